Background: an optimization exercise with open tools, aiming at small area, a short achievable clock period and few clock cycles. Do not read the settings as production practice.
Only simulation tests tie the RTL to the original design; equivalence was not proved.
Order is by start time. A run may have started before the one above it ended, and the first run may already hold edits.
The series may have gaps, and a smaller design here may also do less where the tests do not look.
Power is estimated from default activity; no workload was simulated.

===== design/flow/constraint.sdc =====
create_clock -name core_clock -period 14.0 [get_ports {clk}]
set_input_delay 2.8000 -clock core_clock [delete_from_list [all_inputs] [get_ports {clk}]]
set_output_delay 2.8000 -clock core_clock [all_outputs]
set_load 0.01 [all_outputs]

===== design/flow/run.sh =====
#!/bin/bash
# synth_recipe.tcl (not shown) runs the flow's synth.tcl, then flattens the netlist and writes it again
# the make line also repeats each setting of config.mk as NAME=value (left out here)
make -C /OpenROAD-flow-scripts/flow DESIGN_CONFIG=/design/flow/config.mk WORK_HOME=/design/flow/orfs CLKGATE_MAP_FILE= SYNTH_SCRIPT=/design/flow/synth_recipe.tcl finish

===== design/flow/design.v =====
module cu_unit (
    input  wire        clk,
    input  wire        rst,           
    input  wire        cfg_type,      
    input  wire [31:0] cfg_b0,
    input  wire [31:0] cfg_b1,
    input  wire [31:0] cfg_b2,
    input  wire [31:0] cfg_b3,
    input  wire [31:0] cfg_a1,
    input  wire [31:0] cfg_a2,
    input  wire [31:0] cfg_a3,
    input  wire [5:0]  cfg_shift,     
    input  wire [31:0] cfg_emax,      
    input  wire [15:0] cfg_sat_max,   
    input  wire [31:0] cfg_omin,
    input  wire [31:0] cfg_omax,
    input  wire        start,
    input  wire [1:0]  cmd,           
    input  wire [31:0] ref_in,
    input  wire [31:0] meas_in,
    input  wire [31:0] force_in,      
    output reg         busy,
    output reg         done,
    output reg  [31:0] out,
    output reg  [31:0] e1,
    output reg  [31:0] e2,
    output reg  [31:0] e3,
    output reg  [47:0] u1,
    output reg  [47:0] u2,
    output reg  [47:0] u3,
    output reg         fenced,
    output reg         wrap_flt,
    output reg         sat_flt
);
    localparam CMD_RUN     = 2'd0;
    localparam CMD_TRACK   = 2'd1;
    localparam CMD_PRELOAD = 2'd2;
    localparam ST_IDLE = 2'd0;
    localparam ST_MAC  = 2'd1;
    localparam ST_FIN  = 2'd2;
    reg  [1:0]  state;
    reg  [2:0]  step;         
    reg  [31:0] e0;           
    reg  [83:0] acc;          
    reg  [15:0] satcount;
    wire signed [33:0] diff  = $signed({{2{ref_in[31]}}, ref_in}) -
                               $signed({{2{meas_in[31]}}, meas_in});
    wire signed [33:0] emax_p = $signed({2'b00, cfg_emax});
    wire signed [33:0] emax_n = -emax_p;
    wire signed [33:0] e_clamped = (diff < emax_n) ? emax_n :
                                   (diff > emax_p) ? emax_p : diff;
    wire signed [79:0] force_shl = $signed({{48{force_in[31]}}, force_in}) <<< cfg_shift;
    wire        [47:0] force_u   = force_shl[47:0];
    reg [31:0] coef;
    reg [47:0] opnd;
    always @(*) begin
        case (step)
            3'd0: begin coef = cfg_b0; opnd = {{16{e0[31]}}, e0}; end
            3'd1: begin coef = cfg_b1; opnd = {{16{e1[31]}}, e1}; end
            3'd2: begin coef = cfg_b2; opnd = {{16{e2[31]}}, e2}; end
            3'd3: begin coef = cfg_a1; opnd = u1;                 end
            3'd4: begin coef = cfg_a2; opnd = u2;                 end
            3'd5: begin coef = cfg_b3; opnd = {{16{e3[31]}}, e3}; end
            default: begin coef = cfg_a3; opnd = u3;              end
        endcase
    end
    wire signed [79:0] prod    = $signed(coef) * $signed(opnd);
    wire signed [83:0] acc_nxt = $signed(acc) + $signed({{4{prod[79]}}, prod});
    wire        [2:0]  last    = cfg_type ? 3'd6 : 3'd4;
    wire signed [53:0] p_sh   = $signed(acc[83:30]);
    wire               wrap_d = (p_sh < -54'sd140737488355328) ||
                                (p_sh >= 54'sd140737488355328);
    wire        [47:0] u0     = p_sh[47:0];
    wire signed [47:0] x      = $signed(u0) >>> cfg_shift;
    wire signed [47:0] omin_w = $signed(cfg_omin);
    wire signed [47:0] omax_w = $signed(cfg_omax);
    wire signed [47:0] y      = (x < omin_w) ? omin_w :
                                (x > omax_w) ? omax_w : x;
    wire               clip   = (y != x);
    wire        [15:0] sat_nx = clip ? satcount + 16'd1 : 16'd0;
    always @(posedge clk) begin
        if (rst) begin
            state    <= ST_IDLE;
            step     <= 3'd0;
            busy     <= 1'b0;
            done     <= 1'b0;
            e0       <= 32'd0;
            acc      <= 84'd0;
            satcount <= 16'd0;
            out      <= 32'd0;
            e1       <= 32'd0;
            e2       <= 32'd0;
            e3       <= 32'd0;
            u1       <= 48'd0;
            u2       <= 48'd0;
            u3       <= 48'd0;
            fenced   <= 1'b0;
            wrap_flt <= 1'b0;
            sat_flt  <= 1'b0;
        end else begin
            done <= 1'b0;
            case (state)
                ST_IDLE: begin
                    if (start) begin
                        if (fenced || cmd == 2'd3) begin
                            done <= 1'b1;
                        end else if (cmd == CMD_PRELOAD) begin
                            u1       <= force_u;
                            u2       <= force_u;
                            u3       <= force_u;
                            e1       <= 32'd0;
                            e2       <= 32'd0;
                            e3       <= 32'd0;
                            satcount <= 16'd0;
                            done     <= 1'b1;
                        end else if (cmd == CMD_TRACK) begin
                            e1       <= e_clamped[31:0];
                            e2       <= e1;
                            e3       <= e2;
                            u1       <= force_u;
                            u2       <= u1;
                            u3       <= u2;
                            out      <= force_in;
                            satcount <= 16'd0;
                            done     <= 1'b1;
                        end else begin
                            e0    <= e_clamped[31:0];
                            acc   <= 84'd0;
                            step  <= 3'd0;
                            busy  <= 1'b1;
                            state <= ST_MAC;
                        end
                    end
                end
                ST_MAC: begin
                    acc <= acc_nxt;
                    if (step == last) begin
                        state <= ST_FIN;
                    end else begin
                        step <= step + 3'd1;
                    end
                end
                default: begin  
                    e1       <= e0;
                    e2       <= e1;
                    e3       <= e2;
                    u1       <= u0;
                    u2       <= u1;
                    u3       <= u2;
                    out      <= y[31:0];
                    satcount <= sat_nx;
                    if (wrap_d) begin
                        fenced   <= 1'b1;
                        wrap_flt <= 1'b1;
                    end else if (sat_nx >= cfg_sat_max) begin
                        fenced   <= 1'b1;
                        sat_flt  <= 1'b1;
                    end
                    busy  <= 1'b0;
                    done  <= 1'b1;
                    state <= ST_IDLE;
                end
            endcase
        end
    end
endmodule

===== design/flow/config.mk =====
export PLATFORM = sky130hd
export DESIGN_NAME = cu_unit
export DESIGN_NICKNAME = cu_unit
export VERILOG_FILES = /design/flow/design.v
export SDC_FILE = /design/flow/constraint.sdc
export NUM_CORES = 4
export LEC_CHECK = 0
export CAP_MARGIN = 20
export CORE_MARGIN = 2
export CORE_UTILIZATION = 35
export SLEW_MARGIN = 20

==> impl_metrics.tcl, run 1 <==
set metrics [dict create \
    tightest_slew_ns 1.31 \
    place_area_sq_um 101000 \
    drt-met1-wl_um 151000 \
    fin_crit_sh_pct 93.6 \
    track_usage_pct 32.2 \
    grt_max_degree 94 \
    dieArea_sq_um 260000 \
    drcViolationCount 0 \
    via_per_inst 5.69 \
    grt_pass1_vias 82000 \
    critPathMostFrequentCell "fa_1" \
    hpwl_um 348000 \
    antenna_found_initial 44 \
    start_util_pct 35.2 \
    netlist_instances 10600 \
    crit_slowest_cell "o31ai_1" \
    cp_max_fo 13 \
    syn2layout_area_growth_pct 15.4 \
    wl_met2_um 179000 \
    numCtsBuffers 52 \
    layout-drive-gt1-share_pct 6.66 \
    ys_seq_elements 414 \
    period_minus_slack_ns 13.10 \
    die-height_um 510 \
    die_width_um 510 \
    dr_total_vias 82500 \
    syn_area_sq_um 89500 \
    cts_resized 0 \
    first_pass_iters 8 \
    start_kind "input port" \
    postSynthAreaPerCell_sq_um 8.41 \
    cp_slowest_stage_delay_ns 0.89 \
    fin_util_pct 40.6 \
    status "finished clean" \
    cp_data_required_time_ns 14.56 \
    final_cell_area_sq_um 103000 \
    synth_nets 13300 \
    ctsHoldBuffers 0 \
    final_net_count 13700 \
    yosysWarnings 1 \
    worst-path-buf-inv 7 \
    tritoncts "built" \
    slew_headroom_pct 12.9 \
    synthFlopType "dfxtp_1" \
    postRouteAntennaNets 0 \
    core-area_sq_um 254000 \
    rows 185 \
    root_buffer "clkbuf_16" \
    grt_pass1_wl_um 599000 \
    drt-total-wl_um 422000 \
    drv_cap 0 \
    fmax_mhz 76.3 \
    ys_seq_area_share_pct 9.26 \
    htreeDepth 2 \
    async_flop_share_pct 0 \
    crit_type "input port to flop" \
    wl_met3_um 57100 \
    grt.overflow.total 0 \
    clockBufferDepth 3 \
    drtIter0Drc 9683 \
    synth_cell_type_count 92 \
    synth_edf_count 0 \
    place_congestion 1.06 \
    topRoutingLayerUsed "met5" \
    report.final.slew_viol_count 0 \
    cts.sinks 414 \
    crit_family "adder cells" \
    cp.arrival_ns 13.66 \
    io_buffer_count 720 \
    wl_per_cell_um 29.1 \
    worst_setup_path_end_kind "flop" \
    min_path_type "flop to flop" \
    clk_pin_slew_ns 0.06 \
    worst_skew_pair.late_latency_ns 0.75 \
    hold_viol_final 0 \
    fin_skew_ns 0.0488 \
    finalSetupViolations 0 \
    rsz0062_at_grt "false" \
    ioPinCount 721 \
    postCtsSetupRepairBufs 0 \
]
==> worst reg2reg max path, delay by kind of cell (launching register included) <==
family	cells	cell delay [ns]
AND/OR/NAND/NOR	7	3.06
flip-flops	1	0.36
adder cells (fa/ha/maj)	10	4.57
buffers and inverters	8	1.38
AO/OA/AOI/OAI	10	3.24
XOR/XNOR	1	0.14
==> final timing paths <==
| kind | startpoint | endpoint | slack [ns] | cells past startpoint |
|---|---|---|---|---|
| worst min register to register | out[25] | out[25] | 0.45 | 2 |
| worst max-delay path | cfg_b3[22] | acc[82] | 0.90 | 34 |
| worst max register to register | step[0] | acc[82] | 1.10 | 36 |
| worst min-delay path | out[25] | out[25] | 0.45 | 2 |
==> area by class of cell <==
class                           instances  area (sq um)
Timing Repair Buffer                 1014          9560
Fill cell                           26100        151000
Antenna cell                           28          70.1
Clock inverter                         28           422
Clock buffer                           70          1500
Tap cell                             3366          4210
Multi-Input combinational cell       7644         72000
Sequential cell                       414          8300
Inverter                             1925          7230
==> cell families (layout without fill, tap and decap cells) <==
group / after synthesis / count (layout) / synth area share (%)
compound gates: 1785 / 1785 / 13.2
xor+xnor: 190 / 190 / 1.86
fa+ha+maj: 2225 / 2225 / 45.8
buf+inv: 2579 / 3037 / 10.9
flops: 414 / 414 / 9.26
mux: 300 / 300 / 4.32
other cells: 0 / 28 / 0
simple gates: 3144 / 3144 / 14.6
==> cell usage after synthesis (41+ instances only) <==
cell	n	share of area, %
fa_1	1749	39
a211oi_1	99	0.83
dfxtp_1	414	9.3
o211ai_1	70	0.59
a22o_1	42	0.41
inv_1	1922	8.1
nor2b_1	42	0.29
a21o_1	84	0.70
o22ai_1	64	0.45
xnor2_1	139	1.4
mux4_2	54	1.4
xor2_1	51	0.50
nor3_1	121	0.68
nor2_1	1053	4.4
ha_1	476	6.7
nand4_1	79	0.55
mux2i_1	97	1.1
and2_1	41	0.29
clkbuf_1	553	2.3
o21a_1	63	0.53
o21ai_0	272	1.5
buf_1	79	0.33
nand2_1	1517	6.4
a31oi_1	63	0.44
nand2b_1	46	0.32
a21oi_1	454	2.5
mux2_2	148	1.9
a22oi_1	277	2.3
nand3_1	92	0.51
==> sequential cells by signal, indices dropped and copies added (netlist names), 2 cells and up <==
name      cells
out          32
e0           32
e2           32
u1           48
step          3
e1           32
u2           48
state         2
e3           32
u3           48
acc          84
satcount     16
==> per-stage QoR <==
step	instances	TNS (ns)	setup slack, ns	hold WS [ns]
floorplan	10600	0	1.81	0.432
global placement	14400	-1.57	-0.455	0.443
detailed placement	14400	0	0.591	0.448
CTS	14500	0	1.29	0.456
global route	14500	0	0.775	0.478
finish	14500	0	0.902	0.452
==> per-layer routing <==
layer,GRT usage [%],vias up
met5,0,-
met1,39.2,41900
li1,-,34800
met4,21.7,30
met2,47.5,4767
met3,12.0,1024
==> cell usage in the layout (no fill, tap or decap), types with 46 or more instances in the layout <==
master / count
ha_1: 473
nand4_1: 79
mux4_2: 54
xor2_1: 51
fa_1: 1749
a31oi_1: 54
o211ai_1: 70
nor3_1: 121
mux2_2: 148
a22oi_1: 277
mux2i_1: 92
a21o_1: 84
o22ai_1: 64
clkdlybuf4s50_1: 713
xnor2_1: 139
dfxtp_1: 412
o21a_1: 59
o21ai_0: 254
buf_4: 282
nand2b_1: 46
clkbuf_16: 53
inv_1: 1918
nor2_1: 1037
a211oi_1: 99
nand2_1: 1514
nand3_1: 92
a21oi_1: 453
Testbench counts, summed over its fixed seeds: cycles 75,246.
Power of run 1 is not shown: default switching activity piles up to over one toggle a cycle in this logic, so the estimate is an artifact.
--- run 2: outline of the changes from run 1 ---
design/flow/design.v: 166 -> 2221 lines; modules unchanged: 0
  cu_unit: edited, 166 -> 260 lines
  cu_unit_mac: new, 1961 lines, shown in part
==> module cu_unit as of run 2 <==
module cu_unit (
    input  wire        clk,
    input  wire        rst,           
    input  wire        cfg_type,      
    input  wire [31:0] cfg_b0,
    input  wire [31:0] cfg_b1,
    input  wire [31:0] cfg_b2,
    input  wire [31:0] cfg_b3,
    input  wire [31:0] cfg_a1,
    input  wire [31:0] cfg_a2,
    input  wire [31:0] cfg_a3,
    input  wire [5:0]  cfg_shift,     
    input  wire [31:0] cfg_emax,      
    input  wire [15:0] cfg_sat_max,   
    input  wire [31:0] cfg_omin,
    input  wire [31:0] cfg_omax,
    input  wire        start,
    input  wire [1:0]  cmd,           
    input  wire [31:0] ref_in,
    input  wire [31:0] meas_in,
    input  wire [31:0] force_in,      
    output reg         busy,
    output reg         done,
    output reg  [31:0] out,
    output reg  [31:0] e1,
    output reg  [31:0] e2,
    output reg  [31:0] e3,
    output reg  [47:0] u1,
    output reg  [47:0] u2,
    output reg  [47:0] u3,
    output reg         fenced,
    output reg         wrap_flt,
    output reg         sat_flt
);
    reg        ph_t1;         
    reg        ph_mac;        
    reg        ph_f1;         
    reg        ph_f2;         
    reg        first;         
    reg        t1_pre;        
    reg  [2:0] step;          
    reg  [31:0] e0;           
    reg  [31:0] meas_r;
    reg  [31:0] force_r;
    reg  [31:0] emax_r;
    reg  [5:0]  shift_r;
    reg  [15:0] satmax_r;
    reg         type_r;
    reg  [31:0] coef;
    reg  [23:0] bd_one, bd_two, bd_neg;
    reg  [83:0] acc_s, acc_c;
    reg         wrap_r;
    reg  [15:0] satcount;
    wire last    = type_r ? (step == 3'd6) : (step == 3'd4);
    wire prelast = type_r ? (step == 3'd5) : (step == 3'd3);
    wire signed [34:0] ref_x  = $signed({{3{e0[31]}}, e0});
    wire signed [34:0] meas_x = $signed({{3{meas_r[31]}}, meas_r});
    wire signed [34:0] emax_x = $signed({3'b000, emax_r});
    wire signed [34:0] diff   = ref_x - meas_x;
    wire        [34:0] ov_s   = ref_x ^ ~meas_x ^ ~emax_x;
    wire        [34:0] ov_c   = (ref_x & ~meas_x) | (ref_x & ~emax_x) | (~meas_x & ~emax_x);
    wire        [34:0] un_s   = ref_x ^ ~meas_x ^ emax_x;
    wire        [34:0] un_c   = (ref_x & ~meas_x) | (ref_x & emax_x) | (~meas_x & emax_x);
    wire        [34:0] ov_t   = ov_s + {ov_c[33:0], 1'b1};
    wire        [34:0] un_t   = un_s + {un_c[33:0], 1'b1};
    wire               over   = ~ov_t[34];
    wire               under  = un_t[34];
    wire        [31:0] emax_n = ~emax_r + 32'd1;
    wire        [31:0] e_cl   = over ? emax_r : under ? emax_n : diff[31:0];
    wire        [47:0] force_u = {{16{force_r[31]}}, force_r} << shift_r;
    wire [2:0] nxt = ph_mac ? step + 3'd1 : 3'd0;
    reg  [47:0] opnd_n;
    reg  [31:0] coef_n;
    always @(*) begin
        if (ph_mac && last || ph_f1 || ph_f2) begin
            coef_n = cfg_omax;
            opnd_n = 48'd0;
        end else if (!type_r) begin
            case (nxt)
                3'd0: begin coef_n = cfg_b1; opnd_n = {{16{e1[31]}}, e1}; end
                3'd1: begin coef_n = cfg_b2; opnd_n = {{16{e2[31]}}, e2}; end
                3'd2: begin coef_n = cfg_a1; opnd_n = u1; end
                3'd3: begin coef_n = cfg_a2; opnd_n = u2; end
                default: begin coef_n = cfg_b0; opnd_n = {{16{e0[31]}}, e0}; end
            endcase
        end else begin
            case (nxt)
                3'd0: begin coef_n = cfg_b1; opnd_n = {{16{e1[31]}}, e1}; end
                3'd1: begin coef_n = cfg_b2; opnd_n = {{16{e2[31]}}, e2}; end
                3'd2: begin coef_n = cfg_b3; opnd_n = {{16{e3[31]}}, e3}; end
                3'd3: begin coef_n = cfg_a1; opnd_n = u1; end
                3'd4: begin coef_n = cfg_a2; opnd_n = u2; end
                3'd5: begin coef_n = cfg_a3; opnd_n = u3; end
                default: begin coef_n = cfg_b0; opnd_n = {{16{e0[31]}}, e0}; end
            endcase
        end
    end
    wire [48:0] opx = {opnd_n, 1'b0};
    reg  [23:0] one_n, two_n, neg_n;
    integer k;
    always @(*) begin
        for (k = 0; k < 24; k = k + 1) begin
            one_n[k] = opx[2*k+1] ^ opx[2*k];
            two_n[k] = (opx[2*k+2] & ~opx[2*k+1] & ~opx[2*k]) |
                       (~opx[2*k+2] & opx[2*k+1] & opx[2*k]);
            neg_n[k] = opx[2*k+2];
        end
    end
    wire [83:0] acc_k = type_r ? 84'hdaaaaaaaaaaad00000000 : 84'he55555555555700000000;
    wire [83:0] si = first ? acc_k : acc_s;
    wire [83:0] ci = first ? 84'd0 : acc_c;
    wire [83:0] so, co;
    cu_unit_mac mac (
        .si(si), .ci(ci), .cf(coef),
        .one(bd_one), .two(bd_two), .neg(bd_neg),
        .so(so), .co(co)
    );
    wire [83:0] p      = acc_s + acc_c;
    wire [53:0] p_sh   = p[83:30];
    wire        wrap_d = !((&p_sh[53:47]) || !(|p_sh[53:47]));
    wire [47:0] u0     = p_sh[47:0];
    wire [47:0] x      = $signed(u1) >>> shift_r;
    wire [31:0] x32    = x[31:0];
    reg  [15:0] hi_msk;
    integer j;
    always @(*) begin
        for (j = 0; j < 16; j = j + 1)
            hi_msk[j] = ({1'b0, shift_r} + 7'd31 <= j + 31);
    end
    wire        fits   = ~|((u1[46:31] ^ {16{u1[47]}}) & hi_msk);
    wire        lt     = fits ? ($signed(x32) < $signed(out))  : u1[47];
    wire        gt     = fits ? ($signed(x32) > $signed(coef)) : ~u1[47];
    wire [31:0] y      = lt ? out : gt ? coef : x32;
    wire        clip   = lt | gt;
    wire [15:0] sat_p1 = satcount + 16'd1;
    wire [15:0] sat_nx = clip ? sat_p1 : 16'd0;
    wire        sat_ge = clip ? (sat_p1 >= satmax_r) : (satmax_r == 16'd0);
    always @(posedge clk) begin
        meas_r   <= meas_in;
        force_r  <= force_in;
        emax_r   <= cfg_emax;
        shift_r  <= cfg_shift;
        satmax_r <= cfg_sat_max;
        type_r   <= cfg_type;
        coef     <= coef_n;
        bd_one   <= one_n;
        bd_two   <= two_n;
        bd_neg   <= neg_n;
        if (!busy)
            e0 <= ref_in;
        else if (first || ph_t1)
            e0 <= e_cl;
        if (ph_mac) begin
            acc_s <= so;
            acc_c <= co;
        end
        if (ph_f1)
            wrap_r <= wrap_d;
    end
    always @(posedge clk) begin
        if (rst) begin
            busy     <= 1'b0;
            done     <= 1'b0;
            ph_t1    <= 1'b0;
            ph_mac   <= 1'b0;
            ph_f1    <= 1'b0;
            ph_f2    <= 1'b0;
            first    <= 1'b0;
            t1_pre   <= 1'b0;
            step     <= 3'd0;
            satcount <= 16'd0;
            out      <= 32'd0;
            e1       <= 32'd0;
            e2       <= 32'd0;
            e3       <= 32'd0;
            u1       <= 48'd0;
            u2       <= 48'd0;
            u3       <= 48'd0;
            fenced   <= 1'b0;
            wrap_flt <= 1'b0;
            sat_flt  <= 1'b0;
        end else begin
            done  <= 1'b0;
            first <= 1'b0;
            if (!busy) begin
                if (start) begin
                    if (fenced || cmd == 2'd3) begin
                        done <= 1'b1;
                    end else if (cmd == 2'd0) begin
                        busy   <= 1'b1;
                        ph_mac <= 1'b1;
                        first  <= 1'b1;
                        step   <= 3'd0;
                    end else begin
                        busy   <= 1'b1;
                        ph_t1  <= 1'b1;
                        t1_pre <= cmd[1];
                    end
                end
            end
            if (ph_t1) begin
                if (t1_pre) begin
                    u1 <= force_u;
                    u2 <= force_u;
                    u3 <= force_u;
                    e1 <= 32'd0;
                    e2 <= 32'd0;
                    e3 <= 32'd0;
                end else begin
                    e1  <= e_cl;
                    e2  <= e1;
                    e3  <= e2;
                    u1  <= force_u;
                    u2  <= u1;
                    u3  <= u2;
                    out <= force_r;
                end
                satcount <= 16'd0;
                ph_t1    <= 1'b0;
                busy     <= 1'b0;
                done     <= 1'b1;
            end
            if (ph_mac) begin
                if (prelast) begin
                    e1 <= e0;
                    e2 <= e1;
                    e3 <= e2;
                    u2 <= u1;
                    u3 <= u2;
                end
                if (last) begin
                    ph_mac <= 1'b0;
                    ph_f1  <= 1'b1;
                end else begin
                    step <= step + 3'd1;
                end
            end
            if (ph_f1) begin
                u1    <= u0;
                out   <= cfg_omin;
                ph_f1 <= 1'b0;
                ph_f2 <= 1'b1;
            end
            if (ph_f2) begin
                out      <= y;
                satcount <= sat_nx;
                if (wrap_r) begin
                    fenced   <= 1'b1;
                    wrap_flt <= 1'b1;
                end else if (sat_ge) begin
                    fenced   <= 1'b1;
                    sat_flt  <= 1'b1;
                end
                ph_f2 <= 1'b0;
                busy  <= 1'b0;
                done  <= 1'b1;
            end
        end
    end
endmodule
==> module cu_unit_mac as of run 2, first 37 of 1961 lines <==
module cu_unit_mac (
    input  wire [83:0] si,
    input  wire [83:0] ci,
    input  wire [31:0] cf,
    input  wire [23:0] one,
    input  wire [23:0] two,
    input  wire [23:0] neg,
    output wire [83:0] so,
    output wire [83:0] co
);
    wire [32:0] r0;
    assign r0[0] = (one[0] & cf[0]) ^ neg[0];
    assign r0[31:1] = ((({31{one[0]}}) & cf[31:1]) | (({31{two[0]}}) & cf[30:0])) ^ {31{neg[0]}};
    assign r0[32] = ~(((one[0] | two[0]) & cf[31]) ^ neg[0]);
    wire [32:0] r1;
    assign r1[0] = (one[1] & cf[0]) ^ neg[1];
    assign r1[31:1] = ((({31{one[1]}}) & cf[31:1]) | (({31{two[1]}}) & cf[30:0])) ^ {31{neg[1]}};
    assign r1[32] = ~(((one[1] | two[1]) & cf[31]) ^ neg[1]);
    wire [32:0] r2;
    assign r2[0] = (one[2] & cf[0]) ^ neg[2];
    assign r2[31:1] = ((({31{one[2]}}) & cf[31:1]) | (({31{two[2]}}) & cf[30:0])) ^ {31{neg[2]}};
    assign r2[32] = ~(((one[2] | two[2]) & cf[31]) ^ neg[2]);
    wire [32:0] r3;
    assign r3[0] = (one[3] & cf[0]) ^ neg[3];
    assign r3[31:1] = ((({31{one[3]}}) & cf[31:1]) | (({31{two[3]}}) & cf[30:0])) ^ {31{neg[3]}};
    assign r3[32] = ~(((one[3] | two[3]) & cf[31]) ^ neg[3]);
    wire [32:0] r4;
    assign r4[0] = (one[4] & cf[0]) ^ neg[4];
    assign r4[31:1] = ((({31{one[4]}}) & cf[31:1]) | (({31{two[4]}}) & cf[30:0])) ^ {31{neg[4]}};
    assign r4[32] = ~(((one[4] | two[4]) & cf[31]) ^ neg[4]);
    wire [32:0] r5;
    assign r5[0] = (one[5] & cf[0]) ^ neg[5];
    assign r5[31:1] = ((({31{one[5]}}) & cf[31:1]) | (({31{two[5]}}) & cf[30:0])) ^ {31{neg[5]}};
    assign r5[32] = ~(((one[5] | two[5]) & cf[31]) ^ neg[5]);
    wire [32:0] r6;
    assign r6[0] = (one[6] & cf[0]) ^ neg[6];
    assign r6[31:1] = ((({31{one[6]}}) & cf[31:1]) | (({31{two[6]}}) & cf[30:0])) ^ {31{neg[6]}};
==> impl_metrics.tcl, run 2 <==
set metrics [dict create \
    worst-r2r-cell-count 19 \
    synth_comb_area_leader "adder cells" \
    drt-met1-wl_um 147000 \
    largest_register "acc_s" \
    timing.rr.start "shift_r[0]" \
    drt-total-wl_um 414000 \
    synth_nets 10600 \
    fmax_mhz 142 \
    start_util_pct 35.2 \
    reg.largest.list "acc_s: 84 flops, acc_c: 55 flops" \
    place_congestion 0.994 \
    synth_cell_type_count 94 \
    numCtsBuffers 90 \
    ctsHoldBuffers 0 \
    final_cell_mix "1137 x inv_1, 879 x fa_1, 844 x a22oi_1" \
    core-area_sq_um 227000 \
    drcViolationCount 0 \
    rsz0062_at_grt "false" \
    drtIter0Drc 10900 \
    cts_resized 0 \
    synthMuxAreaShare_pct 4.44 \
    min_path_type "flop to flop" \
    wl_met3_um 47600 \
    async_flop_share_pct 0 \
    synth_edf_count 172 \
    hold_end "sat_flt" \
    period_minus_slack_ns 7.06 \
    yosys-top-cells-count "1140 x inv_1, 879 x fa_1, 844 x a22oi_1" \
    tritoncts "built" \
    yosysWarnings 1 \
    die_width_um 482 \
    via_per_inst 6.31 \
    final_cell_area_sq_um 93000 \
    fin_crit_sh_pct 50.4 \
    worst_setup_path_end_kind "flop" \
    synth_compound_area_share_pct 22.3 \
    final.setup.tns_ns 0 \
    htreeDepth 3 \
    post-synth-top-count-cell "inv_1" \
    dr_total_vias 77700 \
    rows 175 \
    synth_top_area_share_pct 22.0 \
    final_net_count 10800 \
    crit_type "flop to flop" \
    synth_top_area_cell "fa_1" \
    hold_viol_final 0 \
    ioPinCount 721 \
    root_buffer "clkbuf_16" \
    postSynthAreaPerCell_sq_um 8.87 \
    syn2layout_area_growth_pct 16.0 \
    antenna_found_initial 35 \
    hpwl_um 293000 \
    ys_seq_area_share_pct 19.6 \
    fin_skew_ns 0.111 \
    place_area_sq_um 89700 \
    path_cells "buf_4 > mux4_2 > mux2i_1 > nand2_1 > o21ai_0 > a21oi_1 > nor2_1 > nor2_1 > ha_1 > nand3_1 > nor4_1 > nand3_1 > o31ai_1 > nor3_1 > a211oi_1 > or4b_1 > o311a_2 > nor2_4 > a32o_1" \
    track_usage_pct 34.7 \
    ys_seq_elements 697 \
    worstHoldPathCells 2 \
    layout-drive-gt1-share_pct 6.91 \
    grt_max_degree 192 \
    drv_cap 0 \
    status "finished clean" \
    postCtsSetupRepairBufs 0 \
    cp_max_fo 52 \
    synth_xor_area_share_pct 9.66 \
    cp_data_required_time_ns 14.70 \
    worstReg2RegEnd "out[13]" \
    synthFlopType "dfxtp_1" \
    hp-start "sat_flt" \
    worst_skew_pair.late_latency_ns 0.83 \
    cts.sinks 697 \
    final_common_cell "inv_1" \
    die-height_um 482 \
    grt.overflow.total 0 \
    crit_slowest_cell "dfxtp_4" \
    wl_per_cell_um 33.6 \
    io_buffer_count 720 \
    clockBufferDepth 3 \
    tightest_slew_ns 1.29 \
    cp_slowest_stage_delay_ns 0.80 \
    synth-simple-area-share_pct 8.51 \
    cp.arrival_ns 7.76 \
    synth-adder-area-share_pct 26.1 \
    report.final.slew_viol_count 0 \
    worst-r2r-setup-slack_ns 6.94 \
    wl_met2_um 181000 \
    synth_area_leaders "fa_1 22%, dfxtp_1 13%, a22oi_1 7.9%" \
    start_kind "flop" \
    first_pass_iters 10 \
    postRouteAntennaNets 0 \
    num-fill-cells 22500 \
    netlist_instances 9032 \
    largest_reg_flops 84 \
    dieArea_sq_um 233000 \
    slew_headroom_pct 14.0 \
    syn_area_sq_um 80100 \
    grt_pass1_wl_um 580000 \
    grt_pass1_vias 78000 \
    topRoutingLayerUsed "met5" \
    finalSetupViolations 0 \
    whs_ns 0.507 \
    clk_pin_slew_ns 0.07 \
]
## run 2: layer usage
| metal | GRT usage (%) | up-vias |
|---|---|---|
| met5 | 0.102 | - |
| met3 | 9.51 | 1486 |
| met2 | 53.2 | 6018 |
| met4 | 25.9 | 8 |
| li1 | - | 31600 |
| met1 | 41.4 | 38500 |
## run 2: cell families after synthesis
logic type	after synthesis
fa+ha+maj	1142
compound gates	2547
mux	262
flops	697
buf+inv	1995
simple gates	1505
xor+xnor	884
## run 2: cell type report
type	instances	area (sq um)	share of cell area, %
antenna	11	27.5	0.0296
clock buffer	114	2550	2.74
clock inverter	52	693	0.746
inverter	1152	4330	4.65
multi-input combinational	6340	57000	61.3
sequential	697	15800	17.0
tap	3009	3760	4.05
timing repair buffer	926	8780	9.44
## run 2: worst max path at each step
stage	end	from	slack, ns	cells after the start
after global placement	out[21]	shift_r[0]	6.78	19
after global routing	out[11]	shift_r[0]	6.44	19
final	out[13]	shift_r[0]	6.94	19
after detailed placement	out[6]	shift_r[0]	7.15	19
after floorplan	bd_two[16]	ph_mac	8.09	10
after CTS	out[13]	shift_r[0]	7.08	19
## run 2: critical path: cells and delay by family (launching register included)
kind,cells,cell delay [ns]
flip-flops,1,0.80
buffers and inverters,1,0.72
adder cells (fa/ha/maj),1,0.33
AND/OR/NAND/NOR,9,2.66
AO/OA/AOI/OAI,6,1.58
multiplexers,2,0.83
## run 2: through the flow
| step | instances | utilization [%] | setup slack (ns) |
|---|---|---|---|
| floorplan | 9032 | - | 8.09 |
| global placement | 12100 | 39.4 | 6.78 |
| detailed placement | 12100 | 39.4 | 7.15 |
| CTS | 12300 | 40.8 | 7.08 |
| global route | 12300 | 40.9 | 6.44 |
| finish | 12300 | 40.9 | 6.94 |
Testbench counts for the RTL of run 2, summed over its fixed seeds: cycles 87,246.
Power of run 2 is not shown: the default activity estimate is doubtful for this run.
## Run 3: large edit since run 2, in outline
design/flow/design.v: 2221 -> 2254 lines; modules unchanged: 0
  cu_unit: edited, 260 -> 293 lines
  cu_unit_mac: edited, 1961 -> 1961 lines, shown in part
==> module cu_unit as of run 3 <==
module cu_unit (
    input  wire        clk,
    input  wire        rst,           
    input  wire        cfg_type,      
    input  wire [31:0] cfg_b0,
    input  wire [31:0] cfg_b1,
    input  wire [31:0] cfg_b2,
    input  wire [31:0] cfg_b3,
    input  wire [31:0] cfg_a1,
    input  wire [31:0] cfg_a2,
    input  wire [31:0] cfg_a3,
    input  wire [5:0]  cfg_shift,     
    input  wire [31:0] cfg_emax,      
    input  wire [15:0] cfg_sat_max,   
    input  wire [31:0] cfg_omin,
    input  wire [31:0] cfg_omax,
    input  wire        start,
    input  wire [1:0]  cmd,           
    input  wire [31:0] ref_in,
    input  wire [31:0] meas_in,
    input  wire [31:0] force_in,      
    output reg         busy,
    output reg         done,
    output reg  [31:0] out,
    output reg  [31:0] e1,
    output reg  [31:0] e2,
    output reg  [31:0] e3,
    output reg  [47:0] u1,
    output reg  [47:0] u2,
    output reg  [47:0] u3,
    output reg         fenced,
    output reg         wrap_flt,
    output reg         sat_flt
);
    reg        ph_t1;         
    reg        ph_mac;        
    reg        ph_f1;         
    reg        ph_f2;         
    reg        first;         
    reg        t1_pre;        
    localparam S_B1 = 0, S_B2 = 1, S_B3 = 2, S_A1 = 3, S_A2 = 4, S_A3 = 5,
               S_B0 = 6, S_OM = 7;
    reg  [7:0] sel;
    reg  [31:0] e0;           
    reg  [31:0] meas_r;
    reg  [31:0] force_r;
    reg  [31:0] emax_r;
    reg  [7:0]  shl_r;        
    reg  [7:0]  shh_r;        
    reg  [15:0] fmsk_r;       
    reg  [15:0] satmax_r;
    reg         type_r;
    reg  [31:0] coef;
    reg  [23:0] bd_one, bd_two, bd_neg;
    reg  [83:0] acc_s, acc_c;
    reg         wrap_r;
    reg  [15:0] satcount;
    wire last    = sel[S_OM];
    wire prelast = sel[S_B0];
    wire signed [34:0] ref_x  = $signed({{3{e0[31]}}, e0});
    wire signed [34:0] meas_x = $signed({{3{meas_r[31]}}, meas_r});
    wire signed [34:0] emax_x = $signed({3'b000, emax_r});
    wire signed [34:0] diff   = ref_x - meas_x;
    wire        [34:0] ov_s   = ref_x ^ ~meas_x ^ ~emax_x;
    wire        [34:0] ov_c   = (ref_x & ~meas_x) | (ref_x & ~emax_x) | (~meas_x & ~emax_x);
    wire        [34:0] un_s   = ref_x ^ ~meas_x ^ emax_x;
    wire        [34:0] un_c   = (ref_x & ~meas_x) | (ref_x & emax_x) | (~meas_x & emax_x);
    wire        [34:0] ov_t   = ov_s + {ov_c[33:0], 1'b1};
    wire        [34:0] un_t   = un_s + {un_c[33:0], 1'b1};
    wire               over   = ~ov_t[34];
    wire               under  = un_t[34];
    wire        [31:0] emax_n = ~emax_r + 32'd1;
    wire        [31:0] e_cl   = over ? emax_r : under ? emax_n : diff[31:0];
    wire [47:0] fx = {{16{force_r[31]}}, force_r};
    reg  [47:0] fsh1, force_u;
    wire [95:0] ux = {{48{u1[47]}}, u1};
    reg  [38:0] ush1;
    reg  [31:0] x32;
    integer i, a;
    always @(*) begin
        fsh1 = 48'd0;
        for (a = 0; a < 8; a = a + 1)
            fsh1 = fsh1 | ({48{shl_r[a]}} & (fx << a));
        force_u = 48'd0;
        for (a = 0; a < 6; a = a + 1)
            force_u = force_u | ({48{shh_r[a]}} & (fsh1 << (8 * a)));
        for (i = 0; i < 39; i = i + 1) begin
            ush1[i] = 1'b0;
            for (a = 0; a < 8; a = a + 1)
                ush1[i] = ush1[i] | (shh_r[a] & ux[i + 8 * a]);
        end
        for (i = 0; i < 32; i = i + 1) begin
            x32[i] = 1'b0;
            for (a = 0; a < 8; a = a + 1)
                x32[i] = x32[i] | (shl_r[a] & ush1[i + a]);
        end
    end
    wire [47:0] opnd_n = ({48{sel[S_B1]}} & {{16{e1[31]}}, e1}) |
                         ({48{sel[S_B2]}} & {{16{e2[31]}}, e2}) |
                         ({48{sel[S_B3]}} & {{16{e3[31]}}, e3}) |
                         ({48{sel[S_A1]}} & u1) |
                         ({48{sel[S_A2]}} & u2) |
                         ({48{sel[S_A3]}} & u3) |
                         ({48{sel[S_B0]}} & {{16{e0[31]}}, e0});
    wire [31:0] coef_n = ({32{sel[S_B1]}} & cfg_b1) |
                         ({32{sel[S_B2]}} & cfg_b2) |
                         ({32{sel[S_B3]}} & cfg_b3) |
                         ({32{sel[S_A1]}} & cfg_a1) |
                         ({32{sel[S_A2]}} & cfg_a2) |
                         ({32{sel[S_A3]}} & cfg_a3) |
                         ({32{sel[S_B0]}} & cfg_b0) |
                         ({32{sel[S_OM]}} & cfg_omax);
    wire [48:0] opx = {opnd_n, 1'b0};
    reg  [23:0] one_n, two_n, neg_n;
    integer k;
    always @(*) begin
        for (k = 0; k < 24; k = k + 1) begin
            one_n[k] = opx[2*k+1] ^ opx[2*k];
            two_n[k] = (opx[2*k+2] & ~opx[2*k+1] & ~opx[2*k]) |
                       (~opx[2*k+2] & opx[2*k+1] & opx[2*k]);
            neg_n[k] = opx[2*k+2];
        end
    end
    wire [83:0] so, co;
    cu_unit_mac mac (
        .si(acc_s), .ci(acc_c), .cf(coef),
        .one(bd_one), .two(bd_two), .neg(bd_neg),
        .so(so), .co(co)
    );
    wire [83:0] p      = acc_s + acc_c;
    wire [53:0] p_sh   = p[83:30];
    wire        wrap_d = !((&p_sh[53:47]) || !(|p_sh[53:47]));
    wire [47:0] u0     = p_sh[47:0];
    wire        fits   = ~|((u1[46:31] ^ {16{u1[47]}}) & fmsk_r);
    wire        lt     = fits ? ($signed(x32) < $signed(out))  : u1[47];
    wire        gt     = fits ? ($signed(x32) > $signed(coef)) : ~u1[47];
    wire [31:0] y      = lt ? out : gt ? coef : x32;
    wire        clip   = lt | gt;
    wire [15:0] sat_p1 = satcount + 16'd1;
    wire        ge_p1  = (sat_p1 >= satmax_r);
    wire        ge_0   = (satmax_r == 16'd0);
    wire        sat_ge = clip ? ge_p1 : ge_0;
    wire run_go = start && cmd == 2'd0 && !fenced;
    reg  [7:0] sel_n;
    always @(*) begin
        sel_n = 8'd0;
        if (!busy) begin
            sel_n[S_B1] = !run_go;
            sel_n[S_B2] = run_go;
        end else if (ph_t1 || ph_f2) begin
            sel_n[S_B1] = 1'b1;
        end else begin
            sel_n[S_B3] = sel[S_B2] && type_r;
            sel_n[S_A1] = sel[S_B2] && !type_r || sel[S_B3];
            sel_n[S_A2] = sel[S_A1];
            sel_n[S_A3] = sel[S_A2] && type_r;
            sel_n[S_B0] = sel[S_A2] && !type_r || sel[S_A3];
            sel_n[S_OM] = sel[S_B0] || sel[S_OM];
        end
    end
    wire [7:0] shl_n = 8'd1 << cfg_shift[2:0];
    wire [7:0] shh_n = 8'd1 << cfg_shift[5:3];
    reg  [15:0] fmsk_n;
    integer j;
    always @(*) begin
        for (j = 0; j < 16; j = j + 1)
            fmsk_n[j] = (cfg_shift <= j);
    end
    always @(posedge clk) begin
        meas_r   <= meas_in;
        force_r  <= force_in;
        emax_r   <= cfg_emax;
        shl_r    <= shl_n;
        shh_r    <= shh_n;
        fmsk_r   <= fmsk_n;
        satmax_r <= cfg_sat_max;
        type_r   <= cfg_type;
        coef     <= coef_n;
        bd_one   <= one_n;
        bd_two   <= two_n;
        bd_neg   <= neg_n;
        if (!busy)
            e0 <= ref_in;
        else if (first || ph_t1)
            e0 <= e_cl;
        if (!busy) begin
            acc_s <= cfg_type ? 84'hdaaaaaaaaaaad00000000 : 84'he55555555555700000000;
            acc_c <= 84'd0;
        end else begin
            acc_s <= so;
            acc_c <= co;
        end
        wrap_r <= wrap_d;
    end
    always @(posedge clk) begin
        if (rst) begin
            busy     <= 1'b0;
            done     <= 1'b0;
            ph_t1    <= 1'b0;
            ph_mac   <= 1'b0;
            ph_f1    <= 1'b0;
            ph_f2    <= 1'b0;
            first    <= 1'b0;
            t1_pre   <= 1'b0;
            sel      <= 8'd1;
            satcount <= 16'd0;
            out      <= 32'd0;
            e1       <= 32'd0;
            e2       <= 32'd0;
            e3       <= 32'd0;
            u1       <= 48'd0;
            u2       <= 48'd0;
            u3       <= 48'd0;
            fenced   <= 1'b0;
            wrap_flt <= 1'b0;
            sat_flt  <= 1'b0;
        end else begin
            done  <= 1'b0;
            first <= 1'b0;
            sel   <= sel_n;
            if (!busy) begin
                if (start) begin
                    if (fenced || cmd == 2'd3) begin
                        done <= 1'b1;
                    end else if (cmd == 2'd0) begin
                        busy   <= 1'b1;
                        ph_mac <= 1'b1;
                        first  <= 1'b1;
                    end else begin
                        busy   <= 1'b1;
                        ph_t1  <= 1'b1;
                        t1_pre <= cmd[1];
                    end
                end
            end
            if (ph_t1) begin
                if (t1_pre) begin
                    u1 <= force_u;
                    u2 <= force_u;
                    u3 <= force_u;
                    e1 <= 32'd0;
                    e2 <= 32'd0;
                    e3 <= 32'd0;
                end else begin
                    e1  <= e_cl;
                    e2  <= e1;
                    e3  <= e2;
                    u1  <= force_u;
                    u2  <= u1;
                    u3  <= u2;
                    out <= force_r;
                end
                satcount <= 16'd0;
                ph_t1    <= 1'b0;
                busy     <= 1'b0;
                done     <= 1'b1;
            end
            if (ph_mac) begin
                if (prelast) begin
                    e1 <= e0;
                    e2 <= e1;
                    e3 <= e2;
                    u2 <= u1;
                    u3 <= u2;
                end
                if (last) begin
                    ph_mac <= 1'b0;
                    ph_f1  <= 1'b1;
                end
            end
            if (ph_f1) begin
                u1    <= u0;
                out   <= cfg_omin;
                ph_f1 <= 1'b0;
                ph_f2 <= 1'b1;
            end
            if (ph_f2) begin
                out      <= y;
                satcount <= clip ? sat_p1 : 16'd0;
                if (wrap_r) begin
                    fenced   <= 1'b1;
                    wrap_flt <= 1'b1;
                end else if (sat_ge) begin
                    fenced   <= 1'b1;
                    sat_flt  <= 1'b1;
                end
                ph_f2 <= 1'b0;
                busy  <= 1'b0;
                done  <= 1'b1;
            end
        end
    end
endmodule
==> module cu_unit_mac, changes in run 3, first 33 of 1924 lines <==
@@ -104,48 +104,48 @@
     assign r23[0] = (one[23] & cf[0]) ^ neg[23];
     assign r23[31:1] = ((({31{one[23]}}) & cf[31:1]) | (({31{two[23]}}) & cf[30:0])) ^ {31{neg[23]}};
     assign r23[32] = ~(((one[23] | two[23]) & cf[31]) ^ neg[23]);
-    wire fs0 = neg[0] ^ si[0] ^ r0[0];
-    wire fc0 = (neg[0] & si[0]) | (neg[0] & r0[0]) | (si[0] & r0[0]);
+    wire fs0 = si[0] ^ neg[0] ^ r0[0];
+    wire fc0 = (si[0] & neg[0]) | (si[0] & r0[0]) | (neg[0] & r0[0]);
     wire fs1 = si[1] ^ ci[1] ^ r0[1];
     wire fc1 = (si[1] & ci[1]) | (si[1] & r0[1]) | (ci[1] & r0[1]);
-    wire fs2 = neg[1] ^ si[2] ^ ci[2];
-    wire fc2 = (neg[1] & si[2]) | (neg[1] & ci[2]) | (si[2] & ci[2]);
+    wire fs2 = si[2] ^ ci[2] ^ neg[1];
+    wire fc2 = (si[2] & ci[2]) | (si[2] & neg[1]) | (ci[2] & neg[1]);
     wire fs3 = r0[2] ^ r1[0] ^ fs2;
     wire fc3 = (r0[2] & r1[0]) | (r0[2] & fs2) | (r1[0] & fs2);
-    wire fs4 = si[3] ^ ci[3] ^ r0[3];
-    wire fc4 = (si[3] & ci[3]) | (si[3] & r0[3]) | (ci[3] & r0[3]);
-    wire fs5 = r1[1] ^ fc2 ^ fs4;
-    wire fc5 = (r1[1] & fc2) | (r1[1] & fs4) | (fc2 & fs4);
-    wire fs6 = neg[2] ^ si[4] ^ ci[4];
-    wire fc6 = (neg[2] & si[4]) | (neg[2] & ci[4]) | (si[4] & ci[4]);
+    wire fs4 = si[3] ^ ci[3] ^ fc2;
+    wire fc4 = (si[3] & ci[3]) | (si[3] & fc2) | (ci[3] & fc2);
+    wire fs5 = r0[3] ^ r1[1] ^ fc3;
+    wire fc5 = (r0[3] & r1[1]) | (r0[3] & fc3) | (r1[1] & fc3);
+    wire fs6 = si[4] ^ ci[4] ^ neg[2];
+    wire fc6 = (si[4] & ci[4]) | (si[4] & neg[2]) | (ci[4] & neg[2]);
     wire fs7 = r0[4] ^ r1[2] ^ r2[0];
     wire fc7 = (r0[4] & r1[2]) | (r0[4] & r2[0]) | (r1[2] & r2[0]);
     wire fs8 = fs6 ^ fc4 ^ fs7;
     wire fc8 = (fs6 & fc4) | (fs6 & fs7) | (fc4 & fs7);
-    wire fs9 = si[5] ^ ci[5] ^ r0[5];
==> impl_metrics.tcl, run 3 <==
set metrics [dict create \
    status "finished clean" \
    hpwl_um 272000 \
    async_flop_share_pct 0 \
    synth_top_area_share_pct 23.1 \
    cts_resized 0 \
    ioPinCount 721 \
    io_buffer_count 720 \
    ctsHoldBuffers 0 \
    layout-drive-gt1-share_pct 5.93 \
    crit_family "compound AO/OA/AOI/OAI gates" \
    whs_ns 0.481 \
    netlist_instances 8580 \
    slew_headroom_pct 18.4 \
    drtIter0Drc 11400 \
    postRouteAntennaNets 0 \
    cp_max_fo 34 \
    power.density_nw_per_um2 150 \
    yosys-top-cells-count "1336 x a22oi_1, 1174 x inv_1, 879 x fa_1" \
    first_pass_iters 14 \
    grt_pass1_vias 72800 \
    synth_edf_count 32 \
    cp_data_required_time_ns 14.64 \
    crit_slowest_cell "a31oi_4" \
    synth_top_area_cell "fa_1" \
    numCtsBuffers 90 \
    rows 171 \
    cp_slowest_stage_delay_ns 0.85 \
    worst_setup_path_end_kind "flop" \
    grt_max_degree 83 \
    fmax_mhz 158 \
    ys_seq_elements 728 \
    largest_reg_flops 84 \
    crit_type "flop to flop" \
    critPathMostFrequentCell "nand3_1" \
    drcViolationCount 0 \
    dr_total_vias 73300 \
    synth_cell_type_count 96 \
    die_width_um 470 \
    track_usage_pct 33.6 \
    period_minus_slack_ns 6.33 \
    htreeDepth 3 \
    post-synth-top-count-cell "a22oi_1" \
    syn2layout_area_growth_pct 16.7 \
    cp.arrival_ns 6.97 \
    grt.busiest_layer "met2" \
    fin_skew_ns 0.0885 \
    dieArea_sq_um 221000 \
    final.setup.tns_ns 0 \
    grt_pass1_wl_um 543000 \
    final_common_cell "a22oi_1" \
    ys_seq_area_share_pct 19.6 \
    place_congestion 0.982 \
    tightest_slew_ns 1.22 \
    clockBufferDepth 3 \
    grt.met3_usage_pct 11.8 \
    grt.overflow.total 0 \
    ir_drop_v 0.000149 \
    clk_pin_slew_ns 0.07 \
    path_cells "or4_4 > o21ai_4 > nand2_4 > a221o_1 > a22o_1 > a221oi_2 > nand3_1 > ha_1 > nand3_1 > nor4_1 > nand2_1 > nor3_1 > a21oi_1 > nand3_1 > o211ai_1 > a31oi_4 > buf_4 > o21ai_1 > a21oi_1" \
    antenna_found_initial 44 \
    synth_nets 10200 \
    final_net_count 10300 \
    wl_per_cell_um 32.7 \
    grt_util_met2_pct 48.9 \
    cts.sinks 728 \
    largest_register "acc_s" \
    via_per_inst 6.26 \
    hold_viol_final 0 \
    start_kind "flop" \
    finalSetupViolations 0 \
    final_cell_mix "1336 x a22oi_1, 1171 x inv_1, 879 x fa_1" \
    start_util_pct 35.1 \
    drt-total-wl_um 384000 \
    synthFlopType "dfxtp_1" \
    min_path_type "flop to flop" \
    worst-path-buf-inv 1 \
    rsz0062_at_grt "false" \
    yosysWarnings 1 \
    report.final.slew_viol_count 0 \
    tritoncts "built" \
    synth_area_leaders "fa_1 23%, dfxtp_1 18%, a22oi_1 13%" \
    postSynthAreaPerCell_sq_um 8.87 \
    syn_area_sq_um 76100 \
    worst_skew_pair.late_latency_ns 0.80 \
    reg.largest.list "acc_s: 84 flops, acc_c: 55 flops" \
    fin_crit_sh_pct 45.2 \
    postCtsSetupRepairBufs 0 \
    gr-usage-met1_pct 43.1 \
    core-area_sq_um 217000 \
    root_buffer "clkbuf_16" \
    p_leak_uw 0.0347 \
    die-height_um 470 \
    drv_cap 0 \
]
-- run 3: worst paths after layout --
check / end / depth (start not counted) / slack, ns / startpoint
min: satcount[5] / 1 / 0.48 / satcount[5]
max reg2reg: out[13] / 19 / 7.67 / shh_r[5]
max: out[13] / 19 / 7.67 / shh_r[5]
min reg2reg: satcount[5] / 1 / 0.48 / satcount[5]
-- run 3: cell type report --
type	instances	area (sq um)
repair buffers	905	8590
multi-input cells	5846	53700
clock buffers	125	2610
fillers	21500	128000
flip-flops and latches	728	15100
inverters	1177	4420
well taps	2854	3570
clock inverters	45	753
diodes	43	108
-- run 3: kinds of logic (layout without fill, tap and decap cells) --
logic type / count (synthesis) / after routing / synth area share (%)
compound gates: 2518 / 2518 / 23.7
buf+inv: 2006 / 2252 / 9.94
simple gates: 1202 / 1202 / 7.72
fa+ha+maj: 1139 / 1139 / 27.4
xor+xnor: 889 / 889 / 10.2
flops: 728 / 728 / 19.6
mux: 98 / 98 / 1.38
other cells: 0 / 43 / 0
-- run 3: through the flow --
step / cells / power, uW / setup WS [ns] / instance area [sq um] / utilization (%)
floorplan: 8580 / 7910 / 8.44 / 76100 / -
global placement: 11500 / 10300 / 8.07 / 85300 / 39.4
detailed placement: 11500 / 10400 / 7.93 / 85300 / 39.4
CTS: 11700 / 13200 / 7.85 / 88700 / 41.0
global route: 11700 / 14400 / 7.33 / 88700 / 41.0
finish: 11700 / 13300 / 7.67 / 88800 / 41.0
-- run 3: power breakdown --
group | leakage, uW | switching [uW] | internal [uW]
Sequential | 0.00607 | 453 | 2320
Clock | 0.00163 | 1110 | 1580
Combinational | 0.0270 | 4690 | 3160
-- run 3: routing by layer --
layer,vias to the layer above,routed length [um]
met5,-,166
met4,26,25400
met3,1197,52300
met2,5870,161000
met1,36200,145000
li1,30000,-
Testbench counts for the RTL of run 3, summed over its fixed seeds: cycles 87,246.
==> run 4: too many edits to list; what changed since run 3 <==
design/flow/design.v: 2254 -> 2402 lines; modules unchanged: 0
  cu_unit: edited, 293 -> 306 lines
  cu_unit_add: new, 23 lines
  cu_unit_ltu: new, 18 lines
  cu_unit_mac: edited, 1961 -> 2055 lines, shown in part
==> module cu_unit, changes in run 4 <==
@@ -48,10 +48,11 @@
     reg  [7:0]  shl_r;        
     reg  [7:0]  shh_r;        
     reg  [15:0] fmsk_r;       
-    reg  [15:0] satmax_r;
     reg         type_r;
     reg  [31:0] coef;
+    reg  [31:0] coef_nb;      
     reg  [23:0] bd_one, bd_two, bd_neg;
+    reg  [23:0] bd_oneb, bd_twob, bd_negb;    
     reg  [83:0] acc_s, acc_c;
     reg         wrap_r;
     reg  [15:0] satcount;
@@ -60,20 +61,23 @@
     wire signed [34:0] ref_x  = $signed({{3{e0[31]}}, e0});
     wire signed [34:0] meas_x = $signed({{3{meas_r[31]}}, meas_r});
     wire signed [34:0] emax_x = $signed({3'b000, emax_r});
-    wire signed [34:0] diff   = ref_x - meas_x;
     wire        [34:0] ov_s   = ref_x ^ ~meas_x ^ ~emax_x;
     wire        [34:0] ov_c   = (ref_x & ~meas_x) | (ref_x & ~emax_x) | (~meas_x & ~emax_x);
     wire        [34:0] un_s   = ref_x ^ ~meas_x ^ emax_x;
     wire        [34:0] un_c   = (ref_x & ~meas_x) | (ref_x & emax_x) | (~meas_x & emax_x);
-    wire        [34:0] ov_t   = ov_s + {ov_c[33:0], 1'b1};
-    wire        [34:0] un_t   = un_s + {un_c[33:0], 1'b1};
+    wire        [34:0] ov_t, un_t, diff_t;
+    cu_unit_add #(35) add_ov (.a(ov_s), .b({ov_c[33:0], 1'b1}), .ci(1'b0), .s(ov_t));
+    cu_unit_add #(35) add_un (.a(un_s), .b({un_c[33:0], 1'b1}), .ci(1'b0), .s(un_t));
     wire               over   = ~ov_t[34];
     wire               under  = un_t[34];
-    wire        [31:0] emax_n = ~emax_r + 32'd1;
-    wire        [31:0] e_cl   = over ? emax_r : under ? emax_n : diff[31:0];
+    wire        [31:0] emax_n;
+    cu_unit_add #(32) add_en (.a(~emax_r), .b(32'd0), .ci(1'b1), .s(emax_n));
+    wire        [31:0] diff;
+    cu_unit_add #(32) add_df (.a(e0), .b(~meas_r), .ci(1'b1), .s(diff));
+    wire        [31:0] e_cl   = over ? emax_r : under ? emax_n : diff;
     wire [47:0] fx = {{16{force_r[31]}}, force_r};
     reg  [47:0] fsh1, force_u;
-    wire [95:0] ux = {{48{u1[47]}}, u1};
+    wire [95:0] ux = {{48{u0[47]}}, u0};
     reg  [38:0] ush1;
     reg  [31:0] x32;
     integer i, a;
@@ -92,7 +96,7 @@
         for (i = 0; i < 32; i = i + 1) begin
             x32[i] = 1'b0;
             for (a = 0; a < 8; a = a + 1)
-                x32[i] = x32[i] | (shl_r[a] & ush1[i + a]);
+                x32[i] = x32[i] | (shl_r[a] & acc_c[i + a]);
         end
     end
     wire [47:0] opnd_n = ({48{sel[S_B1]}} & {{16{e1[31]}}, e1}) |
@@ -123,22 +127,26 @@
     end
     wire [83:0] so, co;
     cu_unit_mac mac (
-        .si(acc_s), .ci(acc_c), .cf(coef),
+        .si(acc_s), .ci(acc_c), .cf(coef), .cfb(~coef_nb),
         .one(bd_one), .two(bd_two), .neg(bd_neg),
+        .oneb(bd_oneb), .twob(bd_twob), .negb(bd_negb),
         .so(so), .co(co)
     );
-    wire [83:0] p      = acc_s + acc_c;
+    wire [83:0] p;
+    cu_unit_add #(84) add_p (.a(acc_s), .b(acc_c), .ci(1'b0), .s(p));
     wire [53:0] p_sh   = p[83:30];
     wire        wrap_d = !((&p_sh[53:47]) || !(|p_sh[53:47]));
     wire [47:0] u0     = p_sh[47:0];
     wire        fits   = ~|((u1[46:31] ^ {16{u1[47]}}) & fmsk_r);
-    wire        lt     = fits ? ($signed(x32) < $signed(out))  : u1[47];
-    wire        gt     = fits ? ($signed(x32) > $signed(coef)) : ~u1[47];
+    wire        lt_m, gt_m;
+    cu_unit_ltu #(32) cmp_lo (.a({~x32[31], x32[30:0]}), .b({~out[31], out[30:0]}), .lt(lt_m));
+    cu_unit_ltu #(32) cmp_hi (.a({~coef[31], coef[30:0]}), .b({~x32[31], x32[30:0]}), .lt(gt_m));
+    wire        lt     = fits ? lt_m : u1[47];
+    wire        gt     = fits ? gt_m : ~u1[47];
     wire [31:0] y      = lt ? out : gt ? coef : x32;
     wire        clip   = lt | gt;
     wire [15:0] sat_p1 = satcount + 16'd1;
-    wire        ge_p1  = (sat_p1 >= satmax_r);
-    wire        ge_0   = (satmax_r == 16'd0);
+    reg         ge_p1, ge_0;
     wire        sat_ge = clip ? ge_p1 : ge_0;
     wire run_go = start && cmd == 2'd0 && !fenced;
     reg  [7:0] sel_n;
@@ -173,12 +181,15 @@
         shl_r    <= shl_n;
         shh_r    <= shh_n;
         fmsk_r   <= fmsk_n;
-        satmax_r <= cfg_sat_max;
         type_r   <= cfg_type;
         coef     <= coef_n;
+        coef_nb  <= ~coef_n;
         bd_one   <= one_n;
         bd_two   <= two_n;
         bd_neg   <= neg_n;
+        bd_oneb  <= ~one_n;
+        bd_twob  <= ~two_n;
+        bd_negb  <= ~neg_n;
         if (!busy)
             e0 <= ref_in;
         else if (first || ph_t1)
@@ -188,9 +199,11 @@
             acc_c <= 84'd0;
         end else begin
             acc_s <= so;
-            acc_c <= co;
+            acc_c <= ph_f1 ? {45'd0, ush1} : co;
         end
         wrap_r <= wrap_d;
+        ge_p1  <= (sat_p1 >= cfg_sat_max);
+        ge_0   <= (cfg_sat_max == 16'd0);
     end
     always @(posedge clk) begin
         if (rst) begin
==> module cu_unit_add as of run 4 <==
module cu_unit_add #(parameter W = 32) (
    input  wire [W-1:0] a,
    input  wire [W-1:0] b,
    input  wire         ci,
    output wire [W-1:0] s
);
    reg [W-1:0] g, p, h;
    integer i, j, m;
    always @(*) begin
        h = a ^ b;
        g = a & b;
        p = h;
        g[0] = g[0] | (p[0] & ci);
        for (j = 0; (1 << j) < W; j = j + 1)
            for (i = 0; i < W; i = i + 1)
                if ((i >> j) & 1) begin
                    m = ((i >> j) << j) - 1;
                    g[i] = g[i] | (p[i] & g[m]);
                    p[i] = p[i] & p[m];
                end
    end
    assign s = h ^ {g[W-2:0], ci};
endmodule
==> module cu_unit_ltu as of run 4 <==
module cu_unit_ltu #(parameter W = 32) (
    input  wire [W-1:0] a,
    input  wire [W-1:0] b,
    output wire         lt
);
    reg [W-1:0] g, e;
    integer i, t;
    always @(*) begin
        g = ~a & b;
        e = ~(a ^ b);
        for (t = 1; t < W; t = t * 2)
            for (i = 0; i + t < W; i = i + 2 * t) begin
                g[i] = g[i + t] | (e[i + t] & g[i]);
                e[i] = e[i + t] & e[i];
            end
    end
    assign lt = g[0];
endmodule
==> module cu_unit_mac, changes in run 4, first 33 of 3969 lines <==
@@ -2,1960 +2,2054 @@
     input  wire [83:0] si,
     input  wire [83:0] ci,
     input  wire [31:0] cf,
+    input  wire [31:0] cfb,
     input  wire [23:0] one,
     input  wire [23:0] two,
     input  wire [23:0] neg,
+    input  wire [23:0] oneb,
+    input  wire [23:0] twob,
+    input  wire [23:0] negb,
     output wire [83:0] so,
     output wire [83:0] co
 );
     wire [32:0] r0;
     assign r0[0] = (one[0] & cf[0]) ^ neg[0];
-    assign r0[31:1] = ((({31{one[0]}}) & cf[31:1]) | (({31{two[0]}}) & cf[30:0])) ^ {31{neg[0]}};
-    assign r0[32] = ~(((one[0] | two[0]) & cf[31]) ^ neg[0]);
+    assign r0[16:1] = ((({16{one[0]}}) & cf[16:1]) | (({16{two[0]}}) & cf[15:0])) ^ {16{neg[0]}};
+    assign r0[31:17] = ((({15{~oneb[0]}}) & cf[31:17]) | (({15{~twob[0]}}) & cf[30:16])) ^ {15{~negb[0]}};
+    assign r0[32] = ~(((~oneb[0] | ~twob[0]) & cf[31]) ^ ~negb[0]);
     wire [32:0] r1;
     assign r1[0] = (one[1] & cf[0]) ^ neg[1];
-    assign r1[31:1] = ((({31{one[1]}}) & cf[31:1]) | (({31{two[1]}}) & cf[30:0])) ^ {31{neg[1]}};
-    assign r1[32] = ~(((one[1] | two[1]) & cf[31]) ^ neg[1]);
+    assign r1[16:1] = ((({16{one[1]}}) & cf[16:1]) | (({16{two[1]}}) & cf[15:0])) ^ {16{neg[1]}};
+    assign r1[31:17] = ((({15{~oneb[1]}}) & cf[31:17]) | (({15{~twob[1]}}) & cf[30:16])) ^ {15{~negb[1]}};
+    assign r1[32] = ~(((~oneb[1] | ~twob[1]) & cf[31]) ^ ~negb[1]);
     wire [32:0] r2;
     assign r2[0] = (one[2] & cf[0]) ^ neg[2];
-    assign r2[31:1] = ((({31{one[2]}}) & cf[31:1]) | (({31{two[2]}}) & cf[30:0])) ^ {31{neg[2]}};
-    assign r2[32] = ~(((one[2] | two[2]) & cf[31]) ^ neg[2]);
+    assign r2[16:1] = ((({16{one[2]}}) & cf[16:1]) | (({16{two[2]}}) & cf[15:0])) ^ {16{neg[2]}};
removed: design/flow/run.sh
==> design/flow/flow/run.sh (new file) <==
#!/bin/bash
# The standard layout (standard.sh: standard synthesis, floorplan,
# placement, CTS, routing, finish) with ORFS's timing repair asked to leave
# SETUP_SLACK_MARGIN ns of setup slack, so that repair_timing (floorplan,
# CTS and global-route stages) works on the design's real critical paths
# instead of stopping at zero slack.  Clock, constraints and everything
# else are the design's.  make's full output goes to standard.log here;
# the tools' own logs stay under orfs/logs.
set -euo pipefail
export SETUP_SLACK_MARGIN=9.5
bash standard.sh > standard.log 2>&1
==> design/flow/standard.sh (new file) <==
#!/bin/bash
# synth_recipe.tcl (not shown) runs the flow's synth.tcl, then flattens the netlist and writes it again
# the make line also repeats each setting of config.mk as NAME=value (left out here)
make -C /OpenROAD-flow-scripts/flow DESIGN_CONFIG=/design/flow/config.mk WORK_HOME=/design/flow/orfs CLKGATE_MAP_FILE= SYNTH_SCRIPT=/design/flow/synth_recipe.tcl "${@:-finish}"
==> impl_metrics.tcl, run 4 <==
set metrics [dict create \
    start_util_pct 35.2 \
    synth_edf_count 32 \
    drt-total-wl_um 394000 \
    ir_drop_v 0.000211 \
    syn_area_sq_um 78200 \
    tritoncts "built" \
    pre_cts_ws_ns 8.33 \
    root_buffer "clkbuf_16" \
    die_width_um 477 \
    dieArea_sq_um 227000 \
    core-area_sq_um 222000 \
    finalSetupViolations 0 \
    final_cell_area_sq_um 94700 \
    rows 173 \
    first_pass_iters 12 \
    crit_family "adder cells" \
    ioPinCount 721 \
    hpwl_um 289000 \
    finalPower_uw 17900 \
    synthFlopType "dfxtp_1" \
    ctsHoldBuffers 0 \
    min_path_type "flop to flop" \
    fin_crit_sh_pct 32.7 \
    switching_share_pct 50.1 \
    final_net_count 10700 \
    io_buffer_count 720 \
    synth_area_leaders "fa_1 23%, dfxtp_1 21%, a22oi_1 7.8%" \
    cp.arrival_ns 5.28 \
    crit_type "flop to flop" \
    grt_pass1_vias 73300 \
    pwr-share-seq_pct 18.5 \
    place_congestion 1.01 \
    rsz0062_at_grt "true" \
    synth_cell_type_count 79 \
    via_per_inst 6.10 \
    pwr-share-comb_pct 65.1 \
    yosys-top-cells-count "1254 x inv_1, 891 x fa_1, 815 x dfxtp_1" \
    p_leak_uw 0.0390 \
    post-synth-top-count-cell "inv_1" \
    cp_slowest_stage_delay_ns 0.74 \
    worst_skew_pair.late_latency_ns 0.78 \
    final_common_cell "inv_1" \
    cts.sinks 847 \
    fin_util_pct 42.7 \
    p_int_uw 8930 \
    die-height_um 477 \
    synth_top_area_cell "fa_1" \
    cp_data_required_time_ns 14.70 \
    final_cell_mix "1219 x inv_1, 825 x fa_1, 810 x a22oi_1" \
    p_switching_uw 8950 \
    grt.overflow.total 0 \
    grt_max_degree 117 \
    synth_top_area_share_pct 22.8 \
    track_usage_pct 33.0 \
    reg.largest.list "acc_c: 84 flops, acc_s: 84 flops" \
    report.final.slew_viol_count 0 \
    power.density_nw_per_um2 189 \
    postSynthAreaPerCell_sq_um 8.89 \
    ys_seq_elements 847 \
    pwr-share-clk_pct 16.4 \
    status "finished clean" \
    path_cells "clkinvlp_4 > buf_12 > buf_4 > o22ai_2 > xnor2_1 > fa_1 > fa_2 > fa_1 > inv_1 > fa_2 > inv_2 > fa_1 > fa_2 > o21ai_2 > a21oi_1" \
    final.setup.tns_ns 0 \
    fin_skew_ns 0.0432 \
    period_minus_slack_ns 4.58 \
    clockBufferDepth 3 \
    start_kind "flop" \
    antenna_found_initial 38 \
    place_area_sq_um 87700 \
    clk_pin_slew_ns 0.06 \
    cp_max_fo 7 \
    async_flop_share_pct 0 \
    drtIter0Drc 10700 \
    tightest_slew_ns 1.14 \
    synth_nets 10400 \
    yosysWarnings 5 \
    fmax_mhz 218 \
    num-fill-cells 21800 \
    dr_total_vias 74400 \
    slew_headroom_pct 23.8 \
    grt_pass1_wl_um 549000 \
    ys_seq_area_share_pct 22.1 \
    netlist_instances 8792 \
    seq_area_sq_um 17800 \
    hold_viol_final 0 \
    wl_per_cell_um 32.3 \
    drv_cap 0 \
    htreeDepth 3 \
    crit_slowest_cell "fa_2" \
    drcViolationCount 0 \
    multi_input_area_sq_um 54500 \
    postRouteAntennaNets 0 \
    numCtsBuffers 101 \
    finalWorstSetupSlack_ns 9.42 \
    syn2layout_area_growth_pct 21.1 \
    worst_setup_path_end_kind "flop" \
    layout-drive-gt1-share_pct 11.8 \
    worst-path-buf-inv 5 \
]
run 4: cell types whose count changed in the layout (fill, tap and decap cells not counted), sizes merged, moves of 37 or more:
cell / change
ha: +38
inv: +70
xnor2: +129
o22ai: +532
xor2: -115
buf: +109
a22oi: -522
clkdlybuf4s50: -278
dfxtp: +119
dlygate4sd2: +269
or3: +42
a21oi: -37
run 4: final cells by class:
cell class | count | area share, %
inverters | 1278 | 5.19
multi-input cells | 5853 | 57.6
flip-flops and latches | 847 | 18.8
repair inverters | 4 | 0.0304
clock buffers | 133 | 3.01
repair buffers | 1025 | 10.6
diodes | 19 | 0.0502
clock inverters | 53 | 0.806
well taps | 2975 | 3.93
run 4: layer usage:
metal	vias to the layer above	part of all wire [%]	track usage, %
met2	5564	43	49.8
li1	30700	-	-
met4	34	7.8	19.1
met1	36700	36	41.1
met5	-	0.061	0
met3	1308	13	10.7
run 4: worst paths after layout:
path	slack [ns]	cells after the start	from	to
hold / removal	0.47	2	sat_flt	sat_flt
setup reg to reg	9.42	15	coef[24]	acc_c[26]
setup / recovery	9.42	15	coef[24]	acc_c[26]
hold reg to reg	0.47	2	sat_flt	sat_flt
run 4: stage by stage:
step | instances | hold slack (ns)
floorplan | 8792 | 0.469
global placement | 11900 | 0.439
detailed placement | 11900 | 0.455
CTS | 12100 | 0.462
global route | 12200 | 0.483
finish | 12200 | 0.470
run 4: cells by family (layout without fill, tap and decap cells):
| logic type | count (synthesis) | count (layout) | share of synthesized area, % |
|---|---|---|---|
| AOI/OAI and AO/OA | 2451 | 2452 | 21.6 |
| buffers and inverters | 2093 | 2493 | 10.1 |
| and+or+nand+nor | 1236 | 1236 | 7.57 |
| adders and majority gates | 1189 | 1189 | 27.6 |
| xor gates and xnor gates | 903 | 903 | 10.1 |
| DFF | 847 | 847 | 22.1 |
| muxes | 73 | 73 | 0.960 |
| other | 0 | 19 | 0 |
run 4: repair_timing:
item,in CTS,in global routing
setup buffers,50,59
resized for setup,686,382
endpoints found under the setup margin,486,180
gates cloned,3,17
pin swaps,10,85
run 4: power by group through the flow:
stage | registers, uW | logic, uW | clock network (uW)
after floorplan | 2950 | 6240 | 0
after global placement | 3310 | 10400 | 0
after detailed placement | 3310 | 10400 | 0
after CTS | 3260 | 10800 | 2960
after global routing | 3320 | 12500 | 3050
final | 3310 | 11600 | 2940
run 4: worst reg2reg max path: stages, from the launching register on:
cell	delay (ns)
dfxtp_2	0.34
clkinvlp_4	0.10
buf_12	0.16
buf_4	0.16
o22ai_2	0.14
xnor2_1	0.17
fa_1	0.53
fa_2	0.51
fa_1	0.52
inv_1	0.06
fa_2	0.33
inv_2	0.06
fa_1	0.44
fa_2	0.74
o21ai_2	0.09
a21oi_1	0.14
Testbench counts for the RTL of run 4, summed over its fixed seeds: cycles 87,246.
==> run 5: too many edits to list; what changed since run 4 <==
design/flow/design.v: 2402 -> 2332 lines; modules unchanged: 1
  cu_unit: edited, 306 -> 299 lines
  cu_unit_add: edited, 23 -> 36 lines
  cu_unit_mac: edited, 2055 -> 1979 lines, shown in part
==> module cu_unit as of run 5 <==
module cu_unit (
    input  wire        clk,
    input  wire        rst,           
    input  wire        cfg_type,      
    input  wire [31:0] cfg_b0,
    input  wire [31:0] cfg_b1,
    input  wire [31:0] cfg_b2,
    input  wire [31:0] cfg_b3,
    input  wire [31:0] cfg_a1,
    input  wire [31:0] cfg_a2,
    input  wire [31:0] cfg_a3,
    input  wire [5:0]  cfg_shift,     
    input  wire [31:0] cfg_emax,      
    input  wire [15:0] cfg_sat_max,   
    input  wire [31:0] cfg_omin,
    input  wire [31:0] cfg_omax,
    input  wire        start,
    input  wire [1:0]  cmd,           
    input  wire [31:0] ref_in,
    input  wire [31:0] meas_in,
    input  wire [31:0] force_in,      
    output reg         busy,
    output reg         done,
    output reg  [31:0] out,
    output reg  [31:0] e1,
    output reg  [31:0] e2,
    output reg  [31:0] e3,
    output reg  [47:0] u1,
    output reg  [47:0] u2,
    output reg  [47:0] u3,
    output reg         fenced,
    output reg         wrap_flt,
    output reg         sat_flt
);
    reg        ph_t1;         
    reg        ph_mac;        
    reg        ph_f1;         
    reg        ph_f2;         
    reg        first;         
    reg        t1_pre;        
    localparam S_B1 = 0, S_B2 = 1, S_B3 = 2, S_B2X = 3, S_A1 = 4, S_A2 = 5,
               S_A3 = 6, S_B0 = 7, S_OM = 8;
    reg  [8:0] sel;
    reg  [31:0] ref_r;
    reg  [31:0] meas_r;
    reg  [31:0] force_r;
    reg  [31:0] emax_r;
    reg  [7:0]  shl_r;        
    reg  [7:0]  shh_r;        
    reg  [15:0] satmax_r;
    reg         type_r;
    reg  [47:0] opnd;         
    reg  [15:0] cd_one, cd_two, cd_neg;    
    reg  [83:0] acc_s, acc_c;
    reg         wrap_r;
    reg         ge_p1, ge_0;
    reg  [15:0] satcount;
    wire last    = sel[S_OM];
    wire prelast = sel[S_B0];
    wire signed [34:0] ref_x  = $signed({{3{ref_r[31]}}, ref_r});
    wire signed [34:0] meas_x = $signed({{3{meas_r[31]}}, meas_r});
    wire signed [34:0] emax_x = $signed({3'b000, emax_r});
    wire        [34:0] ov_s   = ref_x ^ ~meas_x ^ ~emax_x;
    wire        [34:0] ov_c   = (ref_x & ~meas_x) | (ref_x & ~emax_x) | (~meas_x & ~emax_x);
    wire        [34:0] un_s   = ref_x ^ ~meas_x ^ emax_x;
    wire        [34:0] un_c   = (ref_x & ~meas_x) | (ref_x & emax_x) | (~meas_x & emax_x);
    wire        [34:0] ov_t, un_t;
    cu_unit_add #(35, 1) add_ov (.a(ov_s), .b({ov_c[33:0], 1'b1}), .ci(1'b0), .s(ov_t));
    cu_unit_add #(35, 1) add_un (.a(un_s), .b({un_c[33:0], 1'b1}), .ci(1'b0), .s(un_t));
    wire               over   = ~ov_t[34];
    wire               under  = un_t[34];
    wire        [31:0] emax_n;
    cu_unit_add #(32) add_en (.a(~emax_r), .b(32'd0), .ci(1'b1), .s(emax_n));
    wire        [31:0] diff;
    cu_unit_add #(32, 1) add_df (.a(ref_r), .b(~meas_r), .ci(1'b1), .s(diff));
    wire        [31:0] e_cl   = over ? emax_r : under ? emax_n : diff;
    wire [47:0] fx = {{16{force_r[31]}}, force_r};
    reg  [47:0] fsh1, force_u;
    always @(*) begin : fshift
        integer a;
        fsh1 = 48'd0;
        for (a = 0; a < 8; a = a + 1)
            fsh1 = fsh1 | ({48{shl_r[a]}} & (fx << a));
        force_u = 48'd0;
        for (a = 0; a < 6; a = a + 1)
            force_u = force_u | ({48{shh_r[a]}} & (fsh1 << (8 * a)));
    end
    wire [47:0] opnd_n = ({48{sel[S_B1] | sel[S_B0]}} & {{16{e1[31]}}, e1}) |
                         ({48{sel[S_B2]}} & {{16{e2[31]}}, e2}) |
                         ({48{sel[S_B3] | sel[S_B2X]}} & {{16{e3[31]}}, e3}) |
                         ({48{sel[S_A1]}} & u1) |
                         ({48{sel[S_A2]}} & u2) |
                         ({48{sel[S_A3]}} & u3);
    wire [31:0] coef_n = ({32{sel[S_B1]}} & cfg_b1) |
                         ({32{sel[S_B2] | sel[S_B2X]}} & cfg_b2) |
                         ({32{sel[S_B3]}} & cfg_b3) |
                         ({32{sel[S_A1]}} & cfg_a1) |
                         ({32{sel[S_A2]}} & cfg_a2) |
                         ({32{sel[S_A3]}} & cfg_a3) |
                         ({32{sel[S_B0]}} & cfg_b0);
    wire [32:0] opx = {coef_n, 1'b0};
    reg  [15:0] one_n, two_n, neg_n;
    integer k;
    always @(*) begin
        for (k = 0; k < 16; k = k + 1) begin
            one_n[k] = opx[2*k+1] ^ opx[2*k];
            two_n[k] = (opx[2*k+2] & ~opx[2*k+1] & ~opx[2*k]) |
                       (~opx[2*k+2] & opx[2*k+1] & opx[2*k]);
            neg_n[k] = opx[2*k+2];
        end
    end
    wire [83:0] so, co;
    cu_unit_mac mac (
        .si(acc_s), .ci(acc_c), .x(opnd),
        .one(cd_one), .two(cd_two), .neg(cd_neg),
        .so(so), .co(co)
    );
    wire [83:0] p;
    cu_unit_add #(84) add_p (.a(acc_s), .b(acc_c), .ci(1'b0), .s(p));
    wire [53:0] p_sh   = p[83:30];
    wire        wrap_d = !((&p_sh[53:47]) || !(|p_sh[53:47]));
    wire [47:0] u0     = p_sh[47:0];
    wire [95:0] ux = {{48{u0[47]}}, u0};
    reg  [38:0] v_n;
    always @(*) begin : coarse
        integer i, a;
        for (i = 0; i < 39; i = i + 1) begin
            v_n[i] = 1'b0;
            for (a = 0; a < 8; a = a + 1)
                v_n[i] = v_n[i] | (shh_r[a] & ux[i + 8 * a]);
        end
    end
    reg  [15:0] fmsk_r;       
    wire        sat_lt;
    wire [15:0] sat_p1 = satcount + 16'd1;
    cu_unit_ltu #(16) cmp_sat (.a(sat_p1), .b(satmax_r), .lt(sat_lt));
    wire [38:0] vc = opnd[38:0];
    reg  [31:0] x32;
    always @(*) begin : fine
        integer i, a;
        for (i = 0; i < 32; i = i + 1) begin
            x32[i] = 1'b0;
            for (a = 0; a < 8; a = a + 1)
                x32[i] = x32[i] | (shl_r[a] & vc[i + a]);
        end
    end
    wire        fits   = ~|((u1[46:31] ^ {16{u1[47]}}) & fmsk_r);
    wire        lt_m, gt_m;
    cu_unit_ltu #(32) cmp_lo (.a({~x32[31], x32[30:0]}), .b({~out[31], out[30:0]}), .lt(lt_m));
    cu_unit_ltu #(32) cmp_hi (.a({~meas_r[31], meas_r[30:0]}), .b({~x32[31], x32[30:0]}), .lt(gt_m));
    wire        lt     = fits ? lt_m : u1[47];
    wire        gt     = fits ? gt_m : ~u1[47];
    wire [31:0] y      = lt ? out : gt ? meas_r : x32;
    wire        clip   = lt | gt;
    wire        sat_ge = clip ? ge_p1 : ge_0;
    wire run_go = start && cmd == 2'd0 && !fenced;
    reg  [8:0] sel_n;
    always @(*) begin
        sel_n = 9'd0;
        if (!busy) begin
            sel_n[S_B1] = !run_go;
            sel_n[S_B2] = run_go && !cfg_type;
            sel_n[S_B3] = run_go && cfg_type;
        end else if (ph_t1 || ph_f2) begin
            sel_n[S_B1] = 1'b1;
        end else begin
            sel_n[S_B2X] = sel[S_B3];
            sel_n[S_A1]  = sel[S_B2] || sel[S_B2X];
            sel_n[S_A2]  = sel[S_A1];
            sel_n[S_A3]  = sel[S_A2] && type_r;
            sel_n[S_B0]  = sel[S_A2] && !type_r || sel[S_A3];
            sel_n[S_OM]  = sel[S_B0] || sel[S_OM];
        end
    end
    integer i;
    always @(posedge clk) begin
        ref_r    <= ref_in;
        meas_r   <= ph_f1 ? cfg_omax : meas_in;
        force_r  <= force_in;
        emax_r   <= cfg_emax;
        shl_r    <= 8'd1 << cfg_shift[2:0];
        shh_r    <= 8'd1 << cfg_shift[5:3];
        satmax_r <= cfg_sat_max;
        for (i = 0; i < 16; i = i + 1)
            fmsk_r[i] <= (cfg_shift <= i);
        type_r   <= cfg_type;
        opnd     <= ph_f1 ? {9'd0, v_n} : opnd_n;
        cd_one   <= one_n;
        cd_two   <= two_n;
        cd_neg   <= neg_n;
        if (!busy) begin
            acc_s <= cfg_type ? 84'hdaaaaaaad000000000000 : 84'he55555557000000000000;
            acc_c <= 84'd0;
        end else begin
            acc_s <= so;
            acc_c <= co;
        end
        wrap_r <= wrap_d;
        ge_p1  <= !sat_lt;
        ge_0   <= (satmax_r == 16'd0);
    end
    always @(posedge clk) begin
        if (rst) begin
            busy     <= 1'b0;
            done     <= 1'b0;
            ph_t1    <= 1'b0;
            ph_mac   <= 1'b0;
            ph_f1    <= 1'b0;
            ph_f2    <= 1'b0;
            first    <= 1'b0;
            t1_pre   <= 1'b0;
            sel      <= 9'd1;
            satcount <= 16'd0;
            out      <= 32'd0;
            e1       <= 32'd0;
            e2       <= 32'd0;
            e3       <= 32'd0;
            u1       <= 48'd0;
            u2       <= 48'd0;
            u3       <= 48'd0;
            fenced   <= 1'b0;
            wrap_flt <= 1'b0;
            sat_flt  <= 1'b0;
        end else begin
            done  <= 1'b0;
            first <= 1'b0;
            sel   <= sel_n;
            if (!busy) begin
                if (start) begin
                    if (fenced || cmd == 2'd3) begin
                        done <= 1'b1;
                    end else if (cmd == 2'd0) begin
                        busy   <= 1'b1;
                        ph_mac <= 1'b1;
                        first  <= 1'b1;
                    end else begin
                        busy   <= 1'b1;
                        ph_t1  <= 1'b1;
                        t1_pre <= cmd[1];
                    end
                end
            end
            if (first || ph_t1 && !t1_pre) begin
                e1 <= e_cl;
                e2 <= e1;
                e3 <= e2;
            end
            if (ph_t1) begin
                if (t1_pre) begin
                    u1 <= force_u;
                    u2 <= force_u;
                    u3 <= force_u;
                    e1 <= 32'd0;
                    e2 <= 32'd0;
                    e3 <= 32'd0;
                end else begin
                    u1  <= force_u;
                    u2  <= u1;
                    u3  <= u2;
                    out <= force_r;
                end
                satcount <= 16'd0;
                ph_t1    <= 1'b0;
                busy     <= 1'b0;
                done     <= 1'b1;
            end
            if (ph_mac) begin
                if (prelast) begin
                    u2 <= u1;
                    u3 <= u2;
                end
                if (last) begin
                    ph_mac <= 1'b0;
                    ph_f1  <= 1'b1;
                end
            end
            if (ph_f1) begin
                u1    <= u0;
                out   <= cfg_omin;
                ph_f1 <= 1'b0;
                ph_f2 <= 1'b1;
            end
            if (ph_f2) begin
                out      <= y;
                satcount <= clip ? sat_p1 : 16'd0;
                if (wrap_r) begin
                    fenced   <= 1'b1;
                    wrap_flt <= 1'b1;
                end else if (sat_ge) begin
                    fenced   <= 1'b1;
                    sat_flt  <= 1'b1;
                end
                ph_f2 <= 1'b0;
                busy  <= 1'b0;
                done  <= 1'b1;
            end
        end
    end
endmodule
==> module cu_unit_add as of run 5 <==
module cu_unit_add #(parameter W = 32, parameter SK = 0) (
    input  wire [W-1:0] a,
    input  wire [W-1:0] b,
    input  wire         ci,
    output wire [W-1:0] s
);
    reg [W-1:0] g, p, h;
    integer i, d, m;
    always @(*) begin
        h = a ^ b;
        g = a & b;
        p = h;
        g[0] = g[0] | (p[0] & ci);
        if (SK) begin
            for (d = 0; (1 << d) < W; d = d + 1)
                for (i = 0; i < W; i = i + 1)
                    if ((i >> d) & 1) begin
                        m = ((i >> d) << d) - 1;
                        g[i] = g[i] | (p[i] & g[m]);
                        p[i] = p[i] & p[m];
                    end
        end else begin
            for (d = 1; d < W; d = d * 2)
                for (i = 2 * d - 1; i < W; i = i + 2 * d) begin
                    g[i] = g[i] | (p[i] & g[i - d]);
                    p[i] = p[i] & p[i - d];
                end
            for (d = 128; d >= 1; d = d / 2)
                for (i = 3 * d - 1; i < W; i = i + 2 * d) begin
                    g[i] = g[i] | (p[i] & g[i - d]);
                    p[i] = p[i] & p[i - d];
                end
        end
    end
    assign s = h ^ {g[W-2:0], ci};
endmodule
==> module cu_unit_mac, changes in run 5, first 37 of 3955 lines <==
@@ -1,193 +1,117 @@
 module cu_unit_mac (
     input  wire [83:0] si,
     input  wire [83:0] ci,
-    input  wire [31:0] cf,
-    input  wire [31:0] cfb,
-    input  wire [23:0] one,
-    input  wire [23:0] two,
-    input  wire [23:0] neg,
-    input  wire [23:0] oneb,
-    input  wire [23:0] twob,
-    input  wire [23:0] negb,
+    input  wire [47:0] x,
+    input  wire [15:0] one,
+    input  wire [15:0] two,
+    input  wire [15:0] neg,
     output wire [83:0] so,
     output wire [83:0] co
 );
-    wire [32:0] r0;
-    assign r0[0] = (one[0] & cf[0]) ^ neg[0];
-    assign r0[16:1] = ((({16{one[0]}}) & cf[16:1]) | (({16{two[0]}}) & cf[15:0])) ^ {16{neg[0]}};
-    assign r0[31:17] = ((({15{~oneb[0]}}) & cf[31:17]) | (({15{~twob[0]}}) & cf[30:16])) ^ {15{~negb[0]}};
-    assign r0[32] = ~(((~oneb[0] | ~twob[0]) & cf[31]) ^ ~negb[0]);
-    wire [32:0] r1;
-    assign r1[0] = (one[1] & cf[0]) ^ neg[1];
-    assign r1[16:1] = ((({16{one[1]}}) & cf[16:1]) | (({16{two[1]}}) & cf[15:0])) ^ {16{neg[1]}};
-    assign r1[31:17] = ((({15{~oneb[1]}}) & cf[31:17]) | (({15{~twob[1]}}) & cf[30:16])) ^ {15{~negb[1]}};
-    assign r1[32] = ~(((~oneb[1] | ~twob[1]) & cf[31]) ^ ~negb[1]);
-    wire [32:0] r2;
-    assign r2[0] = (one[2] & cf[0]) ^ neg[2];
-    assign r2[16:1] = ((({16{one[2]}}) & cf[16:1]) | (({16{two[2]}}) & cf[15:0])) ^ {16{neg[2]}};
-    assign r2[31:17] = ((({15{~oneb[2]}}) & cf[31:17]) | (({15{~twob[2]}}) & cf[30:16])) ^ {15{~negb[2]}};
-    assign r2[32] = ~(((~oneb[2] | ~twob[2]) & cf[31]) ^ ~negb[2]);
-    wire [32:0] r3;
-    assign r3[0] = (one[3] & cf[0]) ^ neg[3];
-    assign r3[16:1] = ((({16{one[3]}}) & cf[16:1]) | (({16{two[3]}}) & cf[15:0])) ^ {16{neg[3]}};
==> design/flow/flow/run.sh (replaced) <==
#!/bin/bash
# The standard layout (standard.sh: standard synthesis, floorplan,
# placement, CTS, routing, finish) with two settings changed:
#  - ORFS's timing repair (floorplan, CTS and global-route stages) is asked
#    to leave SETUP_SLACK_MARGIN ns of setup slack, so that it works on the
#    design's real critical paths instead of stopping at zero slack;
#  - every input and output port still gets its own buffer (buffer_ports),
#    but a sky130_fd_sc_hd__buf_1 instead of the default clkdlybuf4s50_1.
# Clock, constraints and everything else are the design's.  make's full
# output goes to standard.log here; the tools' own logs stay under
# orfs/logs.
set -euo pipefail
export SETUP_SLACK_MARGIN=9.5
export BUFFER_PORTS_ARGS="-buffer_cell sky130_fd_sc_hd__buf_1"
bash standard.sh > standard.log 2>&1
--- a/design/flow/config.mk
+++ b/design/flow/config.mk
@@ -7,5 +7,5 @@
 export LEC_CHECK = 0
 export CAP_MARGIN = 20
 export CORE_MARGIN = 2
-export CORE_UTILIZATION = 35
+export CORE_UTILIZATION = 60
 export SLEW_MARGIN = 20
==> impl_metrics.tcl, run 5 <==
set metrics [dict create \
    period_minus_slack_ns 4.52 \
    synth_top_area_cell "fa_1" \
    power.density_nw_per_um2 215 \
    ctsHoldBuffers 0 \
    grt_util_met2_pct 73.8 \
    grt.busiest_layer "met2" \
    worst_setup_path_end_kind "flop" \
    ir_drop_v 0.000214 \
    worst_skew_pair.late_latency_ns 0.76 \
    grt_max_degree 96 \
    grt_pass1_vias 73300 \
    status "finished clean" \
    async_flop_share_pct 0 \
    grt_pass1_wl_um 497000 \
    synth_cell_type_count 77 \
    finalPower_uw 18200 \
    final_cell_area_sq_um 84800 \
    drcViolationCount 0 \
    reg.largest.list "acc_c: 84 flops, acc_s: 84 flops" \
    drt-total-wl_um 351000 \
    root_buffer "clkbuf_16" \
    ys_seq_area_share_pct 19.9 \
    path_cells "ha_1 > nand4_1 > o21ai_1 > o2111ai_4 > a21oi_1 > and3b_2 > buf_4 > fa_1 > o22ai_1 > nor4_4 > a31oi_1" \
    via_per_inst 6.99 \
    synth_edf_count 0 \
    die_width_um 359 \
    crit_slowest_cell "o21ai_1" \
    numCtsBuffers 90 \
    htreeDepth 3 \
    yosysWarnings 7 \
    cp_data_required_time_ns 14.58 \
    min_path_type "flop to flop" \
    gr-usage-met1_pct 61.9 \
    cts.sinks 752 \
    clockBufferDepth 3 \
    synth_top_area_share_pct 23.8 \
    io_buffer_count 720 \
    crit_type "flop to flop" \
    p_int_uw 9110 \
    clk_pin_slew_ns 0.07 \
    drtIter0Drc 11900 \
    p_leak_uw 0.0344 \
    track_usage_pct 52.4 \
    pwr-share-comb_pct 70.1 \
    hpwl_um 228000 \
    pwr-share-seq_pct 15.5 \
    ioPinCount 721 \
    start_util_pct 60.3 \
    die-height_um 359 \
    worst-r2r-setup-slack_ns 9.48 \
    report.final.slew_viol_count 0 \
    final_net_count 10500 \
    syn_area_sq_um 75700 \
    core-area_sq_um 125000 \
    postRouteAntennaNets 0 \
    first_pass_iters 13 \
    cp_slowest_stage_delay_ns 0.72 \
    rsz0062_at_grt "true" \
    finalSetupViolations 0 \
    synth_area_leaders "fa_1 24%, dfxtp_1 20%, a22oi_1 11%" \
    tightest_slew_ns 1.28 \
    layout-drive-gt1-share_pct 7.24 \
    yosys-top-cells-count "1258 x inv_1, 1122 x a22oi_1, 900 x fa_1" \
    post-synth-top-count-cell "inv_1" \
    pwr-share-clk_pct 14.5 \
    hold_viol_final 0 \
    place_area_sq_um 78800 \
    grt.met3_usage_pct 20.9 \
    start_kind "flop" \
    synthFlopType "dfxtp_1" \
    p_switching_uw 9100 \
    fin_crit_sh_pct 32.3 \
    ys_seq_elements 752 \
    num-fill-cells 10300 \
    fmax_mhz 221 \
    tritoncts "built" \
    dieArea_sq_um 129000 \
    fin_skew_ns 0.0490 \
    final_cell_mix "1256 x inv_1, 1111 x a22oi_1, 886 x fa_1" \
    final_common_cell "inv_1" \
    crit_family "compound AO/OA/AOI/OAI gates" \
    wl_per_cell_um 33.3 \
    synth_nets 10200 \
    cp.arrival_ns 5.10 \
    worst-path-buf-inv 1 \
    slew_headroom_pct 14.0 \
    switching_share_pct 50.0 \
    rows 130 \
    grt.overflow.total 0 \
    netlist_instances 8527 \
    cp_max_fo 4 \
    dr_total_vias 73600 \
    place_congestion 1.03 \
    drv_cap 0 \
    antenna_found_initial 15 \
    postSynthAreaPerCell_sq_um 8.87 \
    syn2layout_area_growth_pct 12.1 \
    final.setup.tns_ns 0 \
]
## run 5: power groups by stage
stage          combinational [uW]  sequential [uW]  clock [uW]
2_1_floorplan                8540             2630           0
3_3_place_gp                11500             2920           0
3_5_place_dp                11900             2920           0
4_1_cts                     12200             2820        2620
5_1_grt                     14500             2820        2700
6_report                    12800             2810        2630
## run 5: timing repair
item | 4_1_cts | 5_1_grt
endpoints found under the setup margin | 158 | 139
setup buffers | 23 | 52
cloned | 2 | 7
pin swaps | 8 | 24
endpoints found under the hold margin | 0 | 0
gates resized for setup | 174 | 230
## run 5: worst register-to-register path, delay by kind of cell, from the launching register on
kind,cells,cell delay (ns)
AOI/OAI and AO/OA,5,1.52
DFF,1,0.37
adders and majority gates,2,0.96
buffers and inverters,1,0.15
and+or+nand+nor,3,1.36
## run 5: cells by family (layout without fill, tap and decap cells)
group,after synthesis,count (layout),share of synthesized area [%]
xor+xnor,862,862,9.98
compound gates,2261,2261,21.3
buf+inv,2051,2388,10.2
other cells,0,10,0
fa+ha+maj,1223,1223,29.2
flops,752,752,19.9
mux,108,108,1.51
simple gates,1270,1270,7.99
## run 5: metal layers
layer	vias up	wire, um
met3	2033	56900
met4	18	39700
met1	35100	114000
met5	-	253
met2	6973	140000
li1	29400	-
## run 5: worst paths after layout
check / cells after the start / to / from
max: 11 / opnd[2] / acc_s[26]
min: 2 / ph_f1 / sel[8]
max reg2reg: 11 / opnd[2] / acc_s[26]
min reg2reg: 2 / ph_f1 / sel[8]
## run 5: per-stage QoR
stage | cells | util [%] | hold WS (ns) | worst slack (ns)
2_1_floorplan | 8527 | - | 0.419 | 9.50
3_3_place_gp | 10300 | 62.9 | 0.415 | 8.62
3_5_place_dp | 10300 | 62.9 | 0.429 | 8.56
4_1_cts | 10500 | 66.4 | 0.450 | 9.44
5_1_grt | 10500 | 67.6 | 0.475 | 9.38
6_report | 10500 | 67.6 | 0.447 | 9.48
## run 5: layout make-up
type | count | area (sq um) | share of cell area (%)
Clock buffer | 100 | 2360 | 2.78
Tap cell | 1650 | 2060 | 2.43
Inverter | 1259 | 4730 | 5.57
Clock inverter | 68 | 891 | 1.05
Sequential cell | 752 | 15200 | 18.0
Multi-Input combinational cell | 5724 | 53400 | 63.0
Antenna cell | 10 | 25.0 | 0.0295
Timing Repair Buffer | 961 | 6090 | 7.18
Testbench counts for the RTL of run 5, summed over its fixed seeds: cycles 87,246.

[port drivers added, routing unchanged]
The results above use ideal ports. As a check the final layouts listed here were re-extracted and re-timed, cells and wires unchanged.
Step 1 assumes that a clkbuf_16 drives the clock port and a buf_2 every other input.
Step 2 times the ports against the registers' clock, not the clock port: input delays grow and output delays shrink by t, the midpoint of the rising clock arrivals with the driver on.
Slacks: ideal / step 1 / step 2; pairs: ideal / step 1.
| run | shift t [ns] | setup WS [ns] | worst setup path after step 2 | latest minus earliest clock arrival (ns) | worst register clock-pin slew, ns |
|---|---|---|---|---|---|
| run 1 | 0.817 | 0.902 / 0.974 / 0.157 | input to register | 0.049 / 0.049 | 0.08 / 0.08 |
| run 2 | 0.879 | 6.943 / 6.943 / 6.943 | register to register | 0.111 / 0.111 | 0.07 / 0.07 |
| run 3 | 0.853 | 7.672 / 7.672 / 7.672 | register to register | 0.092 / 0.092 | 0.08 / 0.08 |
| run 4 | 0.860 | 9.421 / 9.413 / 8.840 | input to register | 0.044 / 0.044 | 0.07 / 0.07 |
| run 5 | 0.839 | 9.484 / 9.389 / 8.955 | input to register | 0.049 / 0.049 | 0.07 / 0.07 |
After both steps every run listed still meets setup and hold. The setup slack of run 1, which loses most, moves by +0.072 ns with the drivers and by -0.745 ns with both steps.
